This is an optimization exercise on Yosys and OpenROAD, whose aim is small area and a short achievable clock period, not a production implementation.
The RTL was checked by simulation tests, not by an equivalence proof against the original design.
Runs are listed by start time; runs that overlapped did not see each other's results, and the first one shown may already differ from the original design.
Some runs may be left out. An edit can pass the tests and still lose a function that they never use.

$ cat flow/run.sh
#!/bin/bash
# synth_recipe.tcl (not shown) runs the flow's synth.tcl, then flattens the netlist and writes it again
# the make line also repeats each setting of config.mk as NAME=value (left out here)
make -C /OpenROAD-flow-scripts/flow DESIGN_CONFIG=/design/flow/config.mk WORK_HOME=/design/flow/orfs CLKGATE_MAP_FILE= SYNTH_SCRIPT=/design/flow/synth_recipe.tcl finish
$ cat flow/config.mk
export PLATFORM = sky130hd
export DESIGN_NAME = yanik_mac
export DESIGN_NICKNAME = yanik_mac
export VERILOG_FILES = /design/flow/design.v
export SDC_FILE = /design/flow/constraint.sdc
export NUM_CORES = 4
export LEC_CHECK = 0
export ABC_CLOCK_PERIOD_IN_PS = 15000
export CAP_MARGIN = 20
export CORE_MARGIN = 2
export CORE_UTILIZATION = 30
export PLACE_DENSITY = 0.4
export SETUP_SLACK_MARGIN = 0.5
export SLEW_MARGIN = 20
$ cat flow/constraint.sdc
create_clock -name core_clock -period 20.0 [get_ports {clk}]
set_input_delay 4.0000 -clock core_clock [delete_from_list [all_inputs] [get_ports {clk}]]
set_output_delay 4.0000 -clock core_clock [all_outputs]
set_load 0.01 [all_outputs]
$ cat flow/design.v
module yanik_mac_slot (
    input  wire               en,
    input  wire        [4:0]  op,
    input  wire        [1:0]  acca,
    input  wire        [1:0]  accb,
    input  wire signed [63:0] pa,
    input  wire signed [63:0] pb,
    input  wire signed [63:0] pc,
    input  wire signed [63:0] pd,
    output reg                we0,
    output reg         [1:0]  wa0,
    output reg  signed [65:0] wv0,
    output reg                wadd0,    
    output reg                we1,
    output reg         [1:0]  wa1,
    output reg  signed [65:0] wv1,
    output reg                wadd1
);
    localparam [4:0] OP_MPY   = 5'h01, OP_MAC   = 5'h02, OP_MSU   = 5'h03;
    localparam [4:0] OP_MPY2  = 5'h04, OP_MAC2  = 5'h05, OP_MSU2  = 5'h06;
    localparam [4:0] OP_DPY2  = 5'h07, OP_DOT2  = 5'h08, OP_DSU2  = 5'h09;
    localparam [4:0] OP_CMPY  = 5'h10, OP_CMAC  = 5'h11;
    localparam [4:0] OP_CMPYJ = 5'h12, OP_CMACJ = 5'h13;
    wire signed [65:0] a  = pa;
    wire signed [65:0] b  = pb;
    wire signed [65:0] c  = pc;
    wire signed [65:0] d  = pd;
    wire signed [65:0] ab = a + b;
    always @* begin
        we0   = 1'b0;
        wa0   = acca;
        wv0   = 66'sd0;
        wadd0 = 1'b0;
        we1   = 1'b0;
        wa1   = accb;
        wv1   = 66'sd0;
        wadd1 = 1'b0;
        if (en) begin
            case (op)
                OP_MPY, OP_MAC, OP_MSU: begin
                    we0   = 1'b1;
                    wv0   = (op == OP_MSU) ? -a : a;
                    wadd0 = (op != OP_MPY);
                end
                OP_MPY2, OP_MAC2, OP_MSU2: begin
                    if (acca == accb) begin
                        we0   = 1'b1;
                        wv0   = (op == OP_MSU2) ? -ab : ab;
                        wadd0 = (op != OP_MPY2);
                    end else begin
                        we0   = 1'b1;
                        wv0   = (op == OP_MSU2) ? -a : a;
                        wadd0 = (op != OP_MPY2);
                        we1   = 1'b1;
                        wv1   = (op == OP_MSU2) ? -b : b;
                        wadd1 = (op != OP_MPY2);
                    end
                end
                OP_DPY2, OP_DOT2, OP_DSU2: begin
                    we0   = 1'b1;
                    wv0   = (op == OP_DSU2) ? -ab : ab;
                    wadd0 = (op != OP_DPY2);
                end
                OP_CMPY, OP_CMAC: begin
                    we0   = 1'b1;
                    wv0   = a - b;
                    wadd0 = (op == OP_CMAC);
                    we1   = 1'b1;
                    wa1   = {acca[1], 1'b1};
                    wv1   = c + d;
                    wadd1 = (op == OP_CMAC);
                end
                OP_CMPYJ, OP_CMACJ: begin
                    we0   = 1'b1;
                    wv0   = ab;
                    wadd0 = (op == OP_CMACJ);
                    we1   = 1'b1;
                    wa1   = {acca[1], 1'b1};
                    wv1   = d - c;
                    wadd1 = (op == OP_CMACJ);
                end
                default: ;
            endcase
        end
    end
endmodule
module yanik_mac (
    input  wire        clk,
    input  wire        rst,
    input  wire        in_valid,
    input  wire [4:0]  mac0_op,
    input  wire [1:0]  mac0_acca,
    input  wire [1:0]  mac0_accb,
    input  wire [31:0] mac0_x,
    input  wire [31:0] mac0_y,
    input  wire [31:0] mac0_u,
    input  wire [31:0] mac0_v,
    input  wire [4:0]  mac1_op,
    input  wire [1:0]  mac1_acca,
    input  wire [1:0]  mac1_accb,
    input  wire [31:0] mac1_x,
    input  wire [31:0] mac1_y,
    input  wire [31:0] mac1_u,
    input  wire [31:0] mac1_v,
    input  wire [3:0]  alu_op,
    input  wire [1:0]  alu_acca,
    input  wire [1:0]  alu_accb,
    input  wire [1:0]  alu_part,
    input  wire [31:0] alu_data,
    output reg         out_valid,
    output reg  [31:0] out_data
);
    localparam [3:0] ALU_NOP    = 4'd0,  ALU_CLR    = 4'd1,  ALU_ADDA   = 4'd2;
    localparam [3:0] ALU_ASH    = 4'd3,  ALU_LDACC  = 4'd4,  ALU_MOVW   = 4'd5;
    localparam [3:0] ALU_RDPART = 4'd6,  ALU_WRPART = 4'd7,  ALU_WRSHFT = 4'd8;
    localparam [3:0] ALU_RDSHFT = 4'd9,  ALU_RDSR   = 4'd10, ALU_CLRSR  = 4'd11;
    localparam signed [73:0] ACC_MAX =  (74'sd1 <<< 71) - 74'sd1;
    localparam signed [73:0] ACC_MIN = -(74'sd1 <<< 71);
    reg signed [71:0] acc [0:3];
    reg        [5:0]  shift;
    reg               av;
    reg               sv;
    wire cplx = mac0_op[4];
    wire signed [31:0] m2a = cplx ? mac0_x : mac1_x;
    wire signed [31:0] m2b = cplx ? mac0_v : mac1_y;
    wire signed [31:0] m3a = cplx ? mac0_u : mac1_u;
    wire signed [31:0] m3b = cplx ? mac0_y : mac1_v;
    wire signed [63:0] p0 = $signed(mac0_x) * $signed(mac0_y);
    wire signed [63:0] p1 = $signed(mac0_u) * $signed(mac0_v);
    wire signed [63:0] p2 = m2a * m2b;
    wire signed [63:0] p3 = m3a * m3b;
    wire               s0_we0, s0_we1, s1_we0, s1_we1;
    wire        [1:0]  s0_wa0, s0_wa1, s1_wa0, s1_wa1;
    wire signed [65:0] s0_wv0, s0_wv1, s1_wv0, s1_wv1;
    wire               s0_add0, s0_add1, s1_add0, s1_add1;
    yanik_mac_slot u_mac0 (
        .en(in_valid), .op(mac0_op), .acca(mac0_acca), .accb(mac0_accb),
        .pa(p0), .pb(p1), .pc(p2), .pd(p3),
        .we0(s0_we0), .wa0(s0_wa0), .wv0(s0_wv0), .wadd0(s0_add0),
        .we1(s0_we1), .wa1(s0_wa1), .wv1(s0_wv1), .wadd1(s0_add1)
    );
    yanik_mac_slot u_mac1 (
        .en(in_valid), .op(mac1_op), .acca(mac1_acca), .accb(mac1_accb),
        .pa(p2), .pb(p3), .pc(64'sd0), .pd(64'sd0),
        .we0(s1_we0), .wa0(s1_wa0), .wv0(s1_wv0), .wadd0(s1_add0),
        .we1(s1_we1), .wa1(s1_wa1), .wv1(s1_wv1), .wadd1(s1_add1)
    );
    wire signed [71:0] acc_a = acc[alu_acca];
    wire signed [71:0] acc_b = acc[alu_accb];
    wire signed [73:0] adda_sum = $signed({{2{acc_a[71]}}, acc_a}) + $signed({{2{acc_b[71]}}, acc_b});
    wire signed [6:0]   ash_n   = alu_data[6:0];
    wire        [5:0]   ash_l   = ash_n[6] ? 6'd0 : ash_n[5:0];
    wire        [6:0]   ash_neg = -ash_n;
    wire        [5:0]   ash_r   = ash_n[6] ? ash_neg[5:0] : 6'd0;
    wire signed [111:0] ash_wide  = {{40{acc_a[71]}}, acc_a};
    wire signed [111:0] ash_left  = ash_wide <<< ash_l;
    wire signed [71:0]  ash_right = acc_a >>> ash_r;
    wire                ash_hi    = ash_left > $signed({{40{1'b0}}, 1'b0, {71{1'b1}}});
    wire                ash_lo    = ash_left < $signed({{40{1'b1}}, 1'b1, {71{1'b0}}});
    wire signed [71:0] ldacc_val = $signed({{40{alu_data[31]}}, alu_data}) <<< shift;
    wire signed [71:0] win      = acc_a >>> shift;
    wire               win_pos  = ~win[71] & (|win[70:31]);
    wire               win_neg  =  win[71] & ~(&win[70:31]);
    wire        [31:0] win_word = win_pos ? 32'h7FFF_FFFF :
                                  win_neg ? 32'h8000_0000 : win[31:0];
    reg               alu_we;
    reg signed [71:0] alu_val;
    reg               alu_av;
    reg               alu_sv;
    reg               alu_res;
    reg        [31:0] alu_word;
    reg               shift_we;
    reg        [5:0]  shift_val;
    reg        [1:0]  flag_clr;
    always @* begin
        alu_we    = 1'b0;
        alu_val   = acc_a;
        alu_av    = 1'b0;
        alu_sv    = 1'b0;
        alu_res   = 1'b0;
        alu_word  = 32'd0;
        shift_we  = 1'b0;
        shift_val = shift;
        flag_clr  = 2'b00;
        if (in_valid) begin
            case (alu_op)
                ALU_CLR: begin
                    alu_we  = 1'b1;
                    alu_val = 72'sd0;
                end
                ALU_ADDA: begin
                    alu_we = 1'b1;
                    if (adda_sum > ACC_MAX) begin
                        alu_val = ACC_MAX[71:0];
                        alu_av  = 1'b1;
                    end else if (adda_sum < ACC_MIN) begin
                        alu_val = ACC_MIN[71:0];
                        alu_av  = 1'b1;
                    end else begin
                        alu_val = adda_sum[71:0];
                    end
                end
                ALU_ASH: begin
                    alu_we = 1'b1;
                    if (ash_n[6]) begin
                        alu_val = ash_right;
                    end else if (ash_hi) begin
                        alu_val = ACC_MAX[71:0];
                        alu_av  = 1'b1;
                    end else if (ash_lo) begin
                        alu_val = ACC_MIN[71:0];
                        alu_av  = 1'b1;
                    end else begin
                        alu_val = ash_left[71:0];
                    end
                end
                ALU_LDACC: begin
                    alu_we  = 1'b1;
                    alu_val = ldacc_val;
                end
                ALU_MOVW: begin
                    alu_res  = 1'b1;
                    alu_word = win_word;
                    alu_sv   = win_pos | win_neg;
                end
                ALU_RDPART: begin
                    alu_res = 1'b1;
                    case (alu_part)
                        2'd0:    alu_word = acc_a[31:0];
                        2'd1:    alu_word = acc_a[63:32];
                        2'd2:    alu_word = {{24{acc_a[71]}}, acc_a[71:64]};
                        default: alu_word = 32'd0;
                    endcase
                end
                ALU_WRPART: begin
                    alu_we = (alu_part != 2'd3);
                    case (alu_part)
                        2'd0:    alu_val = {acc_a[71:32], alu_data};
                        2'd1:    alu_val = {acc_a[71:64], alu_data, acc_a[31:0]};
                        default: alu_val = {alu_data[7:0], acc_a[63:0]};
                    endcase
                end
                ALU_WRSHFT: begin
                    shift_we  = 1'b1;
                    shift_val = (alu_data[5:0] > 6'd40) ? 6'd40 : alu_data[5:0];
                end
                ALU_RDSHFT: begin
                    alu_res  = 1'b1;
                    alu_word = {26'd0, shift};
                end
                ALU_RDSR: begin
                    alu_res  = 1'b1;
                    alu_word = {30'd0, sv, av};
                end
                ALU_CLRSR: begin
                    flag_clr = alu_data[1:0];
                end
                default: ;
            endcase
        end
    end
    reg signed [71:0] acc_next [0:3];
    reg        [3:0]  mac_av;
    reg               take;
    reg signed [65:0] c;
    reg               c_add;
    reg signed [73:0] r;
    integer k;
    always @* begin
        for (k = 0; k < 4; k = k + 1) begin
            take  = 1'b1;
            c     = 66'sd0;
            c_add = 1'b0;
            if (s1_we0 && s1_wa0 == k[1:0]) begin
                c = s1_wv0; c_add = s1_add0;
            end else if (s1_we1 && s1_wa1 == k[1:0]) begin
                c = s1_wv1; c_add = s1_add1;
            end else if (s0_we0 && s0_wa0 == k[1:0]) begin
                c = s0_wv0; c_add = s0_add0;
            end else if (s0_we1 && s0_wa1 == k[1:0]) begin
                c = s0_wv1; c_add = s0_add1;
            end else begin
                take = 1'b0;
            end
            if (alu_we && alu_acca == k[1:0])
                take = 1'b0;
            r = (c_add ? $signed({{2{acc[k][71]}}, acc[k]}) : 74'sd0)
                + $signed({{8{c[65]}}, c});
            mac_av[k]   = 1'b0;
            acc_next[k] = acc[k];
            if (alu_we && alu_acca == k[1:0]) begin
                acc_next[k] = alu_val;
            end else if (take) begin
                if (r > ACC_MAX) begin
                    acc_next[k] = ACC_MAX[71:0];
                    mac_av[k]   = 1'b1;
                end else if (r < ACC_MIN) begin
                    acc_next[k] = ACC_MIN[71:0];
                    mac_av[k]   = 1'b1;
                end else begin
                    acc_next[k] = r[71:0];
                end
            end
        end
    end
    always @(posedge clk) begin
        if (rst) begin
            acc[0]    <= 72'sd0;
            acc[1]    <= 72'sd0;
            acc[2]    <= 72'sd0;
            acc[3]    <= 72'sd0;
            shift     <= 6'd27;
            av        <= 1'b0;
            sv        <= 1'b0;
            out_valid <= 1'b0;
        end else begin
            acc[0]    <= acc_next[0];
            acc[1]    <= acc_next[1];
            acc[2]    <= acc_next[2];
            acc[3]    <= acc_next[3];
            if (shift_we)
                shift <= shift_val;
            av        <= (av & ~flag_clr[0]) | alu_av | (|mac_av);
            sv        <= (sv & ~flag_clr[1]) | alu_sv;
            out_valid <= alu_res;
        end
    end
    always @(posedge clk) begin
        if (alu_res)
            out_data <= alu_word;
    end
endmodule
==> results of run 1 <==
==> cell families (layout without fill, tap and decap cells) <==
family,after synthesis,count (layout)
adders and majority gates,5718,5718
muxes,1022,1023
xor gates and xnor gates,1175,1175
DFF,329,329
and+or+nand+nor,10067,10067
AOI/OAI and AO/OA,6630,6630
other,0,68
buffers and inverters,6281,10016
==> layout make-up <==
class,instances,share of cell area [%]
multi-input combinational,24613,71.72
timing repair buffer,5665,15.78
inverter,4263,5.219
tap,10887,4.441
sequential,329,2.256
clock buffer,69,0.4471
clock inverter,19,0.07506
antenna,68,0.05548
==> flip-flops by register name, indices dropped and copies added, names as in the netlist <==
register and cells:
acc 288, sv 1, out_data 32, out_valid 1
av 1, shift 6
==> routing by layer <==
metal / wire (um) / GRT usage [%]
met1: 630900 / 47.29
met2: 598800 / 49.83
met3: 115500 / 5.309
met4: 87400 / 15.90
met5: 242 / 0
==> worst min path at each step <==
stage                                       from  slack [ns]  cells after the start                endpoint
after floorplan                    sv$_SDFF_PP0_        0.45                      2           sv$_SDFF_PP0_
after global placement             sv$_SDFF_PP0_        0.47                      2           sv$_SDFF_PP0_
after detailed placement           sv$_SDFF_PP0_        0.49                      2           sv$_SDFF_PP0_
after CTS                          sv$_SDFF_PP0_        0.51                      2           sv$_SDFF_PP0_
after global routing      acc[1][1]$_SDFFE_PP0P_        0.56                      2  acc[1][1]$_SDFFE_PP0P_
final                     acc[1][1]$_SDFFE_PP0P_        0.52                      2  acc[1][1]$_SDFFE_PP0P_
==> per-stage QoR <==
stage / area, um^2 / utilization [%] / hold WS (ns) / worst slack [ns] / TNS, ns
after floorplan: 246800 / - / 0.4544 / 0.5027 / 0
after global placement: 301200 / 36.69 / 0.4710 / -2.570 / -603.32
after detailed placement: 301200 / 36.70 / 0.4924 / -1.911 / -421.07
after CTS: 303700 / 37.00 / 0.5130 / 0.5013 / 0
after global routing: 306600 / 37.35 / 0.5639 / 0.1194 / 0
final: 306700 / 37.37 / 0.5190 / 0.6272 / 0
==> critical path, delay by kind of cell <==
kind / cells / cell delay [ns]
adders and majority gates: 11 / 4.64
and+or+nand+nor: 18 / 3.87
AOI/OAI and AO/OA: 19 / 3.71
buffers and inverters: 16 / 2.74
xor gates and xnor gates: 3 / 0.53
muxes: 1 / 0.36
==> what timing repair did <==
action / CTS / global route
hold buffers: 0 / 0
pin swaps: 21 / 111
setup buffers: 13 / 59
setup endpoints to repair: 289 / 288
resized for setup: 145 / 410
gates cloned: 2 / 10
==> cell usage after synthesis (all sizes together) (179+ instances only) <==
master  number  share of area (%)
a21oi     1834                3.7
o21ai     1555                3.2
nand3      460               0.93
fa        4338                 35
mux2i      576                2.3
clkbuf    1805                2.7
mux4       242                2.2
nand2b     179               0.45
o211ai     229               0.70
a211oi     253               0.77
nor3       377               0.77
nor2b      421                1.1
nor2      2673                4.1
dfxtp      297                2.4
nand4      196               0.50
o21bai     194               0.59
a31oi      329               0.84
nand2     3957                6.0
xor2       305                1.1
a22oi      230               0.70
a21o       490                1.5
ha        1373                7.0
mux2       204               0.93
o22ai      202               0.51
xnor2      864                3.1
buf        213               0.35
and2      1116                2.8
o221ai     198               0.71
inv       4243                6.5
==> key figures, run 1 <==
Logic synthesis
  – Yosys cell types: approximately 120
  – FFs w/ async S/R, synth: 0%
  – Number of synthesized flops with an enable pin: 32
  – Top FF cell, synth: dfxtp_1
  – Simple-gate area share of the yosys netlist: between 10% and 20%
  – Synthesized instance count: 31,222
  – Synth Area per Inst: around 7.9 um^2
  – Synthesis-stage register bit count: between 300 and 400
  – Sequential area share after synthesis: between 2 and 3%
  – Post-Syn Area: between 200,000 and 250,000 um^2
  – Adder-cell area share of the yosys netlist: 42.19%
  – Mux contribution to synthesized area: around 5.5%
  – Post-synthesis compound-gate area fraction: between 10% and 20%
  – Syn nets: roughly 37,000
  – Synth Warn #: 4
  – Largest family of logic cells by synthesized area: adder cells
  – XOR/XNOR Fraction of Synth Area: approximately 4.2%

Clock tree
  – Clk slew on worst S/H paths: ~0.06 ns
  – Clock sink count: 329
  – H-tree depth: 2
  – Clock latency at the later pin of the worst-skew pair: approximately 0.7 ns
  – CTS tree: built
  – Root buffer selected by CTS: clkbuf_16
  – Clock Path Buffers: 3
  – CTS Buf Count: 49

Route
  – Total vias in the final route: 251,904
  – DRC violations left: 0
  – Initial drt markers: approximately 26,000
  – WL/cell: about 31 um
  – Antenna viol nets, final: 0
  – Detailed Route WL: 1,433,000 um
  – 1st-pass router iterations: 7
  – Routed vias/inst: approximately 5.5

Critical path
  – Crit path max-delay cell type: fa_1
  – Reg2reg path depth: 22
  – Setup crit start kind: primary input
  – Cell mode on critical path: buf_4
  – Worst setup path class: primary input to register
  – CP max stage delay: ~0.58 ns
  – RR Startpoint: acc[2][12]$_SDFFE_PP0P_
  – End point of the critical path: acc[0][38]$_SDFFE_PP0P_
  – Critical path data arrival time: 19.93 ns
  – Crit path from: mac0_u[2]
  – Critical path capture point type: register
  – CP max FO: 10
  – CP required: between 20 and 25 ns
  – FF-to-FF End: acc[1][26]$_SDFFE_PP0P_
  – Reg2Reg Setup Slack: 11.33 ns

Run status
  – Status: no timing/DRC/antenna violations

Placed design
  – Post-DP HPWL: approximately 1,200,000 um
  – Buffers on Ports: 351
  – Gpl congestion: around 1.0
  – Placed Cells: ~46,000

Floorplan
  – Initial core utilization: a little under a third
  – IO Count: between 300 and 400
  – Site row count: roughly 330
  – Die span in x: 910.8 um
  – Die Y: about 910 um
  – Die footprint: around 830,000 um^2
  – Core ar.: 820,800 um^2

STA
  – Worst Tran Pin Value: 1.313 ns
  – Fin. max-slew vios: 0
  – Fin crit share: a little over nine tenths
  – Unrepaired setup endpoints after global routing: true
  – Min cycle time layout: between 15 and 20 ns
  – Worst slew margin: 11.53%
  – Max Clock Skew: between 0.04 and 0.05 ns
  – Fmax: 51.62 MHz
  – Final setup viols: 0
  – Final Hold Fails: 0

Cells and area
  – Layout area overhead: 24.33%
  – Commonest non-fill, non-tap cell in the layout: buf_4
  – Most frequent cells in the layout: buf_4 (4,872), fa_1 (4,322), inv_1 (4,228), nand2_1 (3,934), nor2_1 (2,636)
  – Fin cells: 45,913
  – Multi-input gate area: approximately 220,000 um^2
  – Layout cell share with drive strength beyond 1: about a fifth
  – Fillers: between 80,000 and 90,000
  – Final Net Count: 40,951
  – Reg area: about 6900 um^2

Job
  – Max Cap Viol: 0

Global route
  – Largest net degree at the start of global routing: 85
  – Vias in the first global route: 253,134
  – Initial antenna violation count: 130
  – First-pass GRT wire length: between 1,500,000 and 2,000,000 um
  – GRT Overall Usage: 33.45%
  – Global route overflow: 0

Min path
  – Hold Path Class: register to register
Power of run 1 is left out: the tool's default activity adds up to more than one toggle a clock period on the data nets, which glitch-free logic cannot reach.
==> run 2, diff against run 1 <==
==> flow/design.v (replaced) <==
module ym_mulcs (
    input  wire [31:0] a,
    input  wire [15:0] one,    
    input  wire [15:0] two,    
    input  wire [15:0] ng,     
    output wire [65:0] r0,
    output wire [65:0] r1
);
    wire [32:0] ax = {a[31], a};
    wire [33:0] ay = {a[31], a, 1'b0};
    wire [32:0] pp0 = ((ax & {33{one[0]}}) | (ay[32:0] & {33{two[0]}})) ^ {33{ng[0]}};
    wire [32:0] pp1 = ((ax & {33{one[1]}}) | (ay[32:0] & {33{two[1]}})) ^ {33{ng[1]}};
    wire [32:0] pp2 = ((ax & {33{one[2]}}) | (ay[32:0] & {33{two[2]}})) ^ {33{ng[2]}};
    wire [32:0] pp3 = ((ax & {33{one[3]}}) | (ay[32:0] & {33{two[3]}})) ^ {33{ng[3]}};
    wire [32:0] pp4 = ((ax & {33{one[4]}}) | (ay[32:0] & {33{two[4]}})) ^ {33{ng[4]}};
    wire [32:0] pp5 = ((ax & {33{one[5]}}) | (ay[32:0] & {33{two[5]}})) ^ {33{ng[5]}};
    wire [32:0] pp6 = ((ax & {33{one[6]}}) | (ay[32:0] & {33{two[6]}})) ^ {33{ng[6]}};
    wire [32:0] pp7 = ((ax & {33{one[7]}}) | (ay[32:0] & {33{two[7]}})) ^ {33{ng[7]}};
    wire [32:0] pp8 = ((ax & {33{one[8]}}) | (ay[32:0] & {33{two[8]}})) ^ {33{ng[8]}};
    wire [32:0] pp9 = ((ax & {33{one[9]}}) | (ay[32:0] & {33{two[9]}})) ^ {33{ng[9]}};
    wire [32:0] pp10 = ((ax & {33{one[10]}}) | (ay[32:0] & {33{two[10]}})) ^ {33{ng[10]}};
    wire [32:0] pp11 = ((ax & {33{one[11]}}) | (ay[32:0] & {33{two[11]}})) ^ {33{ng[11]}};
    wire [32:0] pp12 = ((ax & {33{one[12]}}) | (ay[32:0] & {33{two[12]}})) ^ {33{ng[12]}};
    wire [32:0] pp13 = ((ax & {33{one[13]}}) | (ay[32:0] & {33{two[13]}})) ^ {33{ng[13]}};
    wire [32:0] pp14 = ((ax & {33{one[14]}}) | (ay[32:0] & {33{two[14]}})) ^ {33{ng[14]}};
    wire [32:0] pp15 = ((ax & {33{one[15]}}) | (ay[32:0] & {33{two[15]}})) ^ {33{ng[15]}};
    wire s1 = pp0[24] ^ pp1[22];
    wire c2 = pp0[24] & pp1[22];
    wire s3 = pp0[25] ^ pp1[23];
    wire c4 = pp0[25] & pp1[23];
    wire s5 = pp0[26] ^ pp1[24] ^ pp2[22];
    wire c6 = (pp0[26] & pp1[24]) | (pp0[26] & pp2[22]) | (pp1[24] & pp2[22]);
    wire s7 = pp3[20] ^ pp4[18];
    wire c8 = pp3[20] & pp4[18];
    wire s9 = pp0[27] ^ pp1[25] ^ pp2[23];
    wire c10 = (pp0[27] & pp1[25]) | (pp0[27] & pp2[23]) | (pp1[25] & pp2[23]);
    wire s11 = pp3[21] ^ pp4[19];
    wire c12 = pp3[21] & pp4[19];
    wire s13 = pp0[28] ^ pp1[26] ^ pp2[24];
    wire c14 = (pp0[28] & pp1[26]) | (pp0[28] & pp2[24]) | (pp1[26] & pp2[24]);
    wire s15 = pp3[22] ^ pp4[20] ^ pp5[18];
    wire c16 = (pp3[22] & pp4[20]) | (pp3[22] & pp5[18]) | (pp4[20] & pp5[18]);
    wire s17 = pp6[16] ^ pp7[14];
    wire c18 = pp6[16] & pp7[14];
    wire s19 = pp0[29] ^ pp1[27] ^ pp2[25];
    wire c20 = (pp0[29] & pp1[27]) | (pp0[29] & pp2[25]) | (pp1[27] & pp2[25]);
    wire s21 = pp3[23] ^ pp4[21] ^ pp5[19];
    wire c22 = (pp3[23] & pp4[21]) | (pp3[23] & pp5[19]) | (pp4[21] & pp5[19]);
    wire s23 = pp6[17] ^ pp7[15];
    wire c24 = pp6[17] & pp7[15];
    wire s25 = pp0[30] ^ pp1[28] ^ pp2[26];
    wire c26 = (pp0[30] & pp1[28]) | (pp0[30] & pp2[26]) | (pp1[28] & pp2[26]);
    wire s27 = pp3[24] ^ pp4[22] ^ pp5[20];
    wire c28 = (pp3[24] & pp4[22]) | (pp3[24] & pp5[20]) | (pp4[22] & pp5[20]);
    wire s29 = pp6[18] ^ pp7[16] ^ pp8[14];
    wire c30 = (pp6[18] & pp7[16]) | (pp6[18] & pp8[14]) | (pp7[16] & pp8[14]);
    wire s31 = pp9[12] ^ pp10[10];
    wire c32 = pp9[12] & pp10[10];
    wire s33 = pp0[31] ^ pp1[29] ^ pp2[27];
    wire c34 = (pp0[31] & pp1[29]) | (pp0[31] & pp2[27]) | (pp1[29] & pp2[27]);
    wire s35 = pp3[25] ^ pp4[23] ^ pp5[21];
    wire c36 = (pp3[25] & pp4[23]) | (pp3[25] & pp5[21]) | (pp4[23] & pp5[21]);
    wire s37 = pp6[19] ^ pp7[17] ^ pp8[15];
    wire c38 = (pp6[19] & pp7[17]) | (pp6[19] & pp8[15]) | (pp7[17] & pp8[15]);
    wire s39 = pp9[13] ^ pp10[11];
    wire c40 = pp9[13] & pp10[11];
    wire s41 = ~pp0[32] ^ pp1[30] ^ pp2[28];
    wire c42 = (~pp0[32] & pp1[30]) | (~pp0[32] & pp2[28]) | (pp1[30] & pp2[28]);
    wire s43 = pp3[26] ^ pp4[24] ^ pp5[22];
    wire c44 = (pp3[26] & pp4[24]) | (pp3[26] & pp5[22]) | (pp4[24] & pp5[22]);
    wire s45 = pp6[20] ^ pp7[18] ^ pp8[16];
    wire c46 = (pp6[20] & pp7[18]) | (pp6[20] & pp8[16]) | (pp7[18] & pp8[16]);
    wire s47 = pp9[14] ^ pp10[12] ^ pp11[10];
    wire c48 = (pp9[14] & pp10[12]) | (pp9[14] & pp11[10]) | (pp10[12] & pp11[10]);
    wire s49 = pp1[31] ^ pp2[29] ^ pp3[27];
    wire c50 = (pp1[31] & pp2[29]) | (pp1[31] & pp3[27]) | (pp2[29] & pp3[27]);
    wire s51 = pp4[25] ^ pp5[23] ^ pp6[21];
    wire c52 = (pp4[25] & pp5[23]) | (pp4[25] & pp6[21]) | (pp5[23] & pp6[21]);
    wire s53 = pp7[19] ^ pp8[17] ^ pp9[15];
    wire c54 = (pp7[19] & pp8[17]) | (pp7[19] & pp9[15]) | (pp8[17] & pp9[15]);
    wire s55 = pp10[13] ^ pp11[11];
    wire c56 = pp10[13] & pp11[11];
    wire s57 = ~pp1[32] ^ pp2[30] ^ pp3[28];
    wire c58 = (~pp1[32] & pp2[30]) | (~pp1[32] & pp3[28]) | (pp2[30] & pp3[28]);
    wire s59 = pp4[26] ^ pp5[24] ^ pp6[22];
    wire c60 = (pp4[26] & pp5[24]) | (pp4[26] & pp6[22]) | (pp5[24] & pp6[22]);
    wire s61 = pp7[20] ^ pp8[18] ^ pp9[16];
    wire c62 = (pp7[20] & pp8[18]) | (pp7[20] & pp9[16]) | (pp8[18] & pp9[16]);
    wire s63 = pp2[31] ^ pp3[29] ^ pp4[27];
    wire c64 = (pp2[31] & pp3[29]) | (pp2[31] & pp4[27]) | (pp3[29] & pp4[27]);
    wire s65 = pp5[25] ^ pp6[23] ^ pp7[21];
    wire c66 = (pp5[25] & pp6[23]) | (pp5[25] & pp7[21]) | (pp6[23] & pp7[21]);
    wire s67 = pp8[19] ^ pp9[17];
    wire c68 = pp8[19] & pp9[17];
    wire s69 = ~pp2[32] ^ pp3[30] ^ pp4[28];
    wire c70 = (~pp2[32] & pp3[30]) | (~pp2[32] & pp4[28]) | (pp3[30] & pp4[28]);
    wire s71 = pp5[26] ^ pp6[24] ^ pp7[22];
    wire c72 = (pp5[26] & pp6[24]) | (pp5[26] & pp7[22]) | (pp6[24] & pp7[22]);
    wire s73 = pp3[31] ^ pp4[29] ^ pp5[27];
    wire c74 = (pp3[31] & pp4[29]) | (pp3[31] & pp5[27]) | (pp4[29] & pp5[27]);
    wire s75 = pp6[25] ^ pp7[23];
    wire c76 = pp6[25] & pp7[23];
    wire s77 = ~pp3[32] ^ pp4[30] ^ pp5[28];
    wire c78 = (~pp3[32] & pp4[30]) | (~pp3[32] & pp5[28]) | (pp4[30] & pp5[28]);
    wire s79 = pp4[31] ^ pp5[29];
    wire c80 = pp4[31] & pp5[29];
    wire s81 = pp0[16] ^ pp1[14];
    wire c82 = pp0[16] & pp1[14];
    wire s83 = pp0[17] ^ pp1[15];
    wire c84 = pp0[17] & pp1[15];
    wire s85 = pp0[18] ^ pp1[16] ^ pp2[14];
    wire c86 = (pp0[18] & pp1[16]) | (pp0[18] & pp2[14]) | (pp1[16] & pp2[14]);
    wire s87 = pp3[12] ^ pp4[10];
    wire c88 = pp3[12] & pp4[10];
    wire s89 = pp0[19] ^ pp1[17] ^ pp2[15];
    wire c90 = (pp0[19] & pp1[17]) | (pp0[19] & pp2[15]) | (pp1[17] & pp2[15]);
    wire s91 = pp3[13] ^ pp4[11];
    wire c92 = pp3[13] & pp4[11];
    wire s93 = pp0[20] ^ pp1[18] ^ pp2[16];
    wire c94 = (pp0[20] & pp1[18]) | (pp0[20] & pp2[16]) | (pp1[18] & pp2[16]);
    wire s95 = pp3[14] ^ pp4[12] ^ pp5[10];
    wire c96 = (pp3[14] & pp4[12]) | (pp3[14] & pp5[10]) | (pp4[12] & pp5[10]);
    wire s97 = pp6[8] ^ pp7[6];
    wire c98 = pp6[8] & pp7[6];
    wire s99 = pp0[21] ^ pp1[19] ^ pp2[17];
    wire c100 = (pp0[21] & pp1[19]) | (pp0[21] & pp2[17]) | (pp1[19] & pp2[17]);
    wire s101 = pp3[15] ^ pp4[13] ^ pp5[11];
    wire c102 = (pp3[15] & pp4[13]) | (pp3[15] & pp5[11]) | (pp4[13] & pp5[11]);
    wire s103 = pp6[9] ^ pp7[7];
    wire c104 = pp6[9] & pp7[7];
    wire s105 = pp0[22] ^ pp1[20] ^ pp2[18];
    wire c106 = (pp0[22] & pp1[20]) | (pp0[22] & pp2[18]) | (pp1[20] & pp2[18]);
    wire s107 = pp3[16] ^ pp4[14] ^ pp5[12];
    wire c108 = (pp3[16] & pp4[14]) | (pp3[16] & pp5[12]) | (pp4[14] & pp5[12]);
    wire s109 = pp6[10] ^ pp7[8] ^ pp8[6];
    wire c110 = (pp6[10] & pp7[8]) | (pp6[10] & pp8[6]) | (pp7[8] & pp8[6]);
    wire s111 = pp9[4] ^ pp10[2];
    wire c112 = pp9[4] & pp10[2];
    wire s113 = pp0[23] ^ pp1[21] ^ pp2[19];
    wire c114 = (pp0[23] & pp1[21]) | (pp0[23] & pp2[19]) | (pp1[21] & pp2[19]);
    wire s115 = pp3[17] ^ pp4[15] ^ pp5[13];
    wire c116 = (pp3[17] & pp4[15]) | (pp3[17] & pp5[13]) | (pp4[15] & pp5[13]);
    wire s117 = pp6[11] ^ pp7[9] ^ pp8[7];
    wire c118 = (pp6[11] & pp7[9]) | (pp6[11] & pp8[7]) | (pp7[9] & pp8[7]);
    wire s119 = pp9[5] ^ pp10[3];
    wire c120 = pp9[5] & pp10[3];
    wire s121 = pp2[20] ^ pp3[18] ^ pp4[16];
    wire c122 = (pp2[20] & pp3[18]) | (pp2[20] & pp4[16]) | (pp3[18] & pp4[16]);
    wire s123 = pp5[14] ^ pp6[12] ^ pp7[10];
    wire c124 = (pp5[14] & pp6[12]) | (pp5[14] & pp7[10]) | (pp6[12] & pp7[10]);
    wire s125 = pp8[8] ^ pp9[6] ^ pp10[4];
    wire c126 = (pp8[8] & pp9[6]) | (pp8[8] & pp10[4]) | (pp9[6] & pp10[4]);
    wire s127 = pp11[2] ^ pp12[0] ^ ng[12];
    wire c128 = (pp11[2] & pp12[0]) | (pp11[2] & ng[12]) | (pp12[0] & ng[12]);
    wire s129 = pp2[21] ^ pp3[19] ^ pp4[17];
    wire c130 = (pp2[21] & pp3[19]) | (pp2[21] & pp4[17]) | (pp3[19] & pp4[17]);
    wire s131 = pp5[15] ^ pp6[13] ^ pp7[11];
    wire c132 = (pp5[15] & pp6[13]) | (pp5[15] & pp7[11]) | (pp6[13] & pp7[11]);
    wire s133 = pp8[9] ^ pp9[7] ^ pp10[5];
    wire c134 = (pp8[9] & pp9[7]) | (pp8[9] & pp10[5]) | (pp9[7] & pp10[5]);
    wire s135 = pp11[3] ^ pp12[1] ^ s3;
    wire c136 = (pp11[3] & pp12[1]) | (pp11[3] & s3) | (pp12[1] & s3);
    wire s137 = pp5[16] ^ pp6[14] ^ pp7[12];
    wire c138 = (pp5[16] & pp6[14]) | (pp5[16] & pp7[12]) | (pp6[14] & pp7[12]);
    wire s139 = pp8[10] ^ pp9[8] ^ pp10[6];
    wire c140 = (pp8[10] & pp9[8]) | (pp8[10] & pp10[6]) | (pp9[8] & pp10[6]);
    wire s141 = pp11[4] ^ pp12[2] ^ pp13[0];
    wire c142 = (pp11[4] & pp12[2]) | (pp11[4] & pp13[0]) | (pp12[2] & pp13[0]);
    wire s143 = ng[13] ^ s5 ^ s7;
    wire c144 = (ng[13] & s5) | (ng[13] & s7) | (s5 & s7);
    wire s145 = pp5[17] ^ pp6[15] ^ pp7[13];
    wire c146 = (pp5[17] & pp6[15]) | (pp5[17] & pp7[13]) | (pp6[15] & pp7[13]);
    wire s147 = pp8[11] ^ pp9[9] ^ pp10[7];
    wire c148 = (pp8[11] & pp9[9]) | (pp8[11] & pp10[7]) | (pp9[9] & pp10[7]);
    wire s149 = pp11[5] ^ pp12[3] ^ pp13[1];
    wire c150 = (pp11[5] & pp12[3]) | (pp11[5] & pp13[1]) | (pp12[3] & pp13[1]);
    wire s151 = s9 ^ s11 ^ c6;
    wire c152 = (s9 & s11) | (s9 & c6) | (s11 & c6);
    wire s153 = pp8[12] ^ pp9[10] ^ pp10[8];
    wire c154 = (pp8[12] & pp9[10]) | (pp8[12] & pp10[8]) | (pp9[10] & pp10[8]);
    wire s155 = pp11[6] ^ pp12[4] ^ pp13[2];
    wire c156 = (pp11[6] & pp12[4]) | (pp11[6] & pp13[2]) | (pp12[4] & pp13[2]);
    wire s157 = pp14[0] ^ ng[14] ^ s13;
    wire c158 = (pp14[0] & ng[14]) | (pp14[0] & s13) | (ng[14] & s13);
    wire s159 = s15 ^ s17 ^ c10;
    wire c160 = (s15 & s17) | (s15 & c10) | (s17 & c10);
    wire s161 = pp8[13] ^ pp9[11] ^ pp10[9];
    wire c162 = (pp8[13] & pp9[11]) | (pp8[13] & pp10[9]) | (pp9[11] & pp10[9]);
    wire s163 = pp11[7] ^ pp12[5] ^ pp13[3];
    wire c164 = (pp11[7] & pp12[5]) | (pp11[7] & pp13[3]) | (pp12[5] & pp13[3]);
    wire s165 = pp14[1] ^ s19 ^ s21;
    wire c166 = (pp14[1] & s19) | (pp14[1] & s21) | (s19 & s21);
    wire s167 = s23 ^ c14 ^ c16;
    wire c168 = (s23 & c14) | (s23 & c16) | (c14 & c16);
    wire s169 = pp11[8] ^ pp12[6] ^ pp13[4];
    wire c170 = (pp11[8] & pp12[6]) | (pp11[8] & pp13[4]) | (pp12[6] & pp13[4]);
    wire s171 = pp14[2] ^ pp15[0] ^ ng[15];
    wire c172 = (pp14[2] & pp15[0]) | (pp14[2] & ng[15]) | (pp15[0] & ng[15]);
    wire s173 = s25 ^ s27 ^ s29;
    wire c174 = (s25 & s27) | (s25 & s29) | (s27 & s29);
    wire s175 = s31 ^ c20 ^ c22;
    wire c176 = (s31 & c20) | (s31 & c22) | (c20 & c22);
    wire s177 = pp11[9] ^ pp12[7] ^ pp13[5];
    wire c178 = (pp11[9] & pp12[7]) | (pp11[9] & pp13[5]) | (pp12[7] & pp13[5]);
    wire s179 = pp14[3] ^ pp15[1] ^ s33;
    wire c180 = (pp14[3] & pp15[1]) | (pp14[3] & s33) | (pp15[1] & s33);
    wire s181 = s35 ^ s37 ^ s39;
    wire c182 = (s35 & s37) | (s35 & s39) | (s37 & s39);
    wire s183 = c26 ^ c28 ^ c30;
    wire c184 = (c26 & c28) | (c26 & c30) | (c28 & c30);
    wire s185 = pp12[8] ^ pp13[6] ^ pp14[4];
    wire c186 = (pp12[8] & pp13[6]) | (pp12[8] & pp14[4]) | (pp13[6] & pp14[4]);
    wire s187 = pp15[2] ^ 1'b1 ^ s41;
    wire c188 = (pp15[2] & 1'b1) | (pp15[2] & s41) | (1'b1 & s41);
    wire s189 = s43 ^ s45 ^ s47;
    wire c190 = (s43 & s45) | (s43 & s47) | (s45 & s47);
    wire s191 = c34 ^ c36 ^ c38;
    wire c192 = (c34 & c36) | (c34 & c38) | (c36 & c38);
    wire s193 = pp12[9] ^ pp13[7] ^ pp14[5];
    wire c194 = (pp12[9] & pp13[7]) | (pp12[9] & pp14[5]) | (pp13[7] & pp14[5]);
    wire s195 = pp15[3] ^ 1'b1 ^ s49;
    wire c196 = (pp15[3] & 1'b1) | (pp15[3] & s49) | (1'b1 & s49);
    wire s197 = s51 ^ s53 ^ s55;
    wire c198 = (s51 & s53) | (s51 & s55) | (s53 & s55);
    wire s199 = c42 ^ c44 ^ c46;
    wire c200 = (c42 & c44) | (c42 & c46) | (c44 & c46);
    wire s201 = pp10[14] ^ pp11[12] ^ pp12[10];
    wire c202 = (pp10[14] & pp11[12]) | (pp10[14] & pp12[10]) | (pp11[12] & pp12[10]);
    wire s203 = pp13[8] ^ pp14[6] ^ pp15[4];
    wire c204 = (pp13[8] & pp14[6]) | (pp13[8] & pp15[4]) | (pp14[6] & pp15[4]);
    wire s205 = s57 ^ s59 ^ s61;
    wire c206 = (s57 & s59) | (s57 & s61) | (s59 & s61);
    wire s207 = c50 ^ c52 ^ c54;
    wire c208 = (c50 & c52) | (c50 & c54) | (c52 & c54);
    wire s209 = pp10[15] ^ pp11[13] ^ pp12[11];
    wire c210 = (pp10[15] & pp11[13]) | (pp10[15] & pp12[11]) | (pp11[13] & pp12[11]);
    wire s211 = pp13[9] ^ pp14[7] ^ pp15[5];
    wire c212 = (pp13[9] & pp14[7]) | (pp13[9] & pp15[5]) | (pp14[7] & pp15[5]);
    wire s213 = 1'b1 ^ s63 ^ s65;
    wire c214 = (1'b1 & s63) | (1'b1 & s65) | (s63 & s65);
    wire s215 = s67 ^ c58 ^ c60;
    wire c216 = (s67 & c58) | (s67 & c60) | (c58 & c60);
    wire s217 = pp8[20] ^ pp9[18] ^ pp10[16];
    wire c218 = (pp8[20] & pp9[18]) | (pp8[20] & pp10[16]) | (pp9[18] & pp10[16]);
    wire s219 = pp11[14] ^ pp12[12] ^ pp13[10];
    wire c220 = (pp11[14] & pp12[12]) | (pp11[14] & pp13[10]) | (pp12[12] & pp13[10]);
    wire s221 = pp14[8] ^ pp15[6] ^ s69;
    wire c222 = (pp14[8] & pp15[6]) | (pp14[8] & s69) | (pp15[6] & s69);
    wire s223 = s71 ^ c64 ^ c66;
    wire c224 = (s71 & c64) | (s71 & c66) | (c64 & c66);
    wire s225 = pp8[21] ^ pp9[19] ^ pp10[17];
    wire c226 = (pp8[21] & pp9[19]) | (pp8[21] & pp10[17]) | (pp9[19] & pp10[17]);
    wire s227 = pp11[15] ^ pp12[13] ^ pp13[11];
    wire c228 = (pp11[15] & pp12[13]) | (pp11[15] & pp13[11]) | (pp12[13] & pp13[11]);
    wire s229 = pp14[9] ^ pp15[7] ^ 1'b1;
    wire c230 = (pp14[9] & pp15[7]) | (pp14[9] & 1'b1) | (pp15[7] & 1'b1);
    wire s231 = s73 ^ s75 ^ c70;
    wire c232 = (s73 & s75) | (s73 & c70) | (s75 & c70);
    wire s233 = pp6[26] ^ pp7[24] ^ pp8[22];
    wire c234 = (pp6[26] & pp7[24]) | (pp6[26] & pp8[22]) | (pp7[24] & pp8[22]);
    wire s235 = pp9[20] ^ pp10[18] ^ pp11[16];
    wire c236 = (pp9[20] & pp10[18]) | (pp9[20] & pp11[16]) | (pp10[18] & pp11[16]);
    wire s237 = pp12[14] ^ pp13[12] ^ pp14[10];
    wire c238 = (pp12[14] & pp13[12]) | (pp12[14] & pp14[10]) | (pp13[12] & pp14[10]);
    wire s239 = pp15[8] ^ s77 ^ c74;
    wire c240 = (pp15[8] & s77) | (pp15[8] & c74) | (s77 & c74);
    wire s241 = pp6[27] ^ pp7[25] ^ pp8[23];
    wire c242 = (pp6[27] & pp7[25]) | (pp6[27] & pp8[23]) | (pp7[25] & pp8[23]);
    wire s243 = pp9[21] ^ pp10[19] ^ pp11[17];
    wire c244 = (pp9[21] & pp10[19]) | (pp9[21] & pp11[17]) | (pp10[19] & pp11[17]);
    wire s245 = pp12[15] ^ pp13[13] ^ pp14[11];
    wire c246 = (pp12[15] & pp13[13]) | (pp12[15] & pp14[11]) | (pp13[13] & pp14[11]);
    wire s247 = pp15[9] ^ 1'b1 ^ s79;
    wire c248 = (pp15[9] & 1'b1) | (pp15[9] & s79) | (1'b1 & s79);
    wire s249 = ~pp4[32] ^ pp5[30] ^ pp6[28];
    wire c250 = (~pp4[32] & pp5[30]) | (~pp4[32] & pp6[28]) | (pp5[30] & pp6[28]);
    wire s251 = pp7[26] ^ pp8[24] ^ pp9[22];
    wire c252 = (pp7[26] & pp8[24]) | (pp7[26] & pp9[22]) | (pp8[24] & pp9[22]);
    wire s253 = pp10[20] ^ pp11[18] ^ pp12[16];
    wire c254 = (pp10[20] & pp11[18]) | (pp10[20] & pp12[16]) | (pp11[18] & pp12[16]);
    wire s255 = pp13[14] ^ pp14[12] ^ pp15[10];
    wire c256 = (pp13[14] & pp14[12]) | (pp13[14] & pp15[10]) | (pp14[12] & pp15[10]);
    wire s257 = pp5[31] ^ pp6[29] ^ pp7[27];
    wire c258 = (pp5[31] & pp6[29]) | (pp5[31] & pp7[27]) | (pp6[29] & pp7[27]);
    wire s259 = pp8[25] ^ pp9[23] ^ pp10[21];
    wire c260 = (pp8[25] & pp9[23]) | (pp8[25] & pp10[21]) | (pp9[23] & pp10[21]);
    wire s261 = pp11[19] ^ pp12[17] ^ pp13[15];
    wire c262 = (pp11[19] & pp12[17]) | (pp11[19] & pp13[15]) | (pp12[17] & pp13[15]);
    wire s263 = pp14[13] ^ pp15[11];
    wire c264 = pp14[13] & pp15[11];
    wire s265 = ~pp5[32] ^ pp6[30] ^ pp7[28];
    wire c266 = (~pp5[32] & pp6[30]) | (~pp5[32] & pp7[28]) | (pp6[30] & pp7[28]);
    wire s267 = pp8[26] ^ pp9[24] ^ pp10[22];
    wire c268 = (pp8[26] & pp9[24]) | (pp8[26] & pp10[22]) | (pp9[24] & pp10[22]);
    wire s269 = pp11[20] ^ pp12[18] ^ pp13[16];
    wire c270 = (pp11[20] & pp12[18]) | (pp11[20] & pp13[16]) | (pp12[18] & pp13[16]);
    wire s271 = pp6[31] ^ pp7[29] ^ pp8[27];
    wire c272 = (pp6[31] & pp7[29]) | (pp6[31] & pp8[27]) | (pp7[29] & pp8[27]);
    wire s273 = pp9[25] ^ pp10[23] ^ pp11[21];
    wire c274 = (pp9[25] & pp10[23]) | (pp9[25] & pp11[21]) | (pp10[23] & pp11[21]);
    wire s275 = pp12[19] ^ pp13[17];
    wire c276 = pp12[19] & pp13[17];
    wire s277 = ~pp6[32] ^ pp7[30] ^ pp8[28];
    wire c278 = (~pp6[32] & pp7[30]) | (~pp6[32] & pp8[28]) | (pp7[30] & pp8[28]);
    wire s279 = pp9[26] ^ pp10[24] ^ pp11[22];
    wire c280 = (pp9[26] & pp10[24]) | (pp9[26] & pp11[22]) | (pp10[24] & pp11[22]);
    wire s281 = pp7[31] ^ pp8[29] ^ pp9[27];
    wire c282 = (pp7[31] & pp8[29]) | (pp7[31] & pp9[27]) | (pp8[29] & pp9[27]);
    wire s283 = pp10[25] ^ pp11[23];
    wire c284 = pp10[25] & pp11[23];
    wire s285 = ~pp7[32] ^ pp8[30] ^ pp9[28];
    wire c286 = (~pp7[32] & pp8[30]) | (~pp7[32] & pp9[28]) | (pp8[30] & pp9[28]);
    wire s287 = pp8[31] ^ pp9[29];
    wire c288 = pp8[31] & pp9[29];
    wire s289 = pp0[10] ^ pp1[8];
    wire c290 = pp0[10] & pp1[8];
    wire s291 = pp0[11] ^ pp1[9];
    wire c292 = pp0[11] & pp1[9];
    wire s293 = pp0[12] ^ pp1[10] ^ pp2[8];
    wire c294 = (pp0[12] & pp1[10]) | (pp0[12] & pp2[8]) | (pp1[10] & pp2[8]);
    wire s295 = pp3[6] ^ pp4[4];
    wire c296 = pp3[6] & pp4[4];
    wire s297 = pp0[13] ^ pp1[11] ^ pp2[9];
    wire c298 = (pp0[13] & pp1[11]) | (pp0[13] & pp2[9]) | (pp1[11] & pp2[9]);
    wire s299 = pp3[7] ^ pp4[5];
    wire c300 = pp3[7] & pp4[5];
    wire s301 = pp0[14] ^ pp1[12] ^ pp2[10];
    wire c302 = (pp0[14] & pp1[12]) | (pp0[14] & pp2[10]) | (pp1[12] & pp2[10]);
    wire s303 = pp3[8] ^ pp4[6] ^ pp5[4];
    wire c304 = (pp3[8] & pp4[6]) | (pp3[8] & pp5[4]) | (pp4[6] & pp5[4]);
    wire s305 = pp6[2] ^ pp7[0];
    wire c306 = pp6[2] & pp7[0];
    wire s307 = pp0[15] ^ pp1[13] ^ pp2[11];
    wire c308 = (pp0[15] & pp1[13]) | (pp0[15] & pp2[11]) | (pp1[13] & pp2[11]);
    wire s309 = pp3[9] ^ pp4[7] ^ pp5[5];
    wire c310 = (pp3[9] & pp4[7]) | (pp3[9] & pp5[5]) | (pp4[7] & pp5[5]);
    wire s311 = pp6[3] ^ pp7[1];
    wire c312 = pp6[3] & pp7[1];
    wire s313 = pp2[12] ^ pp3[10] ^ pp4[8];
    wire c314 = (pp2[12] & pp3[10]) | (pp2[12] & pp4[8]) | (pp3[10] & pp4[8]);
    wire s315 = pp5[6] ^ pp6[4] ^ pp7[2];
    wire c316 = (pp5[6] & pp6[4]) | (pp5[6] & pp7[2]) | (pp6[4] & pp7[2]);
    wire s317 = pp8[0] ^ ng[8] ^ s81;
    wire c318 = (pp8[0] & ng[8]) | (pp8[0] & s81) | (ng[8] & s81);
    wire s319 = pp2[13] ^ pp3[11] ^ pp4[9];
    wire c320 = (pp2[13] & pp3[11]) | (pp2[13] & pp4[9]) | (pp3[11] & pp4[9]);
    wire s321 = pp5[7] ^ pp6[5] ^ pp7[3];
    wire c322 = (pp5[7] & pp6[5]) | (pp5[7] & pp7[3]) | (pp6[5] & pp7[3]);
    wire s323 = pp8[1] ^ s83 ^ c82;
    wire c324 = (pp8[1] & s83) | (pp8[1] & c82) | (s83 & c82);
    wire s325 = pp5[8] ^ pp6[6] ^ pp7[4];
    wire c326 = (pp5[8] & pp6[6]) | (pp5[8] & pp7[4]) | (pp6[6] & pp7[4]);
    wire s327 = pp8[2] ^ pp9[0] ^ ng[9];
    wire c328 = (pp8[2] & pp9[0]) | (pp8[2] & ng[9]) | (pp9[0] & ng[9]);
    wire s329 = s85 ^ s87 ^ c84;
    wire c330 = (s85 & s87) | (s85 & c84) | (s87 & c84);
    wire s331 = pp5[9] ^ pp6[7] ^ pp7[5];
    wire c332 = (pp5[9] & pp6[7]) | (pp5[9] & pp7[5]) | (pp6[7] & pp7[5]);
    wire s333 = pp8[3] ^ pp9[1] ^ s89;
    wire c334 = (pp8[3] & pp9[1]) | (pp8[3] & s89) | (pp9[1] & s89);
    wire s335 = s91 ^ c86 ^ c88;
    wire c336 = (s91 & c86) | (s91 & c88) | (c86 & c88);
    wire s337 = pp8[4] ^ pp9[2] ^ pp10[0];
    wire c338 = (pp8[4] & pp9[2]) | (pp8[4] & pp10[0]) | (pp9[2] & pp10[0]);
    wire s339 = ng[10] ^ s93 ^ s95;
    wire c340 = (ng[10] & s93) | (ng[10] & s95) | (s93 & s95);
    wire s341 = s97 ^ c90 ^ c92;
    wire c342 = (s97 & c90) | (s97 & c92) | (c90 & c92);
    wire s343 = pp8[5] ^ pp9[3] ^ pp10[1];
    wire c344 = (pp8[5] & pp9[3]) | (pp8[5] & pp10[1]) | (pp9[3] & pp10[1]);
    wire s345 = s99 ^ s101 ^ s103;
    wire c346 = (s99 & s101) | (s99 & s103) | (s101 & s103);
    wire s347 = c94 ^ c96 ^ c98;
    wire c348 = (c94 & c96) | (c94 & c98) | (c96 & c98);
    wire s349 = pp11[0] ^ ng[11] ^ s105;
    wire c350 = (pp11[0] & ng[11]) | (pp11[0] & s105) | (ng[11] & s105);
    wire s351 = s107 ^ s109 ^ s111;
    wire c352 = (s107 & s109) | (s107 & s111) | (s109 & s111);
    wire s353 = c100 ^ c102 ^ c104;
    wire c354 = (c100 & c102) | (c100 & c104) | (c102 & c104);
    wire s355 = pp11[1] ^ s113 ^ s115;
    wire c356 = (pp11[1] & s113) | (pp11[1] & s115) | (s113 & s115);
    wire s357 = s117 ^ s119 ^ c106;
    wire c358 = (s117 & s119) | (s117 & c106) | (s119 & c106);
    wire s359 = c108 ^ c110 ^ c112;
    wire c360 = (c108 & c110) | (c108 & c112) | (c110 & c112);
    wire s361 = s1 ^ s121 ^ s123;
    wire c362 = (s1 & s121) | (s1 & s123) | (s121 & s123);
    wire s363 = s125 ^ s127 ^ c114;
    wire c364 = (s125 & s127) | (s125 & c114) | (s127 & c114);
    wire s365 = c116 ^ c118 ^ c120;
    wire c366 = (c116 & c118) | (c116 & c120) | (c118 & c120);
    wire s367 = c2 ^ s129 ^ s131;
    wire c368 = (c2 & s129) | (c2 & s131) | (s129 & s131);
    wire s369 = s133 ^ s135 ^ c122;
    wire c370 = (s133 & s135) | (s133 & c122) | (s135 & c122);
    wire s371 = c124 ^ c126 ^ c128;
    wire c372 = (c124 & c126) | (c124 & c128) | (c126 & c128);
    wire s373 = c4 ^ s137 ^ s139;
    wire c374 = (c4 & s137) | (c4 & s139) | (s137 & s139);
    wire s375 = s141 ^ s143 ^ c130;
    wire c376 = (s141 & s143) | (s141 & c130) | (s143 & c130);
    wire s377 = c132 ^ c134 ^ c136;
    wire c378 = (c132 & c134) | (c132 & c136) | (c134 & c136);
    wire s379 = c8 ^ s145 ^ s147;
    wire c380 = (c8 & s145) | (c8 & s147) | (s145 & s147);
    wire s381 = s149 ^ s151 ^ c138;
    wire c382 = (s149 & s151) | (s149 & c138) | (s151 & c138);
    wire s383 = c140 ^ c142 ^ c144;
    wire c384 = (c140 & c142) | (c140 & c144) | (c142 & c144);
    wire s385 = c12 ^ s153 ^ s155;
    wire c386 = (c12 & s153) | (c12 & s155) | (s153 & s155);
    wire s387 = s157 ^ s159 ^ c146;
    wire c388 = (s157 & s159) | (s157 & c146) | (s159 & c146);
    wire s389 = c148 ^ c150 ^ c152;
    wire c390 = (c148 & c150) | (c148 & c152) | (c150 & c152);
    wire s391 = c18 ^ s161 ^ s163;
    wire c392 = (c18 & s161) | (c18 & s163) | (s161 & s163);
    wire s393 = s165 ^ s167 ^ c154;
    wire c394 = (s165 & s167) | (s165 & c154) | (s167 & c154);
    wire s395 = c156 ^ c158 ^ c160;
    wire c396 = (c156 & c158) | (c156 & c160) | (c158 & c160);
    wire s397 = c24 ^ s169 ^ s171;
    wire c398 = (c24 & s169) | (c24 & s171) | (s169 & s171);
    wire s399 = s173 ^ s175 ^ c162;
    wire c400 = (s173 & s175) | (s173 & c162) | (s175 & c162);
    wire s401 = c164 ^ c166 ^ c168;
    wire c402 = (c164 & c166) | (c164 & c168) | (c166 & c168);
    wire s403 = c32 ^ s177 ^ s179;
    wire c404 = (c32 & s177) | (c32 & s179) | (s177 & s179);
    wire s405 = s181 ^ s183 ^ c170;
    wire c406 = (s181 & s183) | (s181 & c170) | (s183 & c170);
    wire s407 = c172 ^ c174 ^ c176;
    wire c408 = (c172 & c174) | (c172 & c176) | (c174 & c176);
    wire s409 = c40 ^ s185 ^ s187;
    wire c410 = (c40 & s185) | (c40 & s187) | (s185 & s187);
    wire s411 = s189 ^ s191 ^ c178;
    wire c412 = (s189 & s191) | (s189 & c178) | (s191 & c178);
    wire s413 = c180 ^ c182 ^ c184;
    wire c414 = (c180 & c182) | (c180 & c184) | (c182 & c184);
    wire s415 = c48 ^ s193 ^ s195;
    wire c416 = (c48 & s193) | (c48 & s195) | (s193 & s195);
    wire s417 = s197 ^ s199 ^ c186;
    wire c418 = (s197 & s199) | (s197 & c186) | (s199 & c186);
    wire s419 = c188 ^ c190 ^ c192;
    wire c420 = (c188 & c190) | (c188 & c192) | (c190 & c192);
    wire s421 = c56 ^ s201 ^ s203;
    wire c422 = (c56 & s201) | (c56 & s203) | (s201 & s203);
    wire s423 = s205 ^ s207 ^ c194;
    wire c424 = (s205 & s207) | (s205 & c194) | (s207 & c194);
    wire s425 = c196 ^ c198 ^ c200;
    wire c426 = (c196 & c198) | (c196 & c200) | (c198 & c200);
    wire s427 = c62 ^ s209 ^ s211;
    wire c428 = (c62 & s209) | (c62 & s211) | (s209 & s211);
    wire s429 = s213 ^ s215 ^ c202;
    wire c430 = (s213 & s215) | (s213 & c202) | (s215 & c202);
    wire s431 = c204 ^ c206 ^ c208;
    wire c432 = (c204 & c206) | (c204 & c208) | (c206 & c208);
    wire s433 = c68 ^ s217 ^ s219;
    wire c434 = (c68 & s217) | (c68 & s219) | (s217 & s219);
    wire s435 = s221 ^ s223 ^ c210;
    wire c436 = (s221 & s223) | (s221 & c210) | (s223 & c210);
    wire s437 = c212 ^ c214 ^ c216;
    wire c438 = (c212 & c214) | (c212 & c216) | (c214 & c216);
    wire s439 = c72 ^ s225 ^ s227;
    wire c440 = (c72 & s225) | (c72 & s227) | (s225 & s227);
    wire s441 = s229 ^ s231 ^ c218;
    wire c442 = (s229 & s231) | (s229 & c218) | (s231 & c218);
    wire s443 = c220 ^ c222 ^ c224;
    wire c444 = (c220 & c222) | (c220 & c224) | (c222 & c224);
    wire s445 = c76 ^ s233 ^ s235;
    wire c446 = (c76 & s233) | (c76 & s235) | (s233 & s235);
    wire s447 = s237 ^ s239 ^ c226;
    wire c448 = (s237 & s239) | (s237 & c226) | (s239 & c226);
    wire s449 = c228 ^ c230 ^ c232;
    wire c450 = (c228 & c230) | (c228 & c232) | (c230 & c232);
    wire s451 = c78 ^ s241 ^ s243;
    wire c452 = (c78 & s241) | (c78 & s243) | (s241 & s243);
    wire s453 = s245 ^ s247 ^ c234;
    wire c454 = (s245 & s247) | (s245 & c234) | (s247 & c234);
    wire s455 = c236 ^ c238 ^ c240;
    wire c456 = (c236 & c238) | (c236 & c240) | (c238 & c240);
    wire s457 = c80 ^ s249 ^ s251;
    wire c458 = (c80 & s249) | (c80 & s251) | (s249 & s251);
    wire s459 = s253 ^ s255 ^ c242;
    wire c460 = (s253 & s255) | (s253 & c242) | (s255 & c242);
    wire s461 = c244 ^ c246 ^ c248;
    wire c462 = (c244 & c246) | (c244 & c248) | (c246 & c248);
    wire s463 = 1'b1 ^ s257 ^ s259;
    wire c464 = (1'b1 & s257) | (1'b1 & s259) | (s257 & s259);
    wire s465 = s261 ^ s263 ^ c250;
    wire c466 = (s261 & s263) | (s261 & c250) | (s263 & c250);
    wire s467 = c252 ^ c254 ^ c256;
    wire c468 = (c252 & c254) | (c252 & c256) | (c254 & c256);
    wire s469 = pp14[14] ^ pp15[12] ^ s265;
    wire c470 = (pp14[14] & pp15[12]) | (pp14[14] & s265) | (pp15[12] & s265);
    wire s471 = s267 ^ s269 ^ c258;
    wire c472 = (s267 & s269) | (s267 & c258) | (s269 & c258);
    wire s473 = c260 ^ c262 ^ c264;
    wire c474 = (c260 & c262) | (c260 & c264) | (c262 & c264);
    wire s475 = pp14[15] ^ pp15[13] ^ 1'b1;
    wire c476 = (pp14[15] & pp15[13]) | (pp14[15] & 1'b1) | (pp15[13] & 1'b1);
    wire s477 = s271 ^ s273 ^ s275;
    wire c478 = (s271 & s273) | (s271 & s275) | (s273 & s275);
    wire s479 = c266 ^ c268 ^ c270;
    wire c480 = (c266 & c268) | (c266 & c270) | (c268 & c270);
    wire s481 = pp12[20] ^ pp13[18] ^ pp14[16];
    wire c482 = (pp12[20] & pp13[18]) | (pp12[20] & pp14[16]) | (pp13[18] & pp14[16]);
    wire s483 = pp15[14] ^ s277 ^ s279;
    wire c484 = (pp15[14] & s277) | (pp15[14] & s279) | (s277 & s279);
    wire s485 = c272 ^ c274 ^ c276;
    wire c486 = (c272 & c274) | (c272 & c276) | (c274 & c276);
    wire s487 = pp12[21] ^ pp13[19] ^ pp14[17];
    wire c488 = (pp12[21] & pp13[19]) | (pp12[21] & pp14[17]) | (pp13[19] & pp14[17]);
    wire s489 = pp15[15] ^ 1'b1 ^ s281;
    wire c490 = (pp15[15] & 1'b1) | (pp15[15] & s281) | (1'b1 & s281);
    wire s491 = s283 ^ c278 ^ c280;
    wire c492 = (s283 & c278) | (s283 & c280) | (c278 & c280);
    wire s493 = pp10[26] ^ pp11[24] ^ pp12[22];
    wire c494 = (pp10[26] & pp11[24]) | (pp10[26] & pp12[22]) | (pp11[24] & pp12[22]);
    wire s495 = pp13[20] ^ pp14[18] ^ pp15[16];
    wire c496 = (pp13[20] & pp14[18]) | (pp13[20] & pp15[16]) | (pp14[18] & pp15[16]);
    wire s497 = s285 ^ c282 ^ c284;
    wire c498 = (s285 & c282) | (s285 & c284) | (c282 & c284);
    wire s499 = pp10[27] ^ pp11[25] ^ pp12[23];
    wire c500 = (pp10[27] & pp11[25]) | (pp10[27] & pp12[23]) | (pp11[25] & pp12[23]);
    wire s501 = pp13[21] ^ pp14[19] ^ pp15[17];
    wire c502 = (pp13[21] & pp14[19]) | (pp13[21] & pp15[17]) | (pp14[19] & pp15[17]);
    wire s503 = 1'b1 ^ s287 ^ c286;
    wire c504 = (1'b1 & s287) | (1'b1 & c286) | (s287 & c286);
    wire s505 = ~pp8[32] ^ pp9[30] ^ pp10[28];
    wire c506 = (~pp8[32] & pp9[30]) | (~pp8[32] & pp10[28]) | (pp9[30] & pp10[28]);
    wire s507 = pp11[26] ^ pp12[24] ^ pp13[22];
    wire c508 = (pp11[26] & pp12[24]) | (pp11[26] & pp13[22]) | (pp12[24] & pp13[22]);
    wire s509 = pp14[20] ^ pp15[18] ^ c288;
    wire c510 = (pp14[20] & pp15[18]) | (pp14[20] & c288) | (pp15[18] & c288);
    wire s511 = pp9[31] ^ pp10[29] ^ pp11[27];
    wire c512 = (pp9[31] & pp10[29]) | (pp9[31] & pp11[27]) | (pp10[29] & pp11[27]);
    wire s513 = pp12[25] ^ pp13[23] ^ pp14[21];
    wire c514 = (pp12[25] & pp13[23]) | (pp12[25] & pp14[21]) | (pp13[23] & pp14[21]);
    wire s515 = pp15[19] ^ 1'b1;
    wire c516 = pp15[19] & 1'b1;
    wire s517 = ~pp9[32] ^ pp10[30] ^ pp11[28];
    wire c518 = (~pp9[32] & pp10[30]) | (~pp9[32] & pp11[28]) | (pp10[30] & pp11[28]);
    wire s519 = pp12[26] ^ pp13[24] ^ pp14[22];
    wire c520 = (pp12[26] & pp13[24]) | (pp12[26] & pp14[22]) | (pp13[24] & pp14[22]);
    wire s521 = pp10[31] ^ pp11[29] ^ pp12[27];
    wire c522 = (pp10[31] & pp11[29]) | (pp10[31] & pp12[27]) | (pp11[29] & pp12[27]);
    wire s523 = pp13[25] ^ pp14[23];
    wire c524 = pp13[25] & pp14[23];
    wire s525 = ~pp10[32] ^ pp11[30] ^ pp12[28];
    wire c526 = (~pp10[32] & pp11[30]) | (~pp10[32] & pp12[28]) | (pp11[30] & pp12[28]);
    wire s527 = pp11[31] ^ pp12[29];
    wire c528 = pp11[31] & pp12[29];
    wire s529 = pp0[6] ^ pp1[4];
    wire c530 = pp0[6] & pp1[4];
    wire s531 = pp0[7] ^ pp1[5];
    wire c532 = pp0[7] & pp1[5];
    wire s533 = pp0[8] ^ pp1[6] ^ pp2[4];
    wire c534 = (pp0[8] & pp1[6]) | (pp0[8] & pp2[4]) | (pp1[6] & pp2[4]);
    wire s535 = pp3[2] ^ pp4[0];
    wire c536 = pp3[2] & pp4[0];
    wire s537 = pp0[9] ^ pp1[7] ^ pp2[5];
    wire c538 = (pp0[9] & pp1[7]) | (pp0[9] & pp2[5]) | (pp1[7] & pp2[5]);
    wire s539 = pp3[3] ^ pp4[1];
    wire c540 = pp3[3] & pp4[1];
    wire s541 = pp2[6] ^ pp3[4] ^ pp4[2];
    wire c542 = (pp2[6] & pp3[4]) | (pp2[6] & pp4[2]) | (pp3[4] & pp4[2]);
    wire s543 = pp5[0] ^ ng[5] ^ s289;
    wire c544 = (pp5[0] & ng[5]) | (pp5[0] & s289) | (ng[5] & s289);
    wire s545 = pp2[7] ^ pp3[5] ^ pp4[3];
    wire c546 = (pp2[7] & pp3[5]) | (pp2[7] & pp4[3]) | (pp3[5] & pp4[3]);
    wire s547 = pp5[1] ^ s291 ^ c290;
    wire c548 = (pp5[1] & s291) | (pp5[1] & c290) | (s291 & c290);
    wire s549 = pp5[2] ^ pp6[0] ^ ng[6];
    wire c550 = (pp5[2] & pp6[0]) | (pp5[2] & ng[6]) | (pp6[0] & ng[6]);
    wire s551 = s293 ^ s295 ^ c292;
    wire c552 = (s293 & s295) | (s293 & c292) | (s295 & c292);
    wire s553 = pp5[3] ^ pp6[1] ^ s297;
    wire c554 = (pp5[3] & pp6[1]) | (pp5[3] & s297) | (pp6[1] & s297);
    wire s555 = s299 ^ c294 ^ c296;
    wire c556 = (s299 & c294) | (s299 & c296) | (c294 & c296);
    wire s557 = ng[7] ^ s301 ^ s303;
    wire c558 = (ng[7] & s301) | (ng[7] & s303) | (s301 & s303);
    wire s559 = s305 ^ c298 ^ c300;
    wire c560 = (s305 & c298) | (s305 & c300) | (c298 & c300);
    wire s561 = s307 ^ s309 ^ s311;
    wire c562 = (s307 & s309) | (s307 & s311) | (s309 & s311);
    wire s563 = c302 ^ c304 ^ c306;
    wire c564 = (c302 & c304) | (c302 & c306) | (c304 & c306);
    wire s565 = s313 ^ s315 ^ s317;
    wire c566 = (s313 & s315) | (s313 & s317) | (s315 & s317);
    wire s567 = c308 ^ c310 ^ c312;
    wire c568 = (c308 & c310) | (c308 & c312) | (c310 & c312);
    wire s569 = s319 ^ s321 ^ s323;
    wire c570 = (s319 & s321) | (s319 & s323) | (s321 & s323);
    wire s571 = c314 ^ c316 ^ c318;
    wire c572 = (c314 & c316) | (c314 & c318) | (c316 & c318);
    wire s573 = s325 ^ s327 ^ s329;
    wire c574 = (s325 & s327) | (s325 & s329) | (s327 & s329);
    wire s575 = c320 ^ c322 ^ c324;
    wire c576 = (c320 & c322) | (c320 & c324) | (c322 & c324);
    wire s577 = s331 ^ s333 ^ s335;
    wire c578 = (s331 & s333) | (s331 & s335) | (s333 & s335);
    wire s579 = c326 ^ c328 ^ c330;
    wire c580 = (c326 & c328) | (c326 & c330) | (c328 & c330);
    wire s581 = s337 ^ s339 ^ s341;
    wire c582 = (s337 & s339) | (s337 & s341) | (s339 & s341);
    wire s583 = c332 ^ c334 ^ c336;
    wire c584 = (c332 & c334) | (c332 & c336) | (c334 & c336);
    wire s585 = s343 ^ s345 ^ s347;
    wire c586 = (s343 & s345) | (s343 & s347) | (s345 & s347);
    wire s587 = c338 ^ c340 ^ c342;
    wire c588 = (c338 & c340) | (c338 & c342) | (c340 & c342);
    wire s589 = s349 ^ s351 ^ s353;
    wire c590 = (s349 & s351) | (s349 & s353) | (s351 & s353);
    wire s591 = c344 ^ c346 ^ c348;
    wire c592 = (c344 & c346) | (c344 & c348) | (c346 & c348);
    wire s593 = s355 ^ s357 ^ s359;
    wire c594 = (s355 & s357) | (s355 & s359) | (s357 & s359);
    wire s595 = c350 ^ c352 ^ c354;
    wire c596 = (c350 & c352) | (c350 & c354) | (c352 & c354);
    wire s597 = s361 ^ s363 ^ s365;
    wire c598 = (s361 & s363) | (s361 & s365) | (s363 & s365);
    wire s599 = c356 ^ c358 ^ c360;
    wire c600 = (c356 & c358) | (c356 & c360) | (c358 & c360);
    wire s601 = s367 ^ s369 ^ s371;
    wire c602 = (s367 & s369) | (s367 & s371) | (s369 & s371);
    wire s603 = c362 ^ c364 ^ c366;
    wire c604 = (c362 & c364) | (c362 & c366) | (c364 & c366);
    wire s605 = s373 ^ s375 ^ s377;
    wire c606 = (s373 & s375) | (s373 & s377) | (s375 & s377);
    wire s607 = c368 ^ c370 ^ c372;
    wire c608 = (c368 & c370) | (c368 & c372) | (c370 & c372);
    wire s609 = s379 ^ s381 ^ s383;
    wire c610 = (s379 & s381) | (s379 & s383) | (s381 & s383);
    wire s611 = c374 ^ c376 ^ c378;
    wire c612 = (c374 & c376) | (c374 & c378) | (c376 & c378);
    wire s613 = s385 ^ s387 ^ s389;
    wire c614 = (s385 & s387) | (s385 & s389) | (s387 & s389);
    wire s615 = c380 ^ c382 ^ c384;
    wire c616 = (c380 & c382) | (c380 & c384) | (c382 & c384);
    wire s617 = s391 ^ s393 ^ s395;
    wire c618 = (s391 & s393) | (s391 & s395) | (s393 & s395);
    wire s619 = c386 ^ c388 ^ c390;
    wire c620 = (c386 & c388) | (c386 & c390) | (c388 & c390);
    wire s621 = s397 ^ s399 ^ s401;
    wire c622 = (s397 & s399) | (s397 & s401) | (s399 & s401);
    wire s623 = c392 ^ c394 ^ c396;
    wire c624 = (c392 & c394) | (c392 & c396) | (c394 & c396);
    wire s625 = s403 ^ s405 ^ s407;
    wire c626 = (s403 & s405) | (s403 & s407) | (s405 & s407);
    wire s627 = c398 ^ c400 ^ c402;
    wire c628 = (c398 & c400) | (c398 & c402) | (c400 & c402);
    wire s629 = s409 ^ s411 ^ s413;
    wire c630 = (s409 & s411) | (s409 & s413) | (s411 & s413);
    wire s631 = c404 ^ c406 ^ c408;
    wire c632 = (c404 & c406) | (c404 & c408) | (c406 & c408);
    wire s633 = s415 ^ s417 ^ s419;
    wire c634 = (s415 & s417) | (s415 & s419) | (s417 & s419);
    wire s635 = c410 ^ c412 ^ c414;
    wire c636 = (c410 & c412) | (c410 & c414) | (c412 & c414);
    wire s637 = s421 ^ s423 ^ s425;
    wire c638 = (s421 & s423) | (s421 & s425) | (s423 & s425);
    wire s639 = c416 ^ c418 ^ c420;
    wire c640 = (c416 & c418) | (c416 & c420) | (c418 & c420);
    wire s641 = s427 ^ s429 ^ s431;
    wire c642 = (s427 & s429) | (s427 & s431) | (s429 & s431);
    wire s643 = c422 ^ c424 ^ c426;
    wire c644 = (c422 & c424) | (c422 & c426) | (c424 & c426);
    wire s645 = s433 ^ s435 ^ s437;
    wire c646 = (s433 & s435) | (s433 & s437) | (s435 & s437);
    wire s647 = c428 ^ c430 ^ c432;
    wire c648 = (c428 & c430) | (c428 & c432) | (c430 & c432);
    wire s649 = s439 ^ s441 ^ s443;
    wire c650 = (s439 & s441) | (s439 & s443) | (s441 & s443);
    wire s651 = c434 ^ c436 ^ c438;
    wire c652 = (c434 & c436) | (c434 & c438) | (c436 & c438);
    wire s653 = s445 ^ s447 ^ s449;
    wire c654 = (s445 & s447) | (s445 & s449) | (s447 & s449);
    wire s655 = c440 ^ c442 ^ c444;
    wire c656 = (c440 & c442) | (c440 & c444) | (c442 & c444);
    wire s657 = s451 ^ s453 ^ s455;
    wire c658 = (s451 & s453) | (s451 & s455) | (s453 & s455);
    wire s659 = c446 ^ c448 ^ c450;
    wire c660 = (c446 & c448) | (c446 & c450) | (c448 & c450);
    wire s661 = s457 ^ s459 ^ s461;
    wire c662 = (s457 & s459) | (s457 & s461) | (s459 & s461);
    wire s663 = c452 ^ c454 ^ c456;
    wire c664 = (c452 & c454) | (c452 & c456) | (c454 & c456);
    wire s665 = s463 ^ s465 ^ s467;
    wire c666 = (s463 & s465) | (s463 & s467) | (s465 & s467);
    wire s667 = c458 ^ c460 ^ c462;
    wire c668 = (c458 & c460) | (c458 & c462) | (c460 & c462);
    wire s669 = s469 ^ s471 ^ s473;
    wire c670 = (s469 & s471) | (s469 & s473) | (s471 & s473);
    wire s671 = c464 ^ c466 ^ c468;
    wire c672 = (c464 & c466) | (c464 & c468) | (c466 & c468);
    wire s673 = s475 ^ s477 ^ s479;
    wire c674 = (s475 & s477) | (s475 & s479) | (s477 & s479);
    wire s675 = c470 ^ c472 ^ c474;
    wire c676 = (c470 & c472) | (c470 & c474) | (c472 & c474);
    wire s677 = s481 ^ s483 ^ s485;
    wire c678 = (s481 & s483) | (s481 & s485) | (s483 & s485);
    wire s679 = c476 ^ c478 ^ c480;
    wire c680 = (c476 & c478) | (c476 & c480) | (c478 & c480);
    wire s681 = s487 ^ s489 ^ s491;
    wire c682 = (s487 & s489) | (s487 & s491) | (s489 & s491);
    wire s683 = c482 ^ c484 ^ c486;
    wire c684 = (c482 & c484) | (c482 & c486) | (c484 & c486);
    wire s685 = s493 ^ s495 ^ s497;
    wire c686 = (s493 & s495) | (s493 & s497) | (s495 & s497);
    wire s687 = c488 ^ c490 ^ c492;
    wire c688 = (c488 & c490) | (c488 & c492) | (c490 & c492);
    wire s689 = s499 ^ s501 ^ s503;
    wire c690 = (s499 & s501) | (s499 & s503) | (s501 & s503);
    wire s691 = c494 ^ c496 ^ c498;
    wire c692 = (c494 & c496) | (c494 & c498) | (c496 & c498);
    wire s693 = s505 ^ s507 ^ s509;
    wire c694 = (s505 & s507) | (s505 & s509) | (s507 & s509);
    wire s695 = c500 ^ c502 ^ c504;
    wire c696 = (c500 & c502) | (c500 & c504) | (c502 & c504);
    wire s697 = s511 ^ s513 ^ s515;
    wire c698 = (s511 & s513) | (s511 & s515) | (s513 & s515);
    wire s699 = c506 ^ c508 ^ c510;
    wire c700 = (c506 & c508) | (c506 & c510) | (c508 & c510);
    wire s701 = pp15[20] ^ s517 ^ s519;
    wire c702 = (pp15[20] & s517) | (pp15[20] & s519) | (s517 & s519);
    wire s703 = c512 ^ c514 ^ c516;
    wire c704 = (c512 & c514) | (c512 & c516) | (c514 & c516);
    wire s705 = pp15[21] ^ 1'b1 ^ s521;
    wire c706 = (pp15[21] & 1'b1) | (pp15[21] & s521) | (1'b1 & s521);
    wire s707 = s523 ^ c518 ^ c520;
    wire c708 = (s523 & c518) | (s523 & c520) | (c518 & c520);
    wire s709 = pp13[26] ^ pp14[24] ^ pp15[22];
    wire c710 = (pp13[26] & pp14[24]) | (pp13[26] & pp15[22]) | (pp14[24] & pp15[22]);
    wire s711 = s525 ^ c522 ^ c524;
    wire c712 = (s525 & c522) | (s525 & c524) | (c522 & c524);
    wire s713 = pp13[27] ^ pp14[25] ^ pp15[23];
    wire c714 = (pp13[27] & pp14[25]) | (pp13[27] & pp15[23]) | (pp14[25] & pp15[23]);
    wire s715 = 1'b1 ^ s527 ^ c526;
    wire c716 = (1'b1 & s527) | (1'b1 & c526) | (s527 & c526);
    wire s717 = ~pp11[32] ^ pp12[30] ^ pp13[28];
    wire c718 = (~pp11[32] & pp12[30]) | (~pp11[32] & pp13[28]) | (pp12[30] & pp13[28]);
    wire s719 = pp14[26] ^ pp15[24] ^ c528;
    wire c720 = (pp14[26] & pp15[24]) | (pp14[26] & c528) | (pp15[24] & c528);
    wire s721 = pp12[31] ^ pp13[29] ^ pp14[27];
    wire c722 = (pp12[31] & pp13[29]) | (pp12[31] & pp14[27]) | (pp13[29] & pp14[27]);
    wire s723 = pp15[25] ^ 1'b1;
    wire c724 = pp15[25] & 1'b1;
    wire s725 = ~pp12[32] ^ pp13[30] ^ pp14[28];
    wire c726 = (~pp12[32] & pp13[30]) | (~pp12[32] & pp14[28]) | (pp13[30] & pp14[28]);
    wire s727 = pp13[31] ^ pp14[29];
    wire c728 = pp13[31] & pp14[29];
    wire s729 = pp0[4] ^ pp1[2];
    wire c730 = pp0[4] & pp1[2];
    wire s731 = pp0[5] ^ pp1[3];
    wire c732 = pp0[5] & pp1[3];
    wire s733 = pp2[2] ^ pp3[0] ^ ng[3];
    wire c734 = (pp2[2] & pp3[0]) | (pp2[2] & ng[3]) | (pp3[0] & ng[3]);
    wire s735 = pp2[3] ^ pp3[1] ^ s531;
    wire c736 = (pp2[3] & pp3[1]) | (pp2[3] & s531) | (pp3[1] & s531);
    wire s737 = ng[4] ^ s533 ^ s535;
    wire c738 = (ng[4] & s533) | (ng[4] & s535) | (s533 & s535);
    wire s739 = s537 ^ s539 ^ c534;
    wire c740 = (s537 & s539) | (s537 & c534) | (s539 & c534);
    wire s741 = s541 ^ s543 ^ c538;
    wire c742 = (s541 & s543) | (s541 & c538) | (s543 & c538);
    wire s743 = s545 ^ s547 ^ c542;
    wire c744 = (s545 & s547) | (s545 & c542) | (s547 & c542);
    wire s745 = s549 ^ s551 ^ c546;
    wire c746 = (s549 & s551) | (s549 & c546) | (s551 & c546);
    wire s747 = s553 ^ s555 ^ c550;
    wire c748 = (s553 & s555) | (s553 & c550) | (s555 & c550);
    wire s749 = s557 ^ s559 ^ c554;
    wire c750 = (s557 & s559) | (s557 & c554) | (s559 & c554);
    wire s751 = s561 ^ s563 ^ c558;
    wire c752 = (s561 & s563) | (s561 & c558) | (s563 & c558);
    wire s753 = s565 ^ s567 ^ c562;
    wire c754 = (s565 & s567) | (s565 & c562) | (s567 & c562);
    wire s755 = s569 ^ s571 ^ c566;
    wire c756 = (s569 & s571) | (s569 & c566) | (s571 & c566);
    wire s757 = s573 ^ s575 ^ c570;
    wire c758 = (s573 & s575) | (s573 & c570) | (s575 & c570);
    wire s759 = s577 ^ s579 ^ c574;
    wire c760 = (s577 & s579) | (s577 & c574) | (s579 & c574);
    wire s761 = s581 ^ s583 ^ c578;
    wire c762 = (s581 & s583) | (s581 & c578) | (s583 & c578);
    wire s763 = s585 ^ s587 ^ c582;
    wire c764 = (s585 & s587) | (s585 & c582) | (s587 & c582);
    wire s765 = s589 ^ s591 ^ c586;
    wire c766 = (s589 & s591) | (s589 & c586) | (s591 & c586);
    wire s767 = s593 ^ s595 ^ c590;
    wire c768 = (s593 & s595) | (s593 & c590) | (s595 & c590);
    wire s769 = s597 ^ s599 ^ c594;
    wire c770 = (s597 & s599) | (s597 & c594) | (s599 & c594);
    wire s771 = s601 ^ s603 ^ c598;
    wire c772 = (s601 & s603) | (s601 & c598) | (s603 & c598);
    wire s773 = s605 ^ s607 ^ c602;
    wire c774 = (s605 & s607) | (s605 & c602) | (s607 & c602);
    wire s775 = s609 ^ s611 ^ c606;
    wire c776 = (s609 & s611) | (s609 & c606) | (s611 & c606);
    wire s777 = s613 ^ s615 ^ c610;
    wire c778 = (s613 & s615) | (s613 & c610) | (s615 & c610);
    wire s779 = s617 ^ s619 ^ c614;
    wire c780 = (s617 & s619) | (s617 & c614) | (s619 & c614);
    wire s781 = s621 ^ s623 ^ c618;
    wire c782 = (s621 & s623) | (s621 & c618) | (s623 & c618);
    wire s783 = s625 ^ s627 ^ c622;
    wire c784 = (s625 & s627) | (s625 & c622) | (s627 & c622);
    wire s785 = s629 ^ s631 ^ c626;
    wire c786 = (s629 & s631) | (s629 & c626) | (s631 & c626);
    wire s787 = s633 ^ s635 ^ c630;
    wire c788 = (s633 & s635) | (s633 & c630) | (s635 & c630);
    wire s789 = s637 ^ s639 ^ c634;
    wire c790 = (s637 & s639) | (s637 & c634) | (s639 & c634);
    wire s791 = s641 ^ s643 ^ c638;
    wire c792 = (s641 & s643) | (s641 & c638) | (s643 & c638);
    wire s793 = s645 ^ s647 ^ c642;
    wire c794 = (s645 & s647) | (s645 & c642) | (s647 & c642);
    wire s795 = s649 ^ s651 ^ c646;
    wire c796 = (s649 & s651) | (s649 & c646) | (s651 & c646);
    wire s797 = s653 ^ s655 ^ c650;
    wire c798 = (s653 & s655) | (s653 & c650) | (s655 & c650);
    wire s799 = s657 ^ s659 ^ c654;
    wire c800 = (s657 & s659) | (s657 & c654) | (s659 & c654);
    wire s801 = s661 ^ s663 ^ c658;
    wire c802 = (s661 & s663) | (s661 & c658) | (s663 & c658);
    wire s803 = s665 ^ s667 ^ c662;
    wire c804 = (s665 & s667) | (s665 & c662) | (s667 & c662);
    wire s805 = s669 ^ s671 ^ c666;
    wire c806 = (s669 & s671) | (s669 & c666) | (s671 & c666);
    wire s807 = s673 ^ s675 ^ c670;
    wire c808 = (s673 & s675) | (s673 & c670) | (s675 & c670);
    wire s809 = s677 ^ s679 ^ c674;
    wire c810 = (s677 & s679) | (s677 & c674) | (s679 & c674);
    wire s811 = s681 ^ s683 ^ c678;
    wire c812 = (s681 & s683) | (s681 & c678) | (s683 & c678);
    wire s813 = s685 ^ s687 ^ c682;
    wire c814 = (s685 & s687) | (s685 & c682) | (s687 & c682);
    wire s815 = s689 ^ s691 ^ c686;
    wire c816 = (s689 & s691) | (s689 & c686) | (s691 & c686);
    wire s817 = s693 ^ s695 ^ c690;
    wire c818 = (s693 & s695) | (s693 & c690) | (s695 & c690);
    wire s819 = s697 ^ s699 ^ c694;
    wire c820 = (s697 & s699) | (s697 & c694) | (s699 & c694);
    wire s821 = s701 ^ s703 ^ c698;
    wire c822 = (s701 & s703) | (s701 & c698) | (s703 & c698);
    wire s823 = s705 ^ s707 ^ c702;
    wire c824 = (s705 & s707) | (s705 & c702) | (s707 & c702);
    wire s825 = s709 ^ s711 ^ c706;
    wire c826 = (s709 & s711) | (s709 & c706) | (s711 & c706);
    wire s827 = s713 ^ s715 ^ c710;
    wire c828 = (s713 & s715) | (s713 & c710) | (s715 & c710);
    wire s829 = s717 ^ s719 ^ c714;
    wire c830 = (s717 & s719) | (s717 & c714) | (s719 & c714);
    wire s831 = s721 ^ s723 ^ c718;
    wire c832 = (s721 & s723) | (s721 & c718) | (s723 & c718);
    wire s833 = pp15[26] ^ s725 ^ c722;
    wire c834 = (pp15[26] & s725) | (pp15[26] & c722) | (s725 & c722);
    wire s835 = pp15[27] ^ 1'b1 ^ s727;
    wire c836 = (pp15[27] & 1'b1) | (pp15[27] & s727) | (1'b1 & s727);
    wire s837 = ~pp13[32] ^ pp14[30] ^ pp15[28];
    wire c838 = (~pp13[32] & pp14[30]) | (~pp13[32] & pp15[28]) | (pp14[30] & pp15[28]);
    wire s839 = pp14[31] ^ pp15[29];
    wire c840 = pp14[31] & pp15[29];
    wire s841 = pp0[2] ^ pp1[0];
    wire c842 = pp0[2] & pp1[0];
    wire s843 = pp0[3] ^ pp1[1];
    wire c844 = pp0[3] & pp1[1];
    wire s845 = pp2[0] ^ ng[2] ^ s729;
    wire c846 = (pp2[0] & ng[2]) | (pp2[0] & s729) | (ng[2] & s729);
    wire s847 = pp2[1] ^ s731 ^ c730;
    wire c848 = (pp2[1] & s731) | (pp2[1] & c730) | (s731 & c730);
    wire s849 = s529 ^ s733 ^ c732;
    wire c850 = (s529 & s733) | (s529 & c732) | (s733 & c732);
    wire s851 = c530 ^ s735 ^ c734;
    wire c852 = (c530 & s735) | (c530 & c734) | (s735 & c734);
    wire s853 = c532 ^ s737 ^ c736;
    wire c854 = (c532 & s737) | (c532 & c736) | (s737 & c736);
    wire s855 = c536 ^ s739 ^ c738;
    wire c856 = (c536 & s739) | (c536 & c738) | (s739 & c738);
    wire s857 = c540 ^ s741 ^ c740;
    wire c858 = (c540 & s741) | (c540 & c740) | (s741 & c740);
    wire s859 = c544 ^ s743 ^ c742;
    wire c860 = (c544 & s743) | (c544 & c742) | (s743 & c742);
    wire s861 = c548 ^ s745 ^ c744;
    wire c862 = (c548 & s745) | (c548 & c744) | (s745 & c744);
    wire s863 = c552 ^ s747 ^ c746;
    wire c864 = (c552 & s747) | (c552 & c746) | (s747 & c746);
    wire s865 = c556 ^ s749 ^ c748;
    wire c866 = (c556 & s749) | (c556 & c748) | (s749 & c748);
    wire s867 = c560 ^ s751 ^ c750;
    wire c868 = (c560 & s751) | (c560 & c750) | (s751 & c750);
    wire s869 = c564 ^ s753 ^ c752;
    wire c870 = (c564 & s753) | (c564 & c752) | (s753 & c752);
    wire s871 = c568 ^ s755 ^ c754;
    wire c872 = (c568 & s755) | (c568 & c754) | (s755 & c754);
    wire s873 = c572 ^ s757 ^ c756;
    wire c874 = (c572 & s757) | (c572 & c756) | (s757 & c756);
    wire s875 = c576 ^ s759 ^ c758;
    wire c876 = (c576 & s759) | (c576 & c758) | (s759 & c758);
    wire s877 = c580 ^ s761 ^ c760;
    wire c878 = (c580 & s761) | (c580 & c760) | (s761 & c760);
    wire s879 = c584 ^ s763 ^ c762;
    wire c880 = (c584 & s763) | (c584 & c762) | (s763 & c762);
    wire s881 = c588 ^ s765 ^ c764;
    wire c882 = (c588 & s765) | (c588 & c764) | (s765 & c764);
    wire s883 = c592 ^ s767 ^ c766;
    wire c884 = (c592 & s767) | (c592 & c766) | (s767 & c766);
    wire s885 = c596 ^ s769 ^ c768;
    wire c886 = (c596 & s769) | (c596 & c768) | (s769 & c768);
    wire s887 = c600 ^ s771 ^ c770;
    wire c888 = (c600 & s771) | (c600 & c770) | (s771 & c770);
    wire s889 = c604 ^ s773 ^ c772;
    wire c890 = (c604 & s773) | (c604 & c772) | (s773 & c772);
    wire s891 = c608 ^ s775 ^ c774;
    wire c892 = (c608 & s775) | (c608 & c774) | (s775 & c774);
    wire s893 = c612 ^ s777 ^ c776;
    wire c894 = (c612 & s777) | (c612 & c776) | (s777 & c776);
    wire s895 = c616 ^ s779 ^ c778;
    wire c896 = (c616 & s779) | (c616 & c778) | (s779 & c778);
    wire s897 = c620 ^ s781 ^ c780;
    wire c898 = (c620 & s781) | (c620 & c780) | (s781 & c780);
    wire s899 = c624 ^ s783 ^ c782;
    wire c900 = (c624 & s783) | (c624 & c782) | (s783 & c782);
    wire s901 = c628 ^ s785 ^ c784;
    wire c902 = (c628 & s785) | (c628 & c784) | (s785 & c784);
    wire s903 = c632 ^ s787 ^ c786;
    wire c904 = (c632 & s787) | (c632 & c786) | (s787 & c786);
    wire s905 = c636 ^ s789 ^ c788;
    wire c906 = (c636 & s789) | (c636 & c788) | (s789 & c788);
    wire s907 = c640 ^ s791 ^ c790;
    wire c908 = (c640 & s791) | (c640 & c790) | (s791 & c790);
    wire s909 = c644 ^ s793 ^ c792;
    wire c910 = (c644 & s793) | (c644 & c792) | (s793 & c792);
    wire s911 = c648 ^ s795 ^ c794;
    wire c912 = (c648 & s795) | (c648 & c794) | (s795 & c794);
    wire s913 = c652 ^ s797 ^ c796;
    wire c914 = (c652 & s797) | (c652 & c796) | (s797 & c796);
    wire s915 = c656 ^ s799 ^ c798;
    wire c916 = (c656 & s799) | (c656 & c798) | (s799 & c798);
    wire s917 = c660 ^ s801 ^ c800;
    wire c918 = (c660 & s801) | (c660 & c800) | (s801 & c800);
    wire s919 = c664 ^ s803 ^ c802;
    wire c920 = (c664 & s803) | (c664 & c802) | (s803 & c802);
    wire s921 = c668 ^ s805 ^ c804;
    wire c922 = (c668 & s805) | (c668 & c804) | (s805 & c804);
    wire s923 = c672 ^ s807 ^ c806;
    wire c924 = (c672 & s807) | (c672 & c806) | (s807 & c806);
    wire s925 = c676 ^ s809 ^ c808;
    wire c926 = (c676 & s809) | (c676 & c808) | (s809 & c808);
    wire s927 = c680 ^ s811 ^ c810;
    wire c928 = (c680 & s811) | (c680 & c810) | (s811 & c810);
    wire s929 = c684 ^ s813 ^ c812;
    wire c930 = (c684 & s813) | (c684 & c812) | (s813 & c812);
    wire s931 = c688 ^ s815 ^ c814;
    wire c932 = (c688 & s815) | (c688 & c814) | (s815 & c814);
    wire s933 = c692 ^ s817 ^ c816;
    wire c934 = (c692 & s817) | (c692 & c816) | (s817 & c816);
    wire s935 = c696 ^ s819 ^ c818;
    wire c936 = (c696 & s819) | (c696 & c818) | (s819 & c818);
    wire s937 = c700 ^ s821 ^ c820;
    wire c938 = (c700 & s821) | (c700 & c820) | (s821 & c820);
    wire s939 = c704 ^ s823 ^ c822;
    wire c940 = (c704 & s823) | (c704 & c822) | (s823 & c822);
    wire s941 = c708 ^ s825 ^ c824;
    wire c942 = (c708 & s825) | (c708 & c824) | (s825 & c824);
    wire s943 = c712 ^ s827 ^ c826;
    wire c944 = (c712 & s827) | (c712 & c826) | (s827 & c826);
    wire s945 = c716 ^ s829 ^ c828;
    wire c946 = (c716 & s829) | (c716 & c828) | (s829 & c828);
    wire s947 = c720 ^ s831 ^ c830;
    wire c948 = (c720 & s831) | (c720 & c830) | (s831 & c830);
    wire s949 = c724 ^ s833 ^ c832;
    wire c950 = (c724 & s833) | (c724 & c832) | (s833 & c832);
    wire s951 = c726 ^ s835 ^ c834;
    wire c952 = (c726 & s835) | (c726 & c834) | (s835 & c834);
    wire s953 = c728 ^ s837 ^ c836;
    wire c954 = (c728 & s837) | (c728 & c836) | (s837 & c836);
    wire s955 = 1'b1 ^ s839 ^ c838;
    wire c956 = (1'b1 & s839) | (1'b1 & c838) | (s839 & c838);
    wire s957 = ~pp14[32] ^ pp15[30] ^ c840;
    wire c958 = (~pp14[32] & pp15[30]) | (~pp14[32] & c840) | (pp15[30] & c840);
    wire s959 = pp15[31] ^ 1'b1;
    wire c960 = pp15[31] & 1'b1;
    assign r0 = {1'b1, 1'b1, 1'b1, ~pp15[32], s959, s957, s955, s953, s951, s949, s947, s945, s943, s941, s939, s937, s935, s933, s931, s929, s927, s925, s923, s921, s919, s917, s915, s913, s911, s909, s907, s905, s903, s901, s899, s897, s895, s893, s891, s889, s887, s885, s883, s881, s879, s877, s875, s873, s871, s869, s867, s865, s863, s861, s859, s857, s855, s853, s851, s849, s847, s845, s843, ng[1], pp0[1], pp0[0]};
    assign r1 = {1'b0, 1'b0, 1'b0, c960, c958, c956, c954, c952, c950, c948, c946, c944, c942, c940, c938, c936, c934, c932, c930, c928, c926, c924, c922, c920, c918, c916, c914, c912, c910, c908, c906, c904, c902, c900, c898, c896, c894, c892, c890, c888, c886, c884, c882, c880, c878, c876, c874, c872, c870, c868, c866, c864, c862, c860, c858, c856, c854, c852, c850, c848, c846, c844, c842, s841, 1'b0, ng[0]};
endmodule
module ym_booth (
    input  wire [31:0] b,
    input  wire        neg,
    output wire [15:0] one,
    output wire [15:0] two,
    output wire [15:0] ng
);
    wire [32:0] bx = {b, 1'b0};
    genvar i;
    generate for (i = 0; i < 16; i = i + 1) begin : g_digit
        assign one[i] = bx[2*i+1] ^ bx[2*i];
        assign two[i] = (bx[2*i+2] ^ bx[2*i+1]) & ~(bx[2*i+1] ^ bx[2*i]);
        assign ng[i]  = bx[2*i+2] ^ neg;
    end endgenerate
endmodule
module yanik_mac (
    input  wire        clk,
    input  wire        rst,
    input  wire        in_valid,
    input  wire [4:0]  mac0_op,
    input  wire [1:0]  mac0_acca,
    input  wire [1:0]  mac0_accb,
    input  wire [31:0] mac0_x,
    input  wire [31:0] mac0_y,
    input  wire [31:0] mac0_u,
    input  wire [31:0] mac0_v,
    input  wire [4:0]  mac1_op,
    input  wire [1:0]  mac1_acca,
    input  wire [1:0]  mac1_accb,
    input  wire [31:0] mac1_x,
    input  wire [31:0] mac1_y,
    input  wire [31:0] mac1_u,
    input  wire [31:0] mac1_v,
    input  wire [3:0]  alu_op,
    input  wire [1:0]  alu_acca,
    input  wire [1:0]  alu_accb,
    input  wire [1:0]  alu_part,
    input  wire [31:0] alu_data,
    output reg         out_valid,
    output reg  [31:0] out_data
);
    localparam [3:0] ALU_NOP    = 4'd0,  ALU_CLR    = 4'd1,  ALU_ADDA   = 4'd2;
    localparam [3:0] ALU_ASH    = 4'd3,  ALU_LDACC  = 4'd4,  ALU_MOVW   = 4'd5;
    localparam [3:0] ALU_RDPART = 4'd6,  ALU_WRPART = 4'd7,  ALU_WRSHFT = 4'd8;
    localparam [3:0] ALU_RDSHFT = 4'd9,  ALU_RDSR   = 4'd10, ALU_CLRSR  = 4'd11;
    reg        v0;
    reg [4:0]  op0_0, op1_0;
    reg [1:0]  a0a_0, a0b_0, a1a_0, a1b_0;
    reg [31:0] m0a_0, m1a_0, m2a_0, m3a_0;
    reg [15:0] one0_0, two0_0, ng0_0, one1_0, two1_0, ng1_0;
    reg [15:0] one2_0, two2_0, ng2_0, one3_0, two3_0, ng3_0;
    reg [3:0]  aop_0;
    reg [1:0]  aa_0, ab_0, ap_0;
    reg [31:0] ad_0;
    wire in_cplx = mac0_op[4];
    wire in_m0_sub = (mac0_op == 5'h03) | (mac0_op == 5'h06) | (mac0_op == 5'h09);
    wire in_m1_sub = (mac1_op == 5'h03) | (mac1_op == 5'h06) | (mac1_op == 5'h09);
    wire in_m0_cpx = (mac0_op[4:2] == 3'b100);
    wire in_n0 = in_m0_sub;
    wire in_n1 = in_m0_sub | (in_m0_cpx & ~mac0_op[1]);
    wire in_n2 = in_m0_cpx ? mac0_op[1] : in_m1_sub;
    wire in_n3 = ~in_m0_cpx & in_m1_sub;
    wire [15:0] in_one0, in_two0, in_ng0, in_one1, in_two1, in_ng1;
    wire [15:0] in_one2, in_two2, in_ng2, in_one3, in_two3, in_ng3;
    ym_booth u_bth0 (.b(mac0_y), .neg(in_n0), .one(in_one0), .two(in_two0), .ng(in_ng0));
    ym_booth u_bth1 (.b(mac0_v), .neg(in_n1), .one(in_one1), .two(in_two1), .ng(in_ng1));
    ym_booth u_bth2 (.b(in_cplx ? mac0_v : mac1_y), .neg(in_n2),
                     .one(in_one2), .two(in_two2), .ng(in_ng2));
    ym_booth u_bth3 (.b(in_cplx ? mac0_y : mac1_v), .neg(in_n3),
                     .one(in_one3), .two(in_two3), .ng(in_ng3));
    always @(posedge clk) begin
        v0    <= in_valid & ~rst;
        op0_0 <= mac0_op;
        op1_0 <= mac1_op;
        a0a_0 <= mac0_acca;
        a0b_0 <= mac0_accb;
        a1a_0 <= mac1_acca;
        a1b_0 <= mac1_accb;
        m0a_0  <= mac0_x;
        m1a_0  <= mac0_u;
        m2a_0  <= in_cplx ? mac0_x : mac1_x;
        m3a_0  <= in_cplx ? mac0_u : mac1_u;
        one0_0 <= in_one0;
        two0_0 <= in_two0;
        ng0_0  <= in_ng0;
        one1_0 <= in_one1;
        two1_0 <= in_two1;
        ng1_0  <= in_ng1;
        one2_0 <= in_one2;
        two2_0 <= in_two2;
        ng2_0  <= in_ng2;
        one3_0 <= in_one3;
        two3_0 <= in_two3;
        ng3_0  <= in_ng3;
        aop_0 <= alu_op;
        aa_0  <= alu_acca;
        ab_0  <= alu_accb;
        ap_0  <= alu_part;
        ad_0  <= alu_data;
    end
    wire m0_single = (op0_0 == 5'h01) | (op0_0 == 5'h02) | (op0_0 == 5'h03);
    wire m0_dual   = (op0_0 == 5'h04) | (op0_0 == 5'h05) | (op0_0 == 5'h06);
    wire m0_dot    = (op0_0 == 5'h07) | (op0_0 == 5'h08) | (op0_0 == 5'h09);
    wire m0_cplx   = (op0_0[4:2] == 3'b100);
    wire m0_add    = m0_cplx ? op0_0[0] :
                     ((op0_0 != 5'h01) & (op0_0 != 5'h04) & (op0_0 != 5'h07));
    wire m0_same   = (a0a_0 == a0b_0);
    wire m1_single = (op1_0 == 5'h01) | (op1_0 == 5'h02) | (op1_0 == 5'h03);
    wire m1_dual   = (op1_0 == 5'h04) | (op1_0 == 5'h05) | (op1_0 == 5'h06);
    wire m1_dot    = (op1_0 == 5'h07) | (op1_0 == 5'h08) | (op1_0 == 5'h09);
    wire m1_add    = (op1_0 != 5'h01) & (op1_0 != 5'h04) & (op1_0 != 5'h07);
    wire m1_same   = (a1a_0 == a1b_0);
    wire [65:0] ps0, pc0, ps1, pc1, ps2, pc2, ps3, pc3;
    ym_mulcs u_mul0 (.a(m0a_0), .one(one0_0), .two(two0_0), .ng(ng0_0), .r0(ps0), .r1(pc0));
    ym_mulcs u_mul1 (.a(m1a_0), .one(one1_0), .two(two1_0), .ng(ng1_0), .r0(ps1), .r1(pc1));
    ym_mulcs u_mul2 (.a(m2a_0), .one(one2_0), .two(two2_0), .ng(ng2_0), .r0(ps2), .r1(pc2));
    ym_mulcs u_mul3 (.a(m3a_0), .one(one3_0), .two(two3_0), .ng(ng3_0), .r0(ps3), .r1(pc3));
    wire g   = m0_dot | m0_cplx | (m0_dual & m0_same);
    wire h   = m0_cplx | m1_dot | (m1_dual & m1_same);
    wire we0 = v0 & (m0_single | m0_dual | m0_dot | m0_cplx);
    wire we1 = v0 & (m0_cplx | (m0_dual & ~m0_same));
    wire we2 = v0 & ~m0_cplx & (m1_single | m1_dual | m1_dot);
    wire we3 = v0 & ~m0_cplx & m1_dual & ~m1_same;
    wire [1:0] wa1 = m0_cplx ? {a0a_0[1], 1'b1} : a0b_0;
    wire alu_wr = v0 & ((aop_0 == ALU_CLR) | (aop_0 == ALU_ADDA) | (aop_0 == ALU_ASH) |
                        (aop_0 == ALU_LDACC) | ((aop_0 == ALU_WRPART) & (ap_0 != 2'd3)));
    reg [3:0] s1_selA, s1_selB, s1_selQ1, s1_selQ3, s1_take, s1_add, s1_aluw;
    integer k;
    always @* begin
        for (k = 0; k < 4; k = k + 1) begin
            s1_selA[k]  = 1'b0;
            s1_selB[k]  = 1'b0;
            s1_selQ1[k] = 1'b0;
            s1_selQ3[k] = 1'b0;
            s1_add[k]   = 1'b0;
            if (we2 && a1a_0 == k[1:0]) begin
                s1_selB[k] = 1'b1; s1_add[k] = m1_add;
            end else if (we3 && a1b_0 == k[1:0]) begin
                s1_selQ3[k] = 1'b1; s1_add[k] = m1_add;
            end else if (we0 && a0a_0 == k[1:0]) begin
                s1_selA[k] = 1'b1; s1_add[k] = m0_add;
            end else if (we1 && wa1 == k[1:0]) begin
                if (m0_cplx) s1_selB[k] = 1'b1;
                else         s1_selQ1[k] = 1'b1;
                s1_add[k] = m0_add;
            end
            s1_aluw[k] = alu_wr && (aa_0 == k[1:0]);
            s1_take[k] = (s1_selA[k] | s1_selB[k] | s1_selQ1[k] | s1_selQ3[k]) & ~s1_aluw[k];
        end
    end
    reg rst_r;
    always @(posedge clk)
        rst_r <= rst;
    reg [5:0] shift;
    always @(posedge clk) begin
        if (rst_r)
            shift <= 6'd27;
        else if (v0 && aop_0 == ALU_WRSHFT)
            shift <= (ad_0[5:0] > 6'd40) ? 6'd40 : ad_0[5:0];
    end
    reg        v1;
    wire [65:0] gps1 = {66{g}} & ps1;
    wire [65:0] hps3 = {66{h}} & ps3;
    wire [65:0] tA = ps0 ^ pc0 ^ gps1;
    wire [65:0] uA = {(ps0[64:0] & pc0[64:0]) | (ps0[64:0] & gps1[64:0]) | (pc0[64:0] & gps1[64:0]), 1'b0};
    wire [65:0] tB = ps2 ^ pc2 ^ hps3;
    wire [65:0] uB = {(ps2[64:0] & pc2[64:0]) | (ps2[64:0] & hps3[64:0]) | (pc2[64:0] & hps3[64:0]), 1'b0};
    reg [65:0] tA_1, uA_1, ps1_1, pc1_1, tB_1, uB_1, ps3_1, pc3_1;
    reg        g_1, h_1;
    reg [3:0]  selA_1, selB_1, selQ1_1, selQ3_1, take_1, add_1, aluw_1;
    reg [3:0]  aop_1;
    reg [1:0]  aa_1, ab_1, ap_1;
    reg [31:0] ad_1;
    reg [5:0]  sh_1;
    always @(posedge clk) begin
        v1      <= v0 & ~rst;
        tA_1    <= tA;
        uA_1    <= uA;
        ps1_1   <= ps1;
        pc1_1   <= pc1;
        tB_1    <= tB;
        uB_1    <= uB;
        ps3_1   <= ps3;
        pc3_1   <= pc3;
        g_1     <= g;
        h_1     <= h;
        selA_1  <= s1_selA;
        selB_1  <= s1_selB;
        selQ1_1 <= s1_selQ1;
        selQ3_1 <= s1_selQ3;
        take_1  <= s1_take;
        add_1   <= s1_add;
        aluw_1  <= s1_aluw;
        aop_1   <= aop_0;
        aa_1    <= aa_0;
        ab_1    <= ab_0;
        ap_1    <= ap_0;
        ad_1    <= ad_0;
        sh_1    <= shift;
    end
    wire [65:0] sA = tA_1 + uA_1 + ({66{g_1}} & pc1_1);
    wire [65:0] sB = tB_1 + uB_1 + ({66{h_1}} & pc3_1);
    wire [65:0] e1 = ps1_1 + pc1_1;
    wire [65:0] e3 = ps3_1 + pc3_1;
    wire        u_ash   = (aop_1 == ALU_ASH);
    wire        u_ldacc = (aop_1 == ALU_LDACC);
    wire        u_movw  = (aop_1 == ALU_MOVW);
    wire signed [6:0] ash_n = ad_1[6:0];
    wire        ash_neg = ash_n[6];
    wire [6:0]  ash_m   = -ash_n;
    wire [5:0]  l_amt   = u_ldacc ? sh_1 : (ash_neg ? 6'd0 : ash_n[5:0]);
    wire [5:0]  r_amt   = u_movw ? sh_1 : (ash_neg ? ash_m[5:0] : 6'd0);
    wire [5:0]  thr     = u_movw ? sh_1 : (6'd40 - (ash_neg ? 6'd0 : ash_n[5:0]));
    reg        v2;
    reg [64:0] eA_2, eB_2;           
    reg [63:0] e1_2, e3_2;           
    reg [3:0]  selA_2, selB_2, selQ1_2, selQ3_2;
    reg [3:0]  take_2, add_2, aluw_2, adda_2;
    reg [3:0]  ra_2, rb_2;            
    reg        o_ashl_2, o_ashr_2, o_ld_2, o_movw_2, o_rdp_2;
    reg        o_wrp_2, o_rdsh_2, o_rdsr_2, o_clrsr_2;
    reg [1:0]  ap_2;
    reg [31:0] ad_2;
    reg [5:0]  sh_2, samt_2, thr_2;
    reg        shrev_2;
    always @(posedge clk) begin
        v2        <= v1 & ~rst;
        eA_2      <= sA[64:0];
        eB_2      <= sB[64:0];
        e1_2      <= e1[63:0];
        e3_2      <= e3[63:0];
        selA_2    <= selA_1 & ~aluw_1;
        selB_2    <= selB_1 & ~aluw_1;
        selQ1_2   <= selQ1_1 & ~aluw_1;
        selQ3_2   <= selQ3_1 & ~aluw_1;
        rb_2      <= 4'b0001 << ab_1;
        take_2    <= take_1 & {4{v1 & ~rst}};
        add_2     <= add_1 | ({4{aop_1 == ALU_ADDA}} & aluw_1);
        aluw_2    <= aluw_1 & {4{v1 & ~rst & (aop_1 != ALU_ADDA)}};
        adda_2    <= aluw_1 & {4{v1 & ~rst & (aop_1 == ALU_ADDA)}};
        ra_2      <= 4'b0001 << aa_1;
        o_ashl_2  <= u_ash & ~ash_neg;
        o_ashr_2  <= u_ash & ash_neg;
        o_ld_2    <= u_ldacc;
        o_movw_2  <= v1 & ~rst & u_movw;
        o_rdp_2   <= v1 & ~rst & (aop_1 == ALU_RDPART);
        o_wrp_2   <= (aop_1 == ALU_WRPART);
        o_rdsh_2  <= v1 & ~rst & (aop_1 == ALU_RDSHFT);
        o_rdsr_2  <= v1 & ~rst & (aop_1 == ALU_RDSR);
        o_clrsr_2 <= v1 & ~rst & (aop_1 == ALU_CLRSR);
        ap_2      <= ap_1;
        ad_2      <= ad_1;
        sh_2      <= sh_1;
        samt_2    <= (u_ldacc | (u_ash & ~ash_neg)) ? l_amt : r_amt;
        shrev_2   <= u_ldacc | (u_ash & ~ash_neg);
        thr_2     <= thr;
    end
    reg [71:0] acc [0:3];
    reg        av, sv;
    integer j;
    wire [71:0] acc_a = ({72{ra_2[0]}} & acc[0]) | ({72{ra_2[1]}} & acc[1]) |
                        ({72{ra_2[2]}} & acc[2]) | ({72{ra_2[3]}} & acc[3]);
    wire [71:0] acc_b = ({72{rb_2[0]}} & acc[0]) | ({72{rb_2[1]}} & acc[1]) |
                        ({72{rb_2[2]}} & acc[2]) | ({72{rb_2[3]}} & acc[3]);
    wire        sa    = acc_a[71];
    localparam [71:0] ACC_MAX = {1'b0, {71{1'b1}}};
    localparam [71:0] ACC_MIN = {1'b1, {71{1'b0}}};
    wire [71:0] sh_src = o_ld_2 ? {{40{ad_2[31]}}, ad_2} : acc_a;
    reg  [71:0] sh_in;
    reg  [71:0] shl;
    wire [72:0] sh_fill = {~shrev_2 & acc_a[71], sh_in};
    wire [72:0] sh_out  = $signed(sh_fill) >>> samt_2;
    wire [71:0] shr     = sh_out[71:0];
    always @* begin
        for (j = 0; j < 72; j = j + 1) begin
            sh_in[j] = shrev_2 ? sh_src[71-j] : sh_src[j];
            shl[j]   = shr[71-j];
        end
    end
    wire [39:0] sdiff  = acc_a[70:31] ^ {40{sa}};
    reg  [39:0] smask;
    always @* begin
        for (j = 0; j < 40; j = j + 1)
            smask[j] = (j >= thr_2);
    end
    wire        sat    = |(sdiff & smask);
    wire [71:0] clampv = sa ? ACC_MIN : ACC_MAX;
    wire [71:0] ashl_v = sat ? clampv : shl;
    wire [71:0] wrp_v  = (ap_2 == 2'd0) ? {acc_a[71:32], ad_2} :
                         (ap_2 == 2'd1) ? {acc_a[71:64], ad_2, acc_a[31:0]} :
                                          {ad_2[7:0], acc_a[63:0]};
    wire [71:0] alu_val = ({72{o_ashl_2}} & ashl_v) |
                          ({72{o_ashr_2}} & shr)    |
                          ({72{o_ld_2}}   & shl)    |
                          ({72{o_wrp_2}}  & wrp_v);
    wire        alu_av  = (|aluw_2) & o_ashl_2 & sat;
    reg [71:0] acc_next [0:3];
    reg [3:0]  mac_av;
    reg [72:0] x;
    reg [72:0] r;
    reg        ovf;
    always @* begin
        for (k = 0; k < 4; k = k + 1) begin
            x   = ({73{selA_2[k]}}    & {{8{eA_2[64]}}, eA_2}) |
                  ({73{selB_2[k]}}    & {{8{eB_2[64]}}, eB_2}) |
                  ({73{selQ1_2[k]}}   & {{9{e1_2[63]}}, e1_2}) |
                  ({73{selQ3_2[k]}}   & {{9{e3_2[63]}}, e3_2}) |
                  ({73{adda_2[k]}}    & {acc_b[71], acc_b});
            r   = ({73{add_2[k]}} & {acc[k][71], acc[k]}) + x;
            ovf = r[72] ^ r[71];
            mac_av[k] = (take_2[k] | adda_2[k]) & ovf;
            if (aluw_2[k])
                acc_next[k] = alu_val;
            else if (take_2[k] | adda_2[k])
                acc_next[k] = ovf ? (r[72] ? ACC_MIN : ACC_MAX) : r[71:0];
            else
                acc_next[k] = acc[k];
        end
    end
    wire [31:0] movw_w = sat ? (sa ? 32'h8000_0000 : 32'h7FFF_FFFF) : shr[31:0];
    wire [31:0] rdp_w  = (ap_2 == 2'd0) ? acc_a[31:0] :
                         (ap_2 == 2'd1) ? acc_a[63:32] :
                         (ap_2 == 2'd2) ? {{24{acc_a[71]}}, acc_a[71:64]} : 32'd0;
    wire [31:0] res_w  = ({32{o_movw_2}} & movw_w) |
                         ({32{o_rdp_2}}  & rdp_w)  |
                         ({32{o_rdsh_2}} & {26'd0, sh_2}) |
                         ({32{o_rdsr_2}} & {30'd0, sv, av});
    always @(posedge clk) begin
        if (rst_r) begin
            acc[0]    <= 72'd0;
            acc[1]    <= 72'd0;
            acc[2]    <= 72'd0;
            acc[3]    <= 72'd0;
            av        <= 1'b0;
            sv        <= 1'b0;
        end else begin
            acc[0]    <= acc_next[0];
            acc[1]    <= acc_next[1];
            acc[2]    <= acc_next[2];
            acc[3]    <= acc_next[3];
            av        <= (av & ~(o_clrsr_2 & ad_2[0])) | alu_av | (|mac_av);
            sv        <= (sv & ~(o_clrsr_2 & ad_2[1])) | (o_movw_2 & sat);
        end
        if (rst)
            out_valid <= 1'b0;
        else
            out_valid <= v2 & (o_movw_2 | o_rdp_2 | o_rdsh_2 | o_rdsr_2);
        out_data <= res_w;
    end
endmodule
==> flow/config.mk (replaced) <==
export PLATFORM = sky130hd
export DESIGN_NAME = yanik_mac
export DESIGN_NICKNAME = yanik_mac
export VERILOG_FILES = /design/flow/design.v
export SDC_FILE = /design/flow/constraint.sdc
export NUM_CORES = 4
export LEC_CHECK = 0
export ABC_CLOCK_PERIOD_IN_PS = 5000
export CAP_MARGIN = 70
export CORE_MARGIN = 2
export CORE_UTILIZATION = 35
export PLACE_DENSITY = 0.45
export SETUP_SLACK_MARGIN = 0.5
export SLEW_MARGIN = 70
==> key figures, run 2 <==
Cells and area
  – Max reg flops: 288
  – Finished Core Util: 40.94%
  – Multi-input gate area: approximately 140,000 um^2
  – Fillers: around 52,000
  – Commonest non-fill, non-tap cell in the layout: a22oi_1
  – Final Net Count: around 24,000
  – Reg area: around 34,000 um^2
  – Fin cells: between 20,000 and 30,000
  – Top flop regs: acc: 288 flops, eA_2: 65 flops, eB_2: 65 flops
  – Layout cell share with drive strength beyond 1: 12.63%
  – Most frequent cells in the layout: a22oi_1 (2,747), fa_1 (1,865), xor2_1 (1,650), dfxtp_1 (1,450), inv_1 (1,446)
  – Largest Register: acc
  – Layout area overhead: 16.64%

STA
  – Unrepaired setup endpoints after global routing: false
  – Setup WS post-layout: 13.26 ns
  – Fin crit share: between 30% and 40%
  – Setup_tns: 0 ns
  – Min cycle time layout: a little under 7 ns
  – Worst Tran Pin Value: 0.5272 ns
  – Worst slew margin: between 60 and 70%
  – Fin. max-slew vios: 0
  – Final setup viols: 0
  – Fmax: between 100 and 150 MHz
  – Max Clock Skew: approximately 0.16 ns
  – Final Hold Fails: 0

Critical path
  – Critical path data arrival time: around 7.6 ns
  – Reg2reg path depth: 23
  – Buf/Inv on CP: 6
  – Setup crit start kind: register
  – Crit path cell chain: buf_8 > a22oi_1 > nand2_1 > nand2_1 > nand3_1 > ha_1 > fa_1 > a21oi_1 > o211ai_1 > and3_1 > nor4_2 > clkdlybuf4s15_2 > nand4b_1 > a2111oi_2 > buf_1 > buf_4 > a21boi_0 > buf_4 > a21oi_1 > or3_4 > buf_8 > a21oi_1 > a2111oi_0
  – Cell mode on critical path: a21oi_1
  – End point of the critical path: acc[0][40]$_SDFFE_PP0P_
  – CP required: around 21 ns
  – Worst setup path class: register to register
  – CP max FO: 42
  – Critical path capture point type: register
  – RR Startpoint: rb_2[2]$_SDFF_PN0_
  – FF-to-FF End: acc[0][40]$_SDFFE_PP0P_
  – WP depth: 23
  – Crit path from: rb_2[2]$_SDFF_PN0_
  – Worst path top cell family by delay: compound AO/OA/AOI/OAI gates
  – Crit path max-delay cell type: dfxtp_2
  – Reg2Reg Setup Slack: about 13 ns
  – CP max stage delay: between 0.6 and 0.7 ns

Logic synthesis
  – Top FF cell, synth: dfxtp_1
  – Number of synthesized flops with an enable pin: 0
  – Synth Area per Inst: 8.806 um^2
  – Largest area contributor in the netlist: fa_1
  – Synthesized instance count: between 20,000 and 25,000
  – Post-synth top area share: slightly above 20%
  – Top cells by area, synth: fa_1 (21%), dfxtp_1 (18%), a22oi_1 (11%), xor2_1 (8.0%), ha_1 (5.2%)
  – Synth Warn #: 3
  – Top-count cell post-synth: a22oi_1
  – Post-Syn Area: between 150,000 and 200,000 um^2
  – Commonest cells post-synth: a22oi_1 (2,778), fa_1 (1,898), xor2_1 (1,689)
  – Syn nets: around 24,000
  – Sequential area share after synthesis: roughly 18%
  – FFs w/ async S/R, synth: 0%
  – Yosys cell types: 103
  – Synthesis-stage register bit count: 1,655

Global route
  – First-pass GRT wire length: 1,450,000 um
  – Largest net degree at the start of global routing: 63
  – GRT Overall Usage: between 30 and 40%
  – Global route overflow: 0
  – Vias in the first global route: around 170k
  – Initial antenna violation count: roughly 130

Clock tree
  – Root buffer selected by CTS: clkbuf_16
  – Setup Fix Bufs, Post-CTS: 0
  – Post-CTS Hold Buffers: 0
  – CTS Buf Count: about 210
  – CTS tree: built
  – Clock latency at the later pin of the worst-skew pair: around 1.1 ns
  – Clk slew on worst S/H paths: ~0.070 ns
  – Resized Gates After CTS: 0
  – Clock Path Buffers: 4
  – H-tree depth: 4
  – Clock sink count: around 1,700

Placed design
  – Place WS: 13.50 ns
  – Gpl congestion: 1.040
  – Buffers on Ports: 351
  – Placed Cells: between 20,000 and 30,000
  – Post-DP HPWL: 804,000 um

Route
  – Antenna viol nets, final: 0
  – DRC violations left: 0
  – Initial drt markers: between 20,000 and 25,000
  – WL/cell: around 38 um
  – Routed vias/inst: approximately 6.3
  – Detailed Route WL: between 1,000,000 and 1,500,000 um
  – Total vias in the final route: 175,375
  – 1st-pass router iterations: 9

Floorplan
  – IO Count: about 350
  – Die Y: roughly 730 um
  – Site row count: approximately 270
  – Die footprint: 531,800 um^2
  – Die span in x: 729.3 um
  – Initial core utilization: between 30% and 40%
  – Core ar.: around 520,000 um^2

Min path
  – Hold Path Class: register to register
  – Hold path startpoint: ad_0[31]$_DFF_P_

Run status
  – Status: no timing/DRC/antenna violations

Job
  – Max Cap Viol: 0
[run 2: routing by layer]
metal  up-vias  part of all wire, %  track usage [%]  routed length (um)
li1      72757                    -                -                   -
met1     88262                   39            48.89              414600
met2     11498                   42            56.51              442700
met3      2782                   11            12.40              119600
met4        76                  7.9            25.24               83540
met5         -                0.048                0                 512
[run 2: metrics by stage]
| stage | area, um^2 | hold slack, ns |
|---|---|---|
| floorplan | 184100 | 0.3096 |
| global placement | 194000 | 0.3108 |
| detailed placement | 205100 | 0.3120 |
| CTS | 212800 | 0.3187 |
| global route | 214600 | 0.3236 |
| finish | 214700 | 0.3222 |
[run 2: logic make-up after synthesis]
group / synth area share [%]
simple gates: 9.730
xor+xnor: 13.07
fa+ha+maj: 25.95
compound gates: 24.00
flops: 18.00
mux: 2.181
buf+inv: 7.075
[run 2: how the worst min path moves through the flow]
stage,end,slack (ns),depth (start not counted)
floorplan,ab_1[0]$_DFF_P_,0.31,0
global placement,ad_2[19]$_DFF_P_,0.31,0
detailed placement,ap_2[0]$_DFF_P_,0.31,0
CTS,ad_1[31]$_DFF_P_,0.32,0
global route,ad_1[31]$_DFF_P_,0.32,0
finish,ad_1[31]$_DFF_P_,0.32,0
[run 2: area by class of cell]
cell class	instances	area share, %
multi-input cells	15841	66.28
flip-flops and latches	1655	15.63
repair buffers	1407	7.692
well taps	6968	4.060
clock buffers	270	2.775
inverters	1488	2.605
clock inverters	123	0.8227
diodes	121	0.1410
[run 2: worst register-to-register path, delay by kind of cell, from the launching register on]
family	cells	cell delay (ns)
AND/OR/NAND/NOR	7	1.59
buffers and inverters	6	1.63
adder cells (fa/ha/maj)	2	0.55
flip-flops	1	0.62
AO/OA/AOI/OAI	8	2.19
Power of run 2 is left out for the same reason.
==> run 3, diff against run 2 <==
--- a/flow/design.v
+++ b/flow/design.v
@@ -3,8 +3,8 @@
     input  wire [15:0] one,    
     input  wire [15:0] two,    
     input  wire [15:0] ng,     
-    output wire [65:0] r0,
-    output wire [65:0] r1
+    output wire [64:0] r0,
+    output wire [64:0] r1
 );
     wire [32:0] ax = {a[31], a};
     wire [33:0] ay = {a[31], a, 1'b0};
@@ -984,8 +984,8 @@
     wire c958 = (~pp14[32] & pp15[30]) | (~pp14[32] & c840) | (pp15[30] & c840);
     wire s959 = pp15[31] ^ 1'b1;
     wire c960 = pp15[31] & 1'b1;
-    assign r0 = {1'b1, 1'b1, 1'b1, ~pp15[32], s959, s957, s955, s953, s951, s949, s947, s945, s943, s941, s939, s937, s935, s933, s931, s929, s927, s925, s923, s921, s919, s917, s915, s913, s911, s909, s907, s905, s903, s901, s899, s897, s895, s893, s891, s889, s887, s885, s883, s881, s879, s877, s875, s873, s871, s869, s867, s865, s863, s861, s859, s857, s855, s853, s851, s849, s847, s845, s843, ng[1], pp0[1], pp0[0]};
-    assign r1 = {1'b0, 1'b0, 1'b0, c960, c958, c956, c954, c952, c950, c948, c946, c944, c942, c940, c938, c936, c934, c932, c930, c928, c926, c924, c922, c920, c918, c916, c914, c912, c910, c908, c906, c904, c902, c900, c898, c896, c894, c892, c890, c888, c886, c884, c882, c880, c878, c876, c874, c872, c870, c868, c866, c864, c862, c860, c858, c856, c854, c852, c850, c848, c846, c844, c842, s841, 1'b0, ng[0]};
+    assign r0 = {1'b1, 1'b1, ~pp15[32], s959, s957, s955, s953, s951, s949, s947, s945, s943, s941, s939, s937, s935, s933, s931, s929, s927, s925, s923, s921, s919, s917, s915, s913, s911, s909, s907, s905, s903, s901, s899, s897, s895, s893, s891, s889, s887, s885, s883, s881, s879, s877, s875, s873, s871, s869, s867, s865, s863, s861, s859, s857, s855, s853, s851, s849, s847, s845, s843, ng[1], pp0[1], pp0[0]};
+    assign r1 = {1'b0, 1'b0, c960, c958, c956, c954, c952, c950, c948, c946, c944, c942, c940, c938, c936, c934, c932, c930, c928, c926, c924, c922, c920, c918, c916, c914, c912, c910, c908, c906, c904, c902, c900, c898, c896, c894, c892, c890, c888, c886, c884, c882, c880, c878, c876, c874, c872, c870, c868, c866, c864, c862, c860, c858, c856, c854, c852, c850, c848, c846, c844, c842, s841, 1'b0, ng[0]};
 endmodule
 module ym_booth (
     input  wire [31:0] b,
@@ -1099,7 +1099,7 @@
     wire m1_dot    = (op1_0 == 5'h07) | (op1_0 == 5'h08) | (op1_0 == 5'h09);
     wire m1_add    = (op1_0 != 5'h01) & (op1_0 != 5'h04) & (op1_0 != 5'h07);
     wire m1_same   = (a1a_0 == a1b_0);
-    wire [65:0] ps0, pc0, ps1, pc1, ps2, pc2, ps3, pc3;
+    wire [64:0] ps0, pc0, ps1, pc1, ps2, pc2, ps3, pc3;
     ym_mulcs u_mul0 (.a(m0a_0), .one(one0_0), .two(two0_0), .ng(ng0_0), .r0(ps0), .r1(pc0));
     ym_mulcs u_mul1 (.a(m1a_0), .one(one1_0), .two(two1_0), .ng(ng1_0), .r0(ps1), .r1(pc1));
     ym_mulcs u_mul2 (.a(m2a_0), .one(one2_0), .two(two2_0), .ng(ng2_0), .r0(ps2), .r1(pc2));
@@ -1148,13 +1148,7 @@
             shift <= (ad_0[5:0] > 6'd40) ? 6'd40 : ad_0[5:0];
     end
     reg        v1;
-    wire [65:0] gps1 = {66{g}} & ps1;
-    wire [65:0] hps3 = {66{h}} & ps3;
-    wire [65:0] tA = ps0 ^ pc0 ^ gps1;
-    wire [65:0] uA = {(ps0[64:0] & pc0[64:0]) | (ps0[64:0] & gps1[64:0]) | (pc0[64:0] & gps1[64:0]), 1'b0};
-    wire [65:0] tB = ps2 ^ pc2 ^ hps3;
-    wire [65:0] uB = {(ps2[64:0] & pc2[64:0]) | (ps2[64:0] & hps3[64:0]) | (pc2[64:0] & hps3[64:0]), 1'b0};
-    reg [65:0] tA_1, uA_1, ps1_1, pc1_1, tB_1, uB_1, ps3_1, pc3_1;
+    reg [64:0] ps0_1, pc0_1, ps1_1, pc1_1, ps2_1, pc2_1, ps3_1, pc3_1;
     reg        g_1, h_1;
     reg [3:0]  selA_1, selB_1, selQ1_1, selQ3_1, take_1, add_1, aluw_1;
     reg [3:0]  aop_1;
@@ -1163,12 +1157,12 @@
     reg [5:0]  sh_1;
     always @(posedge clk) begin
         v1      <= v0 & ~rst;
-        tA_1    <= tA;
-        uA_1    <= uA;
+        ps0_1   <= ps0;
+        pc0_1   <= pc0;
         ps1_1   <= ps1;
         pc1_1   <= pc1;
-        tB_1    <= tB;
-        uB_1    <= uB;
+        ps2_1   <= ps2;
+        pc2_1   <= pc2;
         ps3_1   <= ps3;
         pc3_1   <= pc3;
         g_1     <= g;
@@ -1187,10 +1181,16 @@
         ad_1    <= ad_0;
         sh_1    <= shift;
     end
-    wire [65:0] sA = tA_1 + uA_1 + ({66{g_1}} & pc1_1);
-    wire [65:0] sB = tB_1 + uB_1 + ({66{h_1}} & pc3_1);
-    wire [65:0] e1 = ps1_1 + pc1_1;
-    wire [65:0] e3 = ps3_1 + pc3_1;
+    wire [64:0] gps1 = {65{g_1}} & ps1_1;
+    wire [64:0] hps3 = {65{h_1}} & ps3_1;
+    wire [64:0] tA = ps0_1 ^ pc0_1 ^ gps1;
+    wire [64:0] uA = {(ps0_1[63:0] & pc0_1[63:0]) | (ps0_1[63:0] & gps1[63:0]) | (pc0_1[63:0] & gps1[63:0]), 1'b0};
+    wire [64:0] tB = ps2_1 ^ pc2_1 ^ hps3;
+    wire [64:0] uB = {(ps2_1[63:0] & pc2_1[63:0]) | (ps2_1[63:0] & hps3[63:0]) | (pc2_1[63:0] & hps3[63:0]), 1'b0};
+    wire [64:0] sA = tA + uA + ({65{g_1}} & pc1_1);
+    wire [64:0] sB = tB + uB + ({65{h_1}} & pc3_1);
+    wire [64:0] e1 = ps1_1 + pc1_1;
+    wire [64:0] e3 = ps3_1 + pc3_1;
     wire        u_ash   = (aop_1 == ALU_ASH);
     wire        u_ldacc = (aop_1 == ALU_LDACC);
     wire        u_movw  = (aop_1 == ALU_MOVW);
--- a/flow/config.mk
+++ b/flow/config.mk
@@ -5,6 +5,7 @@
 export SDC_FILE = /design/flow/constraint.sdc
 export NUM_CORES = 4
 export LEC_CHECK = 0
+export ABC_AREA = 1
 export ABC_CLOCK_PERIOD_IN_PS = 5000
 export CAP_MARGIN = 70
 export CORE_MARGIN = 2
==> key figures, run 3 <==
STA
  – Max Clock Skew: approximately 0.11 ns
  – Worst Tran Pin Value: approximately 0.61 ns
  – Final Hold Fails: 0
  – Unrepaired setup endpoints after global routing: false
  – Fin crit share: 35.33%
  – Setup_tns: 0 ns
  – Final setup viols: 0
  – Fmax: around 140 MHz
  – Worst slew margin: about three fifths
  – Fin. max-slew vios: 0
  – Min cycle time layout: 7.066 ns

Critical path
  – CP max stage delay: roughly 0.6 ns
  – Crit path max-delay cell type: a221oi_1
  – Crit path cell chain: buf_8 > buf_12 > buf_8 > nand2_1 > nand4_1 > a221oi_1 > nand2_1 > ha_1 > nand2_1 > nor2_1 > inv_1 > nor2_1 > inv_1 > nor4_4 > nand3_1 > nand3_1 > xnor2_2 > nor2_2 > inv_1 > nand3_4 > buf_8 > buf_12 > a21oi_1 > nor3_1
  – Worst setup path class: register to register
  – Buf/Inv on CP: 8
  – CP required: around 21 ns
  – Setup crit start kind: register
  – Critical path data arrival time: just under 8 ns
  – CP max FO: 32
  – Worst path top cell family by delay: simple AND/OR/NAND/NOR gates
  – Critical path capture point type: register

Route
  – Detailed Route WL: between 1,000,000 and 1,500,000 um
  – Routed vias/inst: between 6 and 7
  – Initial drt markers: roughly 27,000
  – Total vias in the final route: 201,213
  – Antenna viol nets, final: 0
  – DRC violations left: 0
  – WL/cell: roughly 40 um
  – 1st-pass router iterations: 9

Cells and area
  – Layout cell share with drive strength beyond 1: about a tenth
  – Commonest non-fill, non-tap cell in the layout: nand2_1
  – Most frequent cells in the layout: nand2_1 (3,927), inv_1 (3,555), xor2_1 (2,454), o22ai_1 (2,256), fa_1 (1,898)
  – Final Net Count: ~29,000
  – Largest Register: acc
  – Top flop regs: acc: 288 flops, eA_2: 65 flops, eB_2: 65 flops
  – Layout area overhead: 16.13%
  – Max reg flops: between 200 and 300

Floorplan
  – Core ar.: roughly 540,000 um^2
  – Die footprint: ~550,000 um^2
  – Die Y: between 700 and 800 um
  – Site row count: 270
  – IO Count: roughly 350
  – Die span in x: 739.4 um
  – Initial core utilization: between 30% and 40%

Placed design
  – Post-DP HPWL: around 1,000,000 um
  – Gpl congestion: 1.151
  – Buffers on Ports: ~350

Logic synthesis
  – Top cells by area, synth: fa_1 (20%), dfxtp_1 (17%), xor2_1 (12%), nand2_1 (8.0%), o22ai_1 (7.5%)
  – Synthesis-stage register bit count: about 1,700
  – Syn nets: ~29,000
  – Synthesized instance count: ~26,000
  – Post-synth top area share: between 20% and 30%
  – Top FF cell, synth: dfxtp_1
  – Synth Area per Inst: 7.419 um^2
  – Sequential area share after synthesis: roughly 17%
  – Post-Syn Area: around 190,000 um^2
  – Top-count cell post-synth: nand2_1
  – Largest area contributor in the netlist: fa_1
  – FFs w/ async S/R, synth: 0%
  – Synth Warn #: 3
  – Number of synthesized flops with an enable pin: 0
  – Yosys cell types: between 60 and 70
  – Commonest cells post-synth: nand2_1 (4,014), inv_1 (3,728), xor2_1 (2,557)

Job
  – Max Cap Viol: 0

Clock tree
  – CTS Buf Count: around 220
  – Root buffer selected by CTS: clkbuf_16
  – Resized Gates After CTS: 0
  – Clock sink count: approximately 1,700
  – Clock Path Buffers: 4
  – Clk slew on worst S/H paths: 0.07 ns
  – Setup Fix Bufs, Post-CTS: 0
  – CTS tree: built
  – H-tree depth: 4
  – Post-CTS Hold Buffers: 0
  – Clock latency at the later pin of the worst-skew pair: 1.06 ns

Run status
  – Status: no timing/DRC/antenna violations

Global route
  – GRT Overall Usage: ~47%
  – First-pass GRT wire length: 1,752,000 um
  – Global route overflow: 0
  – Largest net degree at the start of global routing: 79
  – Initial antenna violation count: ~160
  – Vias in the first global route: between 150k and 200k

Min path
  – Hold Path Class: register to register
==> run 3: final timing paths <==
kind	cells after the start	endpoint	from	slack, ns
hold / removal	0	ad_2[21]$_DFF_P_	ad_1[21]$_DFF_P_	0.32
hold reg to reg	0	ad_2[21]$_DFF_P_	ad_1[21]$_DFF_P_	0.32
setup reg to reg	24	acc[1][32]$_SDFFE_PP0P_	rb_2[2]$_SDFF_PN0_	12.93
setup / recovery	24	acc[1][32]$_SDFFE_PP0P_	rb_2[2]$_SDFF_PN0_	12.93
==> run 3: cell type report <==
type | count | area [um^2]
flip-flops and latches | 1651 | 33460
clock inverters | 129 | 1623
diodes | 92 | 230.2
multi-input cells | 18446 | 140500
inverters | 3797 | 14710
repair buffers | 1481 | 14290
fillers | 56871 | 320000
well taps | 7208 | 9019
clock buffers | 277 | 6025
==> run 3: per-layer routing <==
layer	wire, um	global-route usage, %	share of wire [%]
met1	476000	53.77	36
met2	542500	68.46	41
met3	148900	15.89	11
met4	147900	41.24	11
met5	1269	0.4542	0.096
==> run 3: kinds of logic (layout without fill, tap and decap cells) <==
kind of cell / after synthesis / in the layout / synth area share [%]
DFF: 1651 / 1651 / 17.46
muxes: 25 / 25 / 0.1487
xor gates and xnor gates: 2732 / 2732 / 12.64
other: 0 / 92 / 0
buffers and inverters: 5416 / 5684 / 10.83
and+or+nand+nor: 7270 / 7270 / 15.70
adders and majority gates: 2670 / 2670 / 25.18
AOI/OAI and AO/OA: 5749 / 5749 / 18.04
==> run 3: per-stage QoR <==
| stage | hold WS (ns) | cells | instance area, um^2 | setup slack (ns) | utilization (%) |
|---|---|---|---|---|---|
| 6_report | 0.3242 | 33081 | 219800 | 12.93 | 40.72 |
| 5_1_grt | 0.3225 | 33009 | 219600 | 13.15 | 40.69 |
| 4_1_cts | 0.3194 | 32932 | 218100 | 13.38 | 40.40 |
| 3_5_place_dp | 0.3120 | 32526 | 210500 | 13.42 | 38.98 |
| 3_3_place_gp | 0.3110 | 32155 | 201300 | 12.30 | 37.28 |
| 2_1_floorplan | 0.3096 | 25513 | 189300 | 14.10 | - |
==> run 3: worst register-to-register path, delay by kind of cell (launching register included) <==
kind	cells	cell delay, ns
xor gates and xnor gates	1	0.19
DFF	1	0.33
adders and majority gates	1	0.54
and+or+nand+nor	12	3.48
buffers and inverters	8	1.67
AOI/OAI and AO/OA	2	0.71
Power of run 3 is not shown: the default activity estimate is doubtful for this run.
==> run 4, diff against run 3 <==
--- a/flow/config.mk
+++ b/flow/config.mk
@@ -9,7 +9,7 @@
 export ABC_CLOCK_PERIOD_IN_PS = 5000
 export CAP_MARGIN = 70
 export CORE_MARGIN = 2
-export CORE_UTILIZATION = 35
-export PLACE_DENSITY = 0.45
+export CORE_UTILIZATION = 40
+export PLACE_DENSITY = 0.5
 export SETUP_SLACK_MARGIN = 0.5
 export SLEW_MARGIN = 70
==> key figures, run 4 <==
Cells and area
  – Finished Core Util: between 40% and 50%
  – Most frequent cells in the layout: nand2_1 (3,950), inv_1 (3,566), xor2_1 (2,482), o22ai_1 (2,257), fa_1 (1,898)
  – Layout area overhead: 15.29%
  – Layout cell share with drive strength beyond 1: 10.38%
  – Commonest non-fill, non-tap cell in the layout: nand2_1
  – Final Net Count: approximately 29,000
  – Largest Register: acc
  – Top flop regs: acc: 288 flops, eA_2: 65 flops, eB_2: 65 flops
  – Max reg flops: 288
  – Fillers: a little under 50,000

Global route
  – First-pass GRT wire length: ~1,700,000 um
  – Global route overflow: 0
  – Initial antenna violation count: 212
  – Largest net degree at the start of global routing: about 60
  – Vias in the first global route: approximately 200k
  – GRT Overall Usage: between 50% and 60%

Floorplan
  – Initial core utilization: between 40% and 50%
  – Die footprint: roughly 480,000 um^2
  – Core ar.: between 400,000 and 500,000 um^2
  – IO Count: 352
  – Site row count: between 200 and 300
  – Die Y: between 600 and 700 um
  – Die span in x: around 690 um

STA
  – Worst slew margin: between 60% and 70%
  – Final setup viols: 0
  – Fmax: 152.1 MHz
  – Setup_tns: 0 ns
  – Worst Tran Pin Value: between 0.5 and 0.6 ns
  – Max Clock Skew: ~0.12 ns
  – Fin crit share: 32.87%
  – Final Hold Fails: 0
  – Fin. max-slew vios: 0
  – Unrepaired setup endpoints after global routing: false
  – Min cycle time layout: around 6.6 ns

Logic synthesis
  – Top-count cell post-synth: nand2_1
  – FFs w/ async S/R, synth: 0%
  – Post-Syn Area: approximately 190,000 um^2
  – Synthesized instance count: 25,513
  – Post-synth top area share: between 20% and 30%
  – Top cells by area, synth: fa_1 (20%), dfxtp_1 (17%), xor2_1 (12%), nand2_1 (8.0%), o22ai_1 (7.5%)
  – Synth Area per Inst: about 7.4 um^2
  – Synth Warn #: 3
  – Number of synthesized flops with an enable pin: 0
  – Top FF cell, synth: dfxtp_1
  – Yosys cell types: just over 60
  – Largest area contributor in the netlist: fa_1
  – Sequential area share after synthesis: roughly 17%
  – Synthesis-stage register bit count: ~1,700
  – Commonest cells post-synth: nand2_1 (4,014), inv_1 (3,728), xor2_1 (2,557)
  – Syn nets: ~29,000

Route
  – DRC violations left: 0
  – 1st-pass router iterations: 12
  – Detailed Route WL: 1,288,000 um
  – Antenna viol nets, final: 0
  – Initial drt markers: ~32,000
  – WL/cell: ~40 um
  – Routed vias/inst: about 6.4
  – Total vias in the final route: ~210k

Critical path
  – CP max FO: 36
  – Crit path max-delay cell type: a221oi_1
  – Worst setup path class: register to register
  – Critical path data arrival time: about 7.5 ns
  – CP required: ~21 ns
  – CP max stage delay: roughly 0.52 ns
  – Setup crit start kind: register
  – Reg2Reg Setup Slack: roughly 13 ns
  – Critical path capture point type: register

Clock tree
  – Clock Path Buffers: 4
  – Setup Fix Bufs, Post-CTS: 0
  – Root buffer selected by CTS: clkbuf_16
  – CTS tree: built
  – CTS Buf Count: between 200 and 250
  – H-tree depth: 4
  – Clk slew on worst S/H paths: ~0.07 ns
  – Resized Gates After CTS: 0
  – Post-CTS Hold Buffers: 0
  – Clock latency at the later pin of the worst-skew pair: 1.11 ns
  – Clock sink count: roughly 1,700

Placed design
  – Buffers on Ports: 351
  – Post-DP HPWL: about 990,000 um
  – Gpl congestion: between 1 and 1.5

Min path
  – Hold Path Class: register to register

Run status
  – Status: no timing/DRC/antenna violations

Job
  – Max Cap Viol: 0
[run 4: cell counts after synthesis]
No cell type changed its count.
[run 4: path summary, 6_finish.rpt]
kind | depth (start not counted) | startpoint | to
worst min register to register | 0 | ad_1[28]$_DFF_P_ | ad_2[28]$_DFF_P_
worst max-delay path | 28 | rb_2[2]$_SDFF_PN0_ | acc[3][28]$_SDFFE_PP0P_
worst max register to register | 28 | rb_2[2]$_SDFF_PN0_ | acc[3][28]$_SDFFE_PP0P_
worst min-delay path | 0 | ad_1[28]$_DFF_P_ | ad_2[28]$_DFF_P_
[run 4: cells by family after synthesis]
group / Yosys count / share of synthesized area (%)
adders and majority gates: 2670 / 25.18
DFF: 1651 / 17.46
buffers and inverters: 5416 / 10.83
muxes: 25 / 0.1487
AOI/OAI and AO/OA: 5749 / 18.04
xor gates and xnor gates: 2732 / 12.64
and+or+nand+nor: 7270 / 15.70
[run 4: cell type report]
cell class                 count  area, um^2  area share (%)
clock inverter               131        1698          0.7780
antenna                      165       412.9          0.1892
inverter                    3797       14630           6.702
multi-input combinational  18446      140100           64.18
clock buffer                 261        5761           2.640
sequential                  1651       33600           15.40
tap                         6223        7786           3.568
timing repair buffer        1458       14290           6.548
[run 4: metrics by stage]
stage	cells	setup WS [ns]	area, um^2	hold slack (ns)
2_1_floorplan	25513	14.10	189300	0.3096
3_3_place_gp	31138	12.28	199800	0.3105
3_5_place_dp	31516	13.57	208700	0.3121
4_1_cts	31908	13.70	216100	0.3263
5_1_grt	32016	13.48	217900	0.3300
6_report	32132	13.43	218200	0.3247
[run 4: critical path: cells and delay by family, from the launching register on]
kind	cells	cell delay, ns
fa+ha+maj	1	0.50
buf+inv	11	1.83
flops	1	0.38
compound gates	2	0.61
simple gates	13	2.88
xor+xnor	1	0.16
[run 4: layer usage]
metal | vias to the layer above | part of all wire, % | GRT usage, % | routed length (um)
li1 | 83710 | - | - | -
met1 | 100302 | 35 | 58.39 | 444900
met2 | 17020 | 40 | 73.70 | 512100
met3 | 5323 | 14 | 25.59 | 181900
met4 | 158 | 11 | 45.77 | 147300
met5 | - | 0.13 | 2.890 | 1704
Power of run 4 is not shown: the default activity estimate is doubtful for this run.

re-timing with driven ports:
How much do the figures lean on ideal ports? The routed layouts below were timed once more, with nothing changed but the port constraints.
Step 1 (the two cells are an assumption about what drives the block):
set clk [get_ports {clk}]
set_driving_cell -lib_cell sky130_fd_sc_hd__clkbuf_16 $clk
set_driving_cell -lib_cell sky130_fd_sc_hd__buf_2 [delete_from_list [all_inputs] $clk]
Step 2 adds t to the input delays and takes it off the output delays; t is the mean of the earliest and latest rising clock arrival at the registers after step 1. Input paths then give back, and output paths get back, about the clock's delay inside the block.
Three values: ideal, step 1, step 2; two values: the first two.
| run | shift t [ns] | setup slack, ns | latest minus earliest clock arrival (ns) | slew at the worst register clock pin (ns) | cell pins on the clock port's net |
|---|---|---|---|---|---|
| run 1 | 0.782 | 0.627 / 0.428 / -0.355 | 0.048 / 0.047 | 0.09 / 0.09 | 1 |
| run 2 | 1.121 | 13.264 / 13.264 / 13.264 | 0.158 / 0.158 | 0.08 / 0.08 | 1 |
| run 3 | 1.154 | 12.934 / 12.934 / 12.934 | 0.124 / 0.124 | 0.08 / 0.08 | 1 |
| run 4 | 1.205 | 13.426 / 13.426 / 13.426 | 0.119 / 0.118 | 0.09 / 0.09 | 1 |
With both steps, setup timing fails in run 1, where it was met with ideal ports. The setup slack of run 1, which loses most, moves by -0.199 ns with the drivers and by -0.982 ns with both steps.
